What follows belongs to an exercise in optimizing a design on an open flow for small area; a production flow would make more cautious choices.
RTL that was checked went through simulation tests only; none was proved equivalent to the original.
The runs stand in the order in which they began. Some may have run side by side, so a run need not build on the results above it, and the first need not be the original design.
Some runs may be left out. An edit can pass the tests and still lose a function that they never use.
No functional check of the RTL was part of run 3.
No activity file was given, so power comes from the tool's default toggle rates.

## design/flow/design.v

```verilog
module afe_rndsat #(
    parameter W = 26
) (
    input  wire signed [W-1:0] acc,
    input  wire        [4:0]   sh,
    output reg  signed [23:0]  y,
    output reg                 sat
);
    localparam WE = ((W > 32) ? W : 32) + 2;
    wire signed [WE-1:0] ext = {{(WE-W){acc[W-1]}}, acc};
    wire        [WE-1:0] rnd = (sh == 5'd0) ? {WE{1'b0}} : ({{(WE-1){1'b0}}, 1'b1} << (sh - 5'd1));
    wire signed [WE-1:0] sum = ext + $signed(rnd);
    wire signed [WE-1:0] shf = sum >>> sh;
    localparam signed [WE-1:0] MAXV = 8388607;
    localparam signed [WE-1:0] MINV = -8388608;
    always @(*) begin
        if (shf > MAXV) begin
            y   = 24'sh7fffff;
            sat = 1'b1;
        end else if (shf < MINV) begin
            y   = -24'sh800000;
            sat = 1'b1;
        end else begin
            y   = shf[23:0];
            sat = 1'b0;
        end
    end
endmodule
module afe_sinc3 (
    input  wire               clk,
    input  wire               rst,
    input  wire               clr,
    input  wire               run,
    input  wire               bit_valid,
    input  wire               bit_in,
    input  wire        [7:0]  r_m1,
    input  wire        [4:0]  sh,
    output reg                out_valid,
    output reg  signed [23:0] out_y,
    output reg                out_sat
);
    localparam W = 26;
    wire [7:0] r_eff = (r_m1 < 8'd15) ? 8'd15 : r_m1;
    reg signed [W-1:0] i1, i2, i3;
    reg signed [W-1:0] d1, d2, d3;
    reg        [7:0]   cnt;
    reg                dec_pend;
    wire signed [W-1:0] x      = bit_in ? 26'sd1 : -26'sd1;
    wire signed [W-1:0] i1_nxt = i1 + x;
    wire signed [W-1:0] i2_nxt = i2 + i1_nxt;
    wire signed [W-1:0] i3_nxt = i3 + i2_nxt;
    wire signed [W-1:0] c1 = i3 - d1;
    wire signed [W-1:0] c2 = c1 - d2;
    wire signed [W-1:0] c3 = c2 - d3;
    wire signed [23:0] rs_y;
    wire               rs_sat;
    afe_rndsat #(.W(W)) u_rs (.acc(c3), .sh(sh), .y(rs_y), .sat(rs_sat));
    wire take = bit_valid & (run | clr);
    always @(posedge clk) begin
        if (rst) begin
            i1        <= 0;
            i2        <= 0;
            i3        <= 0;
            d1        <= 0;
            d2        <= 0;
            d3        <= 0;
            cnt       <= 8'd0;
            dec_pend  <= 1'b0;
            out_valid <= 1'b0;
            out_y     <= 24'sd0;
            out_sat   <= 1'b0;
        end else begin
            out_valid <= 1'b0;
            if (clr) begin
                d1       <= 0;
                d2       <= 0;
                d3       <= 0;
                dec_pend <= 1'b0;
                if (take) begin
                    i1  <= x;
                    i2  <= x;
                    i3  <= x;
                    cnt <= 8'd1;
                end else begin
                    i1  <= 0;
                    i2  <= 0;
                    i3  <= 0;
                    cnt <= 8'd0;
                end
            end else begin
                if (dec_pend) begin
                    d1        <= i3;
                    d2        <= c1;
                    d3        <= c2;
                    dec_pend  <= 1'b0;
                    out_valid <= 1'b1;
                    out_y     <= rs_y;
                    out_sat   <= rs_sat;
                end
                if (take) begin
                    i1 <= i1_nxt;
                    i2 <= i2_nxt;
                    i3 <= i3_nxt;
                    if (cnt == r_eff) begin
                        cnt      <= 8'd0;
                        dec_pend <= 1'b1;
                    end else begin
                        cnt <= cnt + 8'd1;
                    end
                end
            end
        end
    end
endmodule
module afe_halfband (
    input  wire               clk,
    input  wire               rst,
    input  wire               clr,
    input  wire               in_valid,
    input  wire signed [23:0] in_x,
    input  wire               in_sat,
    input  wire        [4:0]  sh,
    output reg                out_valid,
    output reg  signed [23:0] out_y,
    output reg                out_sat
);
    localparam NT = 15;
    function signed [12:0] coef;
        input integer j;
        case (j)
            0, 14:   coef = -13'sd5;
            2, 12:   coef = 13'sd49;
            4, 10:   coef = -13'sd245;
            6, 8:    coef = 13'sd1225;
            7:       coef = 13'sd2048;
            default: coef = 13'sd0;
        endcase
    endfunction
    reg signed [23:0] dl [0:NT-2];
    reg               ph;
    reg               flag;
    reg signed [39:0] acc;
    integer           j;
    always @(*) begin
        acc = coef(0) * in_x;
        for (j = 1; j < NT; j = j + 1)
            acc = acc + coef(j) * dl[j-1];
    end
    wire signed [23:0] rs_y;
    wire               rs_sat;
    afe_rndsat #(.W(40)) u_rs (.acc(acc), .sh(sh), .y(rs_y), .sat(rs_sat));
    integer k;
    always @(posedge clk) begin
        if (rst || clr) begin
            for (k = 0; k < NT - 1; k = k + 1)
                dl[k] <= 24'sd0;
            ph        <= 1'b0;
            flag      <= 1'b0;
            out_valid <= 1'b0;
            out_y     <= 24'sd0;
            out_sat   <= 1'b0;
        end else begin
            out_valid <= 1'b0;
            if (in_valid) begin
                dl[0] <= in_x;
                for (k = 1; k < NT - 1; k = k + 1)
                    dl[k] <= dl[k-1];
                ph <= ~ph;
                if (ph) begin
                    out_valid <= 1'b1;
                    out_y     <= rs_y;
                    out_sat   <= rs_sat | flag | in_sat;
                    flag      <= 1'b0;
                end else begin
                    flag      <= flag | in_sat;
                end
            end
        end
    end
endmodule
module afe_fir #(
    parameter NT = 64,
    parameter AW = 6
) (
    input  wire               clk,
    input  wire               rst,
    input  wire               clr,
    input  wire               dec2,
    input  wire        [4:0]  sh,
    input  wire               coef_we,
    input  wire [AW-1:0]      coef_addr,
    input  wire signed [19:0] coef_data,
    input  wire               in_valid,
    input  wire signed [23:0] in_x,
    input  wire               in_sat,
    output reg                out_valid,
    output reg  signed [23:0] out_y,
    output reg                out_sat
);
    localparam AccW = 52;
    localparam [AW-1:0] LAST = NT - 1;
    reg signed [19:0] coef [0:NT-1];
    reg signed [23:0] dl   [0:NT-1];
    reg               ph;
    reg               flag;
    reg               busy;
    reg               fin;
    reg [AW-1:0]      idx;
    reg               run_sat;
    reg signed [AccW-1:0] acc;
    wire signed [43:0]     prod    = coef[idx] * dl[idx];
    wire signed [AccW-1:0] acc_nxt = acc + {{(AccW-44){prod[43]}}, prod};
    wire signed [23:0] rs_y;
    wire               rs_sat;
    afe_rndsat #(.W(AccW)) u_rs (.acc(acc), .sh(sh), .y(rs_y), .sat(rs_sat));
    always @(posedge clk) begin
        if (coef_we)
            coef[coef_addr] <= coef_data;
    end
    integer k;
    always @(posedge clk) begin
        if (rst || clr) begin
            for (k = 0; k < NT; k = k + 1)
                dl[k] <= 24'sd0;
            ph        <= 1'b0;
            flag      <= 1'b0;
            busy      <= 1'b0;
            fin       <= 1'b0;
            idx       <= {AW{1'b0}};
            run_sat   <= 1'b0;
            acc       <= {AccW{1'b0}};
            out_valid <= 1'b0;
            out_y     <= 24'sd0;
            out_sat   <= 1'b0;
        end else begin
            out_valid <= 1'b0;
            fin       <= 1'b0;
            if (in_valid) begin
                dl[0] <= in_x;
                for (k = 1; k < NT; k = k + 1)
                    dl[k] <= dl[k-1];
                ph <= ~ph;
                if (!dec2 || ph) begin
                    busy    <= 1'b1;
                    idx     <= {AW{1'b0}};
                    acc     <= {AccW{1'b0}};
                    run_sat <= flag | in_sat;
                    flag    <= 1'b0;
                end else begin
                    flag    <= flag | in_sat;
                end
            end else if (busy) begin
                acc <= acc_nxt;
                idx <= idx + 1'b1;
                if (idx == LAST) begin
                    busy <= 1'b0;
                    fin  <= 1'b1;
                end
            end
            if (fin) begin
                out_valid <= 1'b1;
                out_y     <= rs_y;
                out_sat   <= rs_sat | run_sat;
            end
        end
    end
endmodule
module afe_chain (
    input  wire               clk,
    input  wire               rst,
    input  wire               start,
    input  wire               bit_valid,
    input  wire               bit_in,
    input  wire        [7:0]  sinc_r_m1,
    input  wire               fir_dec,
    input  wire        [4:0]  sh0,
    input  wire        [4:0]  sh1,
    input  wire        [4:0]  sh2,
    input  wire        [4:0]  sh3,
    input  wire               coef_we,
    input  wire        [5:0]  coef_addr,
    input  wire        [19:0] coef_data,
    output wire               y0_valid,
    output wire signed [23:0] y0,
    output wire               y0_sat,
    output wire               y_valid,
    output wire signed [23:0] y,
    output wire               y_sat
);
    reg running;
    always @(posedge clk) begin
        if (rst)
            running <= 1'b0;
        else if (start)
            running <= 1'b1;
    end
    wire               s1_valid, s2_valid;
    wire signed [23:0] s1_y, s2_y;
    wire               s1_sat, s2_sat;
    afe_sinc3 u_sinc (
        .clk(clk), .rst(rst), .clr(start), .run(running),
        .bit_valid(bit_valid), .bit_in(bit_in),
        .r_m1(sinc_r_m1), .sh(sh0),
        .out_valid(y0_valid), .out_y(y0), .out_sat(y0_sat)
    );
    afe_halfband u_hb1 (
        .clk(clk), .rst(rst), .clr(start),
        .in_valid(y0_valid), .in_x(y0), .in_sat(1'b0), .sh(sh1),
        .out_valid(s1_valid), .out_y(s1_y), .out_sat(s1_sat)
    );
    afe_halfband u_hb2 (
        .clk(clk), .rst(rst), .clr(start),
        .in_valid(s1_valid), .in_x(s1_y), .in_sat(s1_sat), .sh(sh2),
        .out_valid(s2_valid), .out_y(s2_y), .out_sat(s2_sat)
    );
    afe_fir #(.NT(64), .AW(6)) u_fir (
        .clk(clk), .rst(rst), .clr(start),
        .dec2(fir_dec), .sh(sh3),
        .coef_we(coef_we), .coef_addr(coef_addr), .coef_data(coef_data),
        .in_valid(s2_valid), .in_x(s2_y), .in_sat(s2_sat),
        .out_valid(y_valid), .out_y(y), .out_sat(y_sat)
    );
endmodule
```

## design/flow/run.sh

```bash
#!/bin/bash
# synth_recipe.tcl (not shown) runs the flow's synth.tcl, then flattens the netlist and writes it again
# the make line also repeats each setting of config.mk as NAME=value (left out here)
make -C /OpenROAD-flow-scripts/flow DESIGN_CONFIG=/design/flow/config.mk WORK_HOME=/design/flow/orfs CLKGATE_MAP_FILE= SYNTH_SCRIPT=/design/flow/synth_recipe.tcl finish
```

## design/flow/config.mk

```make
export PLATFORM = sky130hd
export DESIGN_NAME = afe_chain
export DESIGN_NICKNAME = afe_chain
export VERILOG_FILES = /design/flow/design.v
export SDC_FILE = /design/flow/constraint.sdc
export NUM_CORES = 4
export LEC_CHECK = 0
export CAP_MARGIN = 20
export CELL_PAD_IN_SITES_DETAIL_PLACEMENT = 1
export CELL_PAD_IN_SITES_GLOBAL_PLACEMENT = 2
export CORE_MARGIN = 2
export CORE_UTILIZATION = 35
export SLEW_MARGIN = 20
```

## design/flow/constraint.sdc

```tcl
create_clock -name core_clock -period 15.0 [get_ports {clk}]
set_input_delay 3.0000 -clock core_clock [delete_from_list [all_inputs] [get_ports {clk}]]
set_output_delay 3.0000 -clock core_clock [all_outputs]
set_load 0.01 [all_outputs]
```

==> flow_summary.toml, run 1 <==
[grt]
grt_pass1_vias = 195900
antenna_found_initial = 48
use_met3_pct = 2.297
grt_busiest_layer = "met2"
met1_usage_pct = 35.20
met2_usage_pct = 39.28
grt_max_degree = 208
track_usage_pct = 24.13
gr-total-overflow = 0
grt_pass1_wl_mm = 1362

[cts]
clk_pin_slew_worst_paths_ns = 0.06
worstSkewPairLatency_ns = 1.12
cts_buffer_depth = 4
clk_root_buffer_cell = "clkbuf_16"
htreeDepth = 5
cts_sinks = 3830
cts_tree = "built"
cts_hold_buf = 0
cts_made_buffers = 457

[yosys]
synthArstFlopShare_pct = 0
yosysUniqueCellTypes = 109
synthesis.area_um2 = 259500
netlist_instances = 25070
synth_edf_count = 1280
synth_top_flop_cell = "dfxtp_1"
synth_top_area_cell = "dfxtp_1"
synth-seq-cells = 3830
syn_avg_cell_area_um2 = 10.35
yosys.area.top_type_share_pct = 19.68
yosysWarningCount = 9
yosysSeqAreaShare_pct = 34.49
yosys-top-cells-area = "dfxtp_1, edfxtp_1, fa_1"

[route]
final_antenna_net_count = 0
wl_mm = 922.8
drtIter0Drc = 11590
wl_per_cell_um = 26.12
vias = 186900
drc = 0
first_pass_iters = 8
vias_per_cell = 5.290

[timing]
fmax_ghz = 0.07003
hold_viol_final = 0
fin_skew_ns = 0.1273
setup_violations = 0
finalCriticalPeriod_ns = 14.28
slew_violations = 0
worst_slew_pin_slew_ns = 1.208
setup_ws_ns = 0.7212
fin_crit_sh_pct = 95.19
relSlewSlack_pct = 19.30

[power_and_ir_drop]
power_leakage_nw = 114.1
ir_worst_vdd_mv = 0.2524
power.density_nw_per_um2 = 107.3
fin_total_pwr_mw = 31.17

[floorplan]
die_h_um = 865.0
start_util_pct = 35.07
core_region_area_um2 = 739800
fp.dieArea_um2 = 748200
rows = 316
ios = 113
die_w_um = 865.0

[placed_design]
post_dp_cell_area_um2 = 274700
place_inst = 34460
gp_congestion = 0.8352
numPortBuffers = 112
place_hpwl_mm = 683.4
dp_worst_setup_slack_ns = 0.03247

[flow_run]
maxCapViolCount = 0

[hold_path]
min_path_type = "flop to flop"
hold_depth = 2

[setup_path]
slowest_stage = "dfxtp_1"
start_kind = "flop"
cp_max_fo = 16
cp.required_ns = 15.98
end_kind = "flop"
max_stage_delay_ns = 0.69
r2r_slack_ns = 0.72
crit_type = "flop to flop"
rr_worst_depth = 50
worstPathArrival_ns = 15.26

[cells_and_area]
fin_area_um2 = 290500
final_core_util_pct = 39.27
drive_gt1_share_pct = 9.171
syn2layout_area_growth_pct = 11.97
num-fill-cells = 80810
final_cells = 35330
nNetsFinal = 29010

[status]
outcome = "finished clean"
synthesized netlist by cell type (all sizes together), types with 64 or more instances:
library cell	instances
nor2b	107
o211ai	74
xnor2	537
mux4	449
a221oi	245
a21o	245
a21boi	64
mux2	95
or3	86
a21oi	801
o21a	127
ha	2212
clkbuf	979
nand4	175
nand2	726
a31oi	98
a22oi	319
a211oi	150
o21ai	492
xor2	252
edfxtp	1280
or2	151
buf	176
and2	71
and3	91
a22o	224
nand2b	265
fa	1660
mux2i	2512
nand3	268
nor2	3443
dfxtp	2550
inv	2988
o21bai	121
o31ai	68
nor3	373
final cells by class:
cell class                      count  area, um^2  area share [%]
Sequential cell                  3830       89520           30.81
Inverter                         2994       11240           3.868
Timing Repair Buffer              694        6181           2.128
Tap cell                         9858       12330           4.246
Clock buffer                      620       12770           4.397
Multi-Input combinational cell  17100      155800           53.62
Antenna cell                       11       27.53        0.009475
Clock inverter                    224        2668          0.9182
repair_timing:
action,in CTS,in global routing
gates resized for setup,1,46
pin swaps,0,8
gates cloned,0,1
setup buffers,0,10
endpoints found under the setup margin,2,51
placed cells by master (no fill, tap or decap), types with 262 or more instances in the layout:
master	n
dfxtp_1	2540
nand2_1	724
ha_1	2212
nor3_1	369
nand2b_1	262
a22oi_1	319
nor2_1	3317
xnor2_1	531
a21oi_1	795
inv_1	2979
mux4_2	449
buf_4	527
edfxtp_1	1280
mux2i_1	2492
fa_1	1660
clkbuf_16	462
o21ai_0	471
nand3_1	267
sequential cells by signal, summed over array words and instances, names as in the netlist, 24 cells and up, named ones only:
| signal | cells |
|---|---|
| u_sinc.d3 | 26 |
| u_fir.acc | 52 |
| u_fir.dl | 1536 |
| u_sinc.out_y | 24 |
| u_sinc.i3 | 26 |
| u_sinc.i2 | 26 |
| u_fir.out_y | 24 |
| u_fir.coef | 1280 |
| u_hb2.out_y | 24 |
| u_hb1.out_y | 24 |
| u_sinc.d2 | 26 |
| u_sinc.d1 | 26 |
| u_hb2.dl | 336 |
| u_hb1.dl | 336 |
| u_sinc.i1 | 26 |
layer usage:
layer,wire length (um),vias up
li1,-,86840
met1,450400,96250
met2,421800,2900
met3,31710,877
met4,18730,18
met5,112,-
cells by family (layout without fill, tap and decap cells):
logic type | after synthesis | in the layout | synth area share, %
xor+xnor | 790 | 790 | 2.678
other cells | 2 | 16 | 0.002895
buf+inv | 4149 | 4532 | 6.017
flops | 3830 | 3830 | 34.49
fa+ha+maj | 3872 | 3872 | 23.48
mux | 3056 | 3056 | 14.00
simple gates | 5888 | 5888 | 9.947
compound gates | 3487 | 3488 | 9.388
metrics by stage:
stage / setup TNS [ns] / hold WS, ns
6_report: 0 / 0.4420
5_1_grt: -0.009623 / 0.4778
4_1_cts: 0 / 0.4356
3_5_place_dp: 0 / 0.4713
3_3_place_gp: 0 / 0.4477
2_1_floorplan: 0 / 0.4362
report_power, final:
| part | internal [mW] | switching (mW) | total (mW) |
|---|---|---|---|
| sequential | 10.8 | 0.0472 | 10.8 |
| clock | 6.66 | 4.93 | 11.6 |
| combinational | 3.13 | 5.63 | 8.76 |
| total | 20.6 | 10.6 | 31.2 |
worst max-delay path: cells and delay by family (launching register included):
kind / cells / cell delay [ns]
buf+inv: 8 / 1.38
simple gates: 11 / 2.89
flops: 1 / 0.69
fa+ha+maj: 9 / 3.77
compound gates: 19 / 4.24
mux: 1 / 0.63
xor+xnor: 2 / 0.56
final timing paths:
| path | from | endpoint |
|---|---|---|
| worst min register to register | u_hb2.dl[4][17]$_SDFFE_PP0P_ | u_hb2.dl[5][17]$_SDFFE_PP0P_ |
| worst max register to register | u_fir.idx[4]$_SDFFE_PP0N_ | u_fir.acc[51]$_SDFFE_PP0N_ |
| worst max-delay path | u_fir.idx[4]$_SDFFE_PP0N_ | u_fir.acc[51]$_SDFFE_PP0N_ |
| worst min-delay path | u_hb2.dl[4][17]$_SDFFE_PP0P_ | u_hb2.dl[5][17]$_SDFFE_PP0P_ |
==> run 2: changes to the inputs <==
==> design/flow/design.v (replaced) <==
module afe_add #(
    parameter W = 8
) (
    input  wire [W-1:0] a,
    input  wire [W-1:0] b,
    input  wire         ci,
    output wire [W-1:0] s,
    output wire         co
);
    wire [W:0] c;
    assign c[0] = ci;
    genvar i;
    generate
        for (i = 0; i < W; i = i + 1) begin : g_fa
            assign s[i]   = a[i] ^ b[i] ^ c[i];
            assign c[i+1] = (a[i] & b[i]) | (c[i] & (a[i] ^ b[i]));
        end
    endgenerate
    assign co = c[W];
endmodule
module afe_rndsat (
    input  wire signed [26:0] v,
    input  wire        [4:0]  sh,
    output reg  signed [23:0] y,
    output reg                sat
);
    wire signed [26:0] shf = v >>> sh;
    wire big = (sh > 5'd26);
    always @(*) begin
        if (big) begin
            y   = 24'sd0;
            sat = 1'b0;
        end else if (shf[26:23] != 4'b0000 && shf[26:23] != 4'b1111) begin
            y   = shf[26] ? -24'sh800000 : 24'sh7fffff;
            sat = 1'b1;
        end else begin
            y   = shf[23:0];
            sat = 1'b0;
        end
    end
endmodule
module afe_sinc3 (
    input  wire               clk,
    input  wire               rst,
    input  wire               clr,
    input  wire               run,
    input  wire               bit_valid,
    input  wire               bit_in,
    input  wire        [7:0]  r_m1,
    input  wire        [4:0]  sh,
    output reg                out_valid,
    output wire signed [23:0] out_y,
    output wire               out_sat
);
    localparam W = 26;
    reg [W-1:0] i1, i2, j3, d2, dd;
    reg [26:0]  cr;
    reg [7:0]   cnt;
    reg [4:0]   shr;
    reg [7:0]   r_eff;
    reg         tk, bt, cl, s1, dp1, dp2;
    wire [W-1:0] xa = tk ? (bt ? {{(W-1){1'b0}}, 1'b1} : {W{1'b1}}) : {W{1'b0}};
    wire [W-1:0] i1_n, i2_n, j3_n;
    afe_add #(.W(W)) u_a1 (.a(cl ? {W{1'b0}} : i1), .b(xa), .ci(1'b0), .s(i1_n), .co());
    afe_add #(.W(W)) u_a2 (.a(i2), .b(i1), .ci(1'b0), .s(i2_n), .co());
    afe_add #(.W(W)) u_a3 (.a(j3), .b(i2_n), .ci(1'b0), .s(j3_n), .co());
    wire [W-1:0] c3, dd_n;
    afe_add #(.W(W)) u_c3 (.a(j3), .b(~dd), .ci(1'b1), .s(c3), .co());
    afe_add #(.W(W)) u_dd (.a({j3[W-2:0], 1'b0}), .b(~d2), .ci(1'b1), .s(dd_n), .co());
    reg [26:0] rnd;
    integer b;
    always @(*) begin
        for (b = 0; b < 27; b = b + 1)
            rnd[b] = (shr != 5'd0) && ({27'd0, shr} == b + 1);
    end
    wire [26:0] v_n;
    afe_add #(.W(27)) u_rd (.a({c3[W-1], c3}), .b(rnd), .ci(1'b0), .s(v_n), .co());
    always @(posedge clk) begin
        shr   <= sh;
        r_eff <= (r_m1 < 8'd15) ? 8'd15 : r_m1;
        if (rst) begin
            tk        <= 1'b0;
            bt        <= 1'b0;
            cl        <= 1'b0;
            s1        <= 1'b0;
            dp1       <= 1'b0;
            dp2       <= 1'b0;
            i1        <= {W{1'b0}};
            i2        <= {W{1'b0}};
            j3        <= {W{1'b0}};
            d2        <= {W{1'b0}};
            dd        <= {W{1'b0}};
            cnt       <= 8'd0;
            out_valid <= 1'b0;
        end else begin
            tk        <= bit_valid & (run | clr);
            bt        <= bit_in;
            cl        <= clr;
            out_valid <= 1'b0;
            i1  <= i1_n;
            s1  <= tk;
            dp1 <= 1'b0;
            if (cl) begin
                cnt <= tk ? 8'd1 : 8'd0;
            end else if (tk) begin
                if (cnt == r_eff) begin
                    cnt <= 8'd0;
                    dp1 <= 1'b1;
                end else begin
                    cnt <= cnt + 8'd1;
                end
            end
            dp2 <= dp1 & ~cl;
            if (cl) begin
                i2 <= {W{1'b0}};
                j3 <= {W{1'b0}};
            end else if (s1) begin
                i2 <= i2_n;
                j3 <= j3_n;
            end
            if (cl) begin
                d2 <= {W{1'b0}};
                dd <= {W{1'b0}};
            end else if (dp2) begin
                d2        <= j3;
                dd        <= dd_n;
                j3        <= {W{1'b0}};
                cr        <= v_n;
                out_valid <= 1'b1;
            end
        end
    end
    afe_rndsat u_rs (.v(cr), .sh(sh), .y(out_y), .sat(out_sat));
endmodule
module afe_halfband (
    input  wire               clk,
    input  wire               rst,
    input  wire               clr,
    input  wire               in_valid,
    input  wire signed [23:0] in_x,
    input  wire        [4:0]  sh1,
    input  wire        [4:0]  sh2,
    output reg                out_valid,
    output wire signed [23:0] out_y,
    output reg                out_sat
);
    reg [4:0] g;
    always @(posedge clk) begin
        if (rst)
            g <= 5'd0;
        else
            g <= (g == 5'd23) ? 5'd0 : g + 5'd1;
    end
    wire g_last = (g == 5'd23);
    reg r1o, r1e, r2o, r2e, rclr;
    reg [23:0] e1 [0:6];
    reg [23:0] o1 [0:3];
    reg [23:0] e2 [0:6];
    reg [23:0] o2 [0:3];
    reg [23:0] z1, z2;
    reg        sat1, sgn1, sat2, sgn2;
    wire x1 = in_x[g];
    wire x2 = sat1 ? (g_last ? sgn1 : ~sgn1) : z1[0];
    integer k;
    always @(posedge clk) begin
        e1[0] <= {rclr ? 1'b0 : (r1e ? x1 : e1[0][0]), e1[0][23:1]};
        o1[0] <= {rclr ? 1'b0 : (r1o ? x1 : o1[0][0]), o1[0][23:1]};
        e2[0] <= {rclr ? 1'b0 : (r2e ? x2 : e2[0][0]), e2[0][23:1]};
        o2[0] <= {rclr ? 1'b0 : (r2o ? x2 : o2[0][0]), o2[0][23:1]};
        for (k = 1; k < 7; k = k + 1) begin
            e1[k] <= {rclr ? 1'b0 : (r1e ? e1[k-1][0] : e1[k][0]), e1[k][23:1]};
            e2[k] <= {rclr ? 1'b0 : (r2e ? e2[k-1][0] : e2[k][0]), e2[k][23:1]};
        end
        for (k = 1; k < 4; k = k + 1) begin
            o1[k] <= {rclr ? 1'b0 : (r1o ? o1[k-1][0] : o1[k][0]), o1[k][23:1]};
            o2[k] <= {rclr ? 1'b0 : (r2o ? o2[k-1][0] : o2[k][0]), o2[k][23:1]};
        end
    end
    reg               busy;
    reg               stg;       
    reg        [6:0]  c;
    reg signed [13:0] acc;
    reg               carry, t23, sat, sgn;
    wire [4:0] sh = stg ? sh2 : sh1;
    wire [6:0] jl = (sh > 5'd24) ? 7'd72 : 7'd48;
    wire       eng_end = busy && (c == jl - 7'd1);
    wire a0 = stg ? x2       : x1;
    wire b1 = stg ? e2[0][0] : e1[0][0];
    wire b2 = stg ? e2[1][0] : e1[1][0];
    wire b3 = stg ? e2[2][0] : e1[2][0];
    wire b4 = stg ? e2[3][0] : e1[3][0];
    wire b5 = stg ? e2[4][0] : e1[4][0];
    wire b6 = stg ? e2[5][0] : e1[5][0];
    wire b7 = stg ? e2[6][0] : e1[6][0];
    wire bq = stg ? o2[3][0] : o1[3][0];
    wire signed [14:0] p0 = {13'd0, a0} + {13'd0, b7};
    wire signed [14:0] p1 = {13'd0, b1} + {13'd0, b6};
    wire signed [14:0] p2 = {13'd0, b2} + {13'd0, b5};
    wire signed [14:0] p3 = {13'd0, b3} + {13'd0, b4};
    wire signed [14:0] qq = {14'd0, bq};
    wire signed [14:0] d  = 15'sd1225 * p3 - 15'sd245 * p2 + 15'sd49 * p1
                          - 15'sd5 * p0 + 15'sd2048 * qq;
    wire signed [14:0] dd = (c < 7'd24) ? ((c == 7'd23) ? -d : d) : 15'sd0;
    wire signed [14:0] t  = {acc[13], acc} + dd;
    wire               sbit = t[0];
    wire [6:0] shx   = {2'b00, sh};
    wire       ge    = (c >= shx);
    wire [6:0] kk    = c - shx;
    wire       tb    = sbit ^ carry;
    wire       cap   = busy && ge && (kk < 7'd24);
    wire       chk   = busy && ge && (kk > 7'd23);
    wire       sat_n = sat | (chk & (tb ^ t23));
    wire       sgn_n = chk ? tb : sgn;
    wire s1_done = eng_end && !stg;
    wire s2_done = eng_end && stg;
    reg ph1, ph2, in1_pend, in1_even, fl2;
    wire eng_free = !busy || eng_end;
    wire st_r2   = g_last && s1_done && !clr;
    wire st_r2e  = st_r2 && ph2;
    wire st_r1   = g_last && in1_pend && !clr && (!in1_even || (eng_free && !st_r2e));
    wire st_r1e  = st_r1 && in1_even;
    reg clr_pend;
    always @(posedge clk) begin
        if (rst || clr) begin
            r1o <= 1'b0; r1e <= 1'b0; r2o <= 1'b0; r2e <= 1'b0; rclr <= 1'b0;
            busy <= 1'b0; stg <= 1'b0; c <= 7'd0;
            ph1 <= 1'b0; ph2 <= 1'b0; in1_pend <= 1'b0; in1_even <= 1'b0;
            fl2 <= 1'b0;
            out_valid <= 1'b0; out_sat <= 1'b0;
            clr_pend <= clr;
            carry <= 1'b0; sat <= 1'b0; sgn <= 1'b0; t23 <= 1'b0;
            acc <= 14'sd0;
        end else begin
            out_valid <= 1'b0;
            if (in_valid) begin
                in1_pend <= 1'b1;
                in1_even <= ph1;
                ph1      <= ~ph1;
            end
            if (g_last) begin
                rclr     <= clr_pend;
                clr_pend <= 1'b0;
                r1o      <= st_r1 && !in1_even;
                r1e      <= st_r1e;
                r2o      <= st_r2 && !ph2;
                r2e      <= st_r2e;
                if (st_r1 && !in_valid)
                    in1_pend <= 1'b0;
                if (st_r2) begin
                    ph2 <= ~ph2;
                    fl2 <= fl2 | sat_n;
                end
            end
            if (busy) begin
                acc   <= t[14:1];
                sat   <= sat_n;
                sgn   <= sgn_n;
                if (c + 7'd1 == shx)
                    carry <= sbit;
                else if (ge)
                    carry <= sbit & carry;
                if (busy && ge && (kk == 7'd23))
                    t23 <= tb;
                c <= c + 7'd1;
            end
            if (s1_done) begin
                sat1 <= sat_n;
                sgn1 <= sgn_n;
            end
            if (s2_done) begin
                sat2      <= sat_n;
                sgn2      <= sgn_n;
                out_valid <= 1'b1;
                out_sat   <= sat_n | fl2;
                fl2       <= 1'b0;
            end
            if (eng_end)
                busy <= 1'b0;
            if (st_r2e || st_r1e) begin
                busy  <= 1'b1;
                stg   <= st_r2e;
                c     <= 7'd0;
                acc   <= 14'sd0;
                carry <= 1'b0;
                sat   <= 1'b0;
                sgn   <= 1'b0;
                t23   <= 1'b0;
            end
        end
    end
    always @(posedge clk) begin
        if (cap && !stg)
            z1 <= {tb, z1[23:1]};
        else if (r2o || r2e)
            z1 <= {z1[0], z1[23:1]};
        if (cap && stg)
            z2 <= {tb, z2[23:1]};
    end
    assign out_y = sat2 ? {sgn2, {23{~sgn2}}} : z2;
endmodule
module afe_fir (
    input  wire               clk,
    input  wire               rst,
    input  wire               clr,
    input  wire               dec2,
    input  wire        [4:0]  sh,
    input  wire               coef_we,
    input  wire        [5:0]  coef_addr,
    input  wire signed [19:0] coef_data,
    input  wire               in_valid,
    input  wire signed [23:0] in_x,
    input  wire               in_sat,
    output reg                out_valid,
    output wire signed [23:0] out_y,
    output reg                out_sat
);
    localparam AccW = 50;
    localparam [1:0] IDLE = 2'd0, EMIT = 2'd1, PRE = 2'd2;
    reg [19:0] cr [0:62];
    reg [19:0] ce;
    reg [19:0] c0;
    reg        modeb;
    reg [5:0]  bcnt;
    reg [5:0]  z;             
    wire [19:0] chd = modeb ? ce : cr[62];
    wire [6:0] wdiff = {1'b0, coef_addr} - {1'b0, z};
    wire [5:0] wpos  = wdiff[6] ? (wdiff[5:0] - 6'd1) : wdiff[5:0];
    wire       wr_ring = coef_we && (coef_addr != 6'd0);
    integer k;
    always @(posedge clk) begin
        ce <= cr[62];
        cr[0] <= (wr_ring && wpos == 6'd0) ? coef_data : chd;
        for (k = 1; k < 63; k = k + 1) begin
            if (k % 2 == 1)
                cr[k] <= ~((wr_ring && wpos == k) ? coef_data : cr[k-1]);
            else
                cr[k] <= ~((wr_ring && wpos == k) ? ~coef_data : cr[k-1]);
        end
        if (coef_we && coef_addr == 6'd0)
            c0 <= coef_data;
    end
    reg [1:0]  st;
    reg [5:0]  cnt;           
    reg [1:0]  dg;            
    reg        junk;          
    reg        pend, pend_out;
    reg        fph, flf, curf;
    reg        clearing;
    reg [5:0]  ccnt;
    reg        need_pre;
    reg [23:0] dr [0:62];
    wire ins = (st == PRE) && !junk && (dg == 2'd3) && (z == 6'd1);
    wire [23:0] dh = ins ? in_x : (clearing ? 24'd0 : dr[62]);
    always @(posedge clk) begin
        dr[0] <= dh;
        for (k = 1; k < 63; k = k + 1)
            dr[k] <= dr[k-1];
    end
    reg signed [AccW-1:0] acc;
    wire        emit = (st == EMIT);
    wire [1:0]  edg  = (cnt == 6'd0) ? 2'd0 : (cnt == 6'd5) ? 2'd1 :
                       (cnt == 6'd10) ? 2'd2 : 2'd3;
    wire        eadd = emit && (cnt == 6'd0 || cnt == 6'd5 || cnt == 6'd10 || cnt == 6'd15);
    wire [19:0] dsrc = emit ? c0 : chd;
    wire [1:0]  dsel = emit ? edg : dg;
    reg  signed [5:0] dig;
    always @(*) begin
        case (dsel)
            2'd0: dig = {1'b0, dsrc[4:0]};
            2'd1: dig = {1'b0, dsrc[9:5]};
            2'd2: dig = {1'b0, dsrc[14:10]};
            default: dig = {dsrc[19], dsrc[19:15]};
        endcase
    end
    wire signed [23:0] mx   = emit ? in_x : dh;
    wire signed [29:0] prod = mx * dig;
    wire pass = (st == PRE) && !junk;
    wire signed [AccW-1:0] opa = (pass && cnt == 6'd0) ?
                                 ((dg == 2'd3) ? {AccW{1'b0}} : (acc <<< 5)) : acc;
    wire signed [AccW-1:0] addv = (pass || eadd) ? {{(AccW-30){prod[29]}}, prod} : {AccW{1'b0}};
    wire signed [AccW-1:0] sum  = opa + addv;
    wire sbit = sum[0];
    reg  [23:0] yreg;
    reg         carry, t23, sat, sgn;
    wire        ge    = (cnt >= {1'b0, sh});
    wire [5:0]  kk    = cnt - {1'b0, sh};
    wire        tb    = sbit ^ carry;
    wire        cap   = emit && ge && (kk < 6'd24);
    wire        chk   = emit && ge && (kk > 6'd23);
    wire        sat_n = sat | (chk & (tb ^ t23));
    wire        sgn_n = chk ? tb : sgn;
    wire in_out = !dec2 || fph;      
    wire go     = (st == IDLE) && pend && !clearing;
    wire go_pre = !modeb && (((st == IDLE) && ((pend && !pend_out) || need_pre) && !clearing) ||
                             (emit && cnt == 6'd56));
    always @(posedge clk) begin
        if (rst) begin
            modeb <= 1'b0;
            bcnt  <= 6'd0;
            z     <= 6'd1;
        end else begin
            if (go_pre && !clr) begin
                modeb <= 1'b1;
                bcnt  <= 6'd0;
            end else if (modeb) begin
                bcnt <= bcnt + 6'd1;
                if (bcnt == 6'd63)
                    modeb <= 1'b0;
            end
            if (!(modeb && bcnt == 6'd0))
                z <= (z == 6'd1) ? 6'd63 : z - 6'd1;
        end
    end
    always @(posedge clk) begin
        if (rst || clr) begin
            st        <= IDLE;
            cnt       <= 6'd0;
            dg        <= 2'd3;
            junk      <= 1'b0;
            pend      <= 1'b0;
            pend_out  <= 1'b0;
            fph       <= 1'b0;
            flf       <= 1'b0;
            curf      <= 1'b0;
            clearing  <= clr;
            ccnt      <= 6'd0;
            need_pre  <= 1'b0;
            acc       <= {AccW{1'b0}};
            out_valid <= 1'b0;
            out_sat   <= 1'b0;
            carry <= 1'b0; sat <= 1'b0; sgn <= 1'b0; t23 <= 1'b0;
        end else begin
            out_valid <= 1'b0;
            if (clearing) begin
                ccnt <= ccnt + 6'd1;
                if (ccnt == 6'd62)
                    clearing <= 1'b0;
            end
            if (in_valid) begin
                pend     <= 1'b1;
                pend_out <= in_out;
                fph      <= ~fph;
                if (in_out) begin
                    curf <= flf | in_sat;
                    flf  <= 1'b0;
                end else begin
                    flf  <= flf | in_sat;
                end
            end
            case (st)
                IDLE: begin
                    if (go && pend_out) begin
                        st    <= EMIT;
                        cnt   <= 6'd0;
                        carry <= 1'b0;
                        sat   <= 1'b0;
                        sgn   <= 1'b0;
                        t23   <= 1'b0;
                        if (!in_valid) pend <= 1'b0;
                    end else if (go_pre) begin
                        st       <= PRE;
                        cnt      <= 6'd0;
                        dg       <= 2'd3;
                        junk     <= 1'b1;
                        need_pre <= 1'b0;
                        if (!need_pre && !in_valid) pend <= 1'b0;
                    end
                end
                EMIT: begin
                    acc <= sum >>> 1;
                    sat <= sat_n;
                    sgn <= sgn_n;
                    if (cnt + 6'd1 == {1'b0, sh})
                        carry <= sbit;
                    else if (ge)
                        carry <= sbit & carry;
                    if (cap && kk == 6'd23)
                        t23 <= tb;
                    cnt <= cnt + 6'd1;
                    if (cnt == 6'd56) begin
                        out_valid <= 1'b1;
                        out_sat   <= sat_n | curf;
                        if (go_pre) begin
                            st   <= PRE;
                            cnt  <= 6'd0;
                            dg   <= 2'd3;
                            junk <= 1'b1;
                        end else begin
                            st       <= IDLE;
                            need_pre <= 1'b1;
                        end
                    end
                end
                PRE: begin
                    if (junk) begin
                        junk <= 1'b0;
                    end else begin
                        acc <= sum;
                        cnt <= (cnt == 6'd62) ? 6'd0 : cnt + 6'd1;
                        if (cnt == 6'd62) begin
                            dg <= dg - 2'd1;
                            if (dg == 2'd0)
                                st <= IDLE;
                        end
                    end
                end
                default: st <= IDLE;
            endcase
        end
    end
    always @(posedge clk) begin
        if (cap)
            yreg <= {tb, yreg[23:1]};
    end
    assign out_y = sat ? {sgn, {23{~sgn}}} : yreg;
endmodule
module afe_chain (
    input  wire               clk,
    input  wire               rst,
    input  wire               start,
    input  wire               bit_valid,
    input  wire               bit_in,
    input  wire        [7:0]  sinc_r_m1,
    input  wire               fir_dec,
    input  wire        [4:0]  sh0,
    input  wire        [4:0]  sh1,
    input  wire        [4:0]  sh2,
    input  wire        [4:0]  sh3,
    input  wire               coef_we,
    input  wire        [5:0]  coef_addr,
    input  wire        [19:0] coef_data,
    output wire               y0_valid,
    output wire signed [23:0] y0,
    output wire               y0_sat,
    output wire               y_valid,
    output wire signed [23:0] y,
    output wire               y_sat
);
    reg running;
    always @(posedge clk) begin
        if (rst)
            running <= 1'b0;
        else if (start)
            running <= 1'b1;
    end
    wire               s2_valid;
    wire signed [23:0] s2_y;
    wire               s2_sat;
    afe_sinc3 u_sinc (
        .clk(clk), .rst(rst), .clr(start), .run(running),
        .bit_valid(bit_valid), .bit_in(bit_in),
        .r_m1(sinc_r_m1), .sh(sh0),
        .out_valid(y0_valid), .out_y(y0), .out_sat(y0_sat)
    );
    afe_halfband u_hb (
        .clk(clk), .rst(rst), .clr(start),
        .in_valid(y0_valid), .in_x(y0), .sh1(sh1), .sh2(sh2),
        .out_valid(s2_valid), .out_y(s2_y), .out_sat(s2_sat)
    );
    afe_fir u_fir (
        .clk(clk), .rst(rst), .clr(start),
        .dec2(fir_dec), .sh(sh3),
        .coef_we(coef_we), .coef_addr(coef_addr), .coef_data(coef_data),
        .in_valid(s2_valid), .in_x(s2_y), .in_sat(s2_sat),
        .out_valid(y_valid), .out_y(y), .out_sat(y_sat)
    );
endmodule
--- a/design/flow/config.mk
+++ b/design/flow/config.mk
@@ -5,6 +5,7 @@
 export SDC_FILE = /design/flow/constraint.sdc
 export NUM_CORES = 4
 export LEC_CHECK = 0
+export ABC_AREA = 1
 export CAP_MARGIN = 20
 export CELL_PAD_IN_SITES_DETAIL_PLACEMENT = 1
 export CELL_PAD_IN_SITES_GLOBAL_PLACEMENT = 2
==> run 2 against run 1 <==
Synthesized area shrank 56%. Utilization grew 1.8 points. Via count shrank 61%. Final cell count shrank 56%. Flip-flop and latch count shrank 90. Die area shrank 56%. Critical endpoint is now u_sinc.cr[26]$_DFFE_PP_. Clock skew shrank 0.061 ns. Non-clock buffer count shrank 444. Combinational power shrank about 70%. Still clean on timing, DRC and antenna. Register-to-register slack gained 1.1 ns. Power shrank 21%. Worst hold slack lost 0.14 ns.
==> flow_summary.toml, run 2 <==
[cells_and_area]
layout_commonest_cell = "dfxtp_1"
final_cells = 15710
largest_reg_flops = 1512
regMostFlops = "u_fir.dr"
drive_gt1_share_pct = 8.370
syn2layout_area_growth_pct = 16.59
num-fill-cells = 35160
final_cell_mix = "dfxtp_1, a21oi_1, nor2_1"
nNetsFinal = 11600
reg_top3 = "u_fir.dr x1512, u_fir.cr x1260"

[power_and_ir_drop]
swShare_pct = 25.36
p_seq_share_pct = 49.1
fin_total_pwr_mw = 24.61
power_leakage_nw = 55.19
ir_worst_vdd_mv = 0.1012
clock_power_share_pct = 40.3
power.density_nw_per_um2 = 184.7
comb_power_share_pct = 10.6
p_switching_mw = 6.241
p_int_mw = 18.36

[setup_path]
start_kind = "flop"
crit_family = "adder cells"
path_buf_inv = 4
end_kind = "flop"
max_stage_delay_ns = 0.49
cp_max_fo = 4
slowest_stage = "fa_1"
worstPathArrival_ns = 13.87
cp.required_ns = 15.66
crit_type = "flop to flop"
crit_path_frequent_cell = "fa_1"

[timing]
setup_violations = 0
finalCriticalPeriod_ns = 13.21
tns_ns = 0
slew_violations = 0
fmax_ghz = 0.07572
fin_skew_ns = 0.06627
setup_ws_ns = 1.793
relSlewSlack_pct = 29.09
grt_setup_unrepaired = "no"
worst_slew_pin_slew_ns = 1.060
hold_viol_final = 0
fin_crit_sh_pct = 88.04

[status]
outcome = "finished clean"

[yosys]
syn_avg_cell_area_um2 = 10.41
synth_edf_count = 124
synth_top_flop_cell = "dfxtp_1"
yosysUniqueCellTypes = 57
synth_top_cells_by_count = "dfxtp_1, nor2_1, a21oi_1, nand2_1, inv_1"
yosysMostFrequentCell = "dfxtp_1"
yosysWarningCount = 11
yosys.area.top_type_share_pct = 63.35
yosys-top-cells-area = "dfxtp_1, a21oi_1, nor2_1"
synth-seq-cells = 3740
synth_top_area_cell = "dfxtp_1"
yosysSeqAreaShare_pct = 66.61
synthesis.area_um2 = 114300
netlist_instances = 10980
synthArstFlopShare_pct = 0

[cts]
clk_root_buffer_cell = "clkbuf_16"
cts_sinks = 3740
cts-resized-gates = 0
cts_made_buffers = 385
worstSkewPairLatency_ns = 0.95
htreeDepth = 5
cts_hold_buf = 0
clk_pin_slew_worst_paths_ns = 0.06
cts_tree = "built"
cts_buffer_depth = 4
postCtsSetupRepairBufs = 0

[floorplan]
ios = 113
die_w_um = 575.4
rows = 209
core_region_area_um2 = 324500
die_h_um = 575.4
fp.dieArea_um2 = 331100
start_util_pct = 35.21

[flow_run]
maxCapViolCount = 0

[grt]
gr-total-overflow = 0
antenna_found_initial = 15
track_usage_pct = 17.88
grt_pass1_wl_mm = 462.2
grt_pass1_vias = 76630
grt_max_degree = 58

[route]
vias = 72160
vias_per_cell = 4.594
final_antenna_net_count = 0
drtIter0Drc = 3438
drc = 0
first_pass_iters = 5
wl_mm = 299.1
wl_per_cell_um = 19.05

[placed_design]
place_inst = 14990
gp_congestion = 0.8029
numPortBuffers = 112
dp_worst_setup_slack_ns = 1.594
place_hpwl_mm = 190.6

[hold_path]
min_path_type = "flop to flop"
==> run 2: worst paths after layout <==
kind / slack, ns / start / end / depth (start not counted)
setup / recovery: 1.79 / u_sinc.j3[0]$_SDFF_PP0_ / u_sinc.cr[26]$_DFFE_PP_ / 33
hold / removal: 0.30 / u_hb.o1[2][5]$_DFF_P_ / u_hb.o1[2][4]$_DFF_P_ / 0
setup reg to reg: 1.79 / u_sinc.j3[0]$_SDFF_PP0_ / u_sinc.cr[26]$_DFFE_PP_ / 33
hold reg to reg: 0.30 / u_hb.o1[2][5]$_DFF_P_ / u_hb.o1[2][4]$_DFF_P_ / 0
==> run 2: area by class of cell <==
| cell class | instances | area [um^2] | share of cell area [%] |
|---|---|---|---|
| Sequential cell | 3740 | 76110 | 57.13 |
| Multi-Input combinational cell | 5919 | 33310 | 25.00 |
| Clock buffer | 571 | 11740 | 8.810 |
| Tap cell | 4325 | 5411 | 4.062 |
| Inverter | 758 | 2845 | 2.136 |
| Timing Repair Buffer | 250 | 2077 | 1.559 |
| Clock inverter | 136 | 1715 | 1.288 |
| Antenna cell | 7 | 17.52 | 0.01315 |
==> run 2: cell families (layout without fill, tap and decap cells) <==
group / Yosys count / after routing / share of synthesized area, %
and+or+nand+nor: 3177 / 3177 / 11.22
buffers and inverters: 1318 / 1715 / 4.370
muxes: 4 / 4 / 0.03613
AOI/OAI and AO/OA: 2133 / 2133 / 9.759
DFF: 3740 / 3740 / 66.61
xor gates and xnor gates: 120 / 120 / 0.9329
adders and majority gates: 485 / 485 / 7.078
other: 0 / 7 / 0
==> run 2: power by group through the flow <==
stage,Clock [mW],Sequential [mW],Combinational (mW)
after floorplan,0,12.0,1.78
after global placement,0,12.3,2.59
after detailed placement,0,12.3,2.63
after CTS,10.2,12.1,2.67
after global routing,10.6,12.2,2.98
final,9.90,12.1,2.62
==> run 2: per-stage QoR <==
stage | instance area (um^2) | hold WS [ns] | util, %
after floorplan | 114300 | 0.3096 | -
after global placement | 119700 | 0.3095 | 36.89
after detailed placement | 119700 | 0.3132 | 36.90
after CTS | 133200 | 0.2931 | 41.04
after global routing | 133200 | 0.3024 | 41.05
final | 133200 | 0.3015 | 41.05
==> run 2: metal layers <==
metal | up-vias | share of wire (%) | GRT usage [%]
met5 | - | 0.0084 | 0
met4 | 4 | 2.7 | 5.233
li1 | 35420 | - | -
met3 | 474 | 3.8 | 2.729
met2 | 1001 | 45 | 28.63
met1 | 35270 | 49 | 24.90
==> run 2: worst register-to-register path: cells and delay by family, from the launching register on <==
| family | cells | cell delay [ns] |
|---|---|---|
| xor gates and xnor gates | 2 | 0.38 |
| adders and majority gates | 27 | 12.01 |
| buffers and inverters | 4 | 0.29 |
| DFF | 1 | 0.31 |
==> run 3: changes to the inputs <==
--- a/design/flow/design.v
+++ b/design/flow/design.v
@@ -39,6 +39,67 @@
         end
     end
 endmodule
+module afe_mac (
+    input  wire [49:0] acc,
+    input  wire [23:0] mx,
+    input  wire [5:0]  dig,
+    input  wire        zero,
+    input  wire        shl,
+    input  wire        emit,
+    output wire [49:0] acc_n,
+    output wire        lsb
+);
+    wire [49:0] a = zero ? 50'd0 : (shl ? {acc[44:0], 5'd0} : acc);
+    wire [2:0] g0 = {dig[1], dig[0], 1'b0};
+    wire [2:0] g1 = {dig[3], dig[2], dig[1]};
+    wire [2:0] g2 = {dig[5], dig[4], dig[3]};
+    wire [25:0] x  = {mx[23], mx[23], mx};
+    wire [25:0] x2 = {mx[23], mx, 1'b0};
+    wire one0 = g0[0] ^ g0[1];
+    wire one1 = g1[0] ^ g1[1];
+    wire one2 = g2[0] ^ g2[1];
+    wire two0 = (g0 == 3'b011) || (g0 == 3'b100);
+    wire two1 = (g1 == 3'b011) || (g1 == 3'b100);
+    wire two2 = (g2 == 3'b011) || (g2 == 3'b100);
+    wire neg0 = g0[2] & ~(g0[1] & g0[0]);
+    wire neg1 = g1[2] & ~(g1[1] & g1[0]);
+    wire neg2 = g2[2] & ~(g2[1] & g2[0]);
+    wire [25:0] pp0 = (({26{one0}} & x) | ({26{two0}} & x2)) ^ {26{neg0}};
+    wire [25:0] pp1 = (({26{one1}} & x) | ({26{two1}} & x2)) ^ {26{neg1}};
+    wire [25:0] pp2 = (({26{one2}} & x) | ({26{two2}} & x2)) ^ {26{neg2}};
+    wire [31:0] ra = {2'b00, a[29:0]};
+    wire [31:0] r0 = {6'd0, ~pp0[25], pp0[24:0]};
+    wire [31:0] r1 = {4'd0, ~pp1[25], pp1[24:0], 2'd0};
+    wire [31:0] r2 = {2'd0, ~pp2[25], pp2[24:0], 4'd0};
+    wire [31:0] rk = 32'hD6000000;
+    wire [31:0] re = {27'd0, neg2, 1'b0, neg1, 2'd0};
+    wire [31:0] s1 = ra ^ r0 ^ r1;
+    wire [31:0] c1 = {((ra & r0) | (ra & r1) | (r0 & r1)), 1'b0};
+    wire [31:0] s2 = r2 ^ rk ^ re;
+    wire [31:0] c2 = {((r2 & rk) | (r2 & re) | (rk & re)), 1'b0};
+    wire [31:0] s3 = s1 ^ c1 ^ s2;
+    wire [31:0] c3 = {((s1 & c1) | (s1 & s2) | (c1 & s2)), 1'b0};
+    wire [31:0] s4 = s3 ^ c3 ^ c2;
+    wire [31:0] c4 = {((s3 & c3) | (s3 & c2) | (c3 & c2)), 1'b0};
+    wire [31:0] t = s4 + c4 + {31'd0, neg0};
+    wire [19:0] ah = a[49:30];
+    wire [19:0] inc_c, dec_b;
+    assign inc_c[0] = 1'b1;
+    assign dec_b[0] = 1'b1;
+    genvar i;
+    generate
+        for (i = 1; i < 20; i = i + 1) begin : g_id
+            assign inc_c[i] = inc_c[i-1] & ah[i-1];
+            assign dec_b[i] = dec_b[i-1] & ~ah[i-1];
+        end
+    endgenerate
+    wire [19:0] ahp = ah ^ inc_c;
+    wire [19:0] ahm = ah ^ dec_b;
+    wire [19:0] sh_ = t[31] ? ahm : (t[30] ? ahp : ah);
+    wire [49:0] sum = {sh_, t[29:0]};
+    assign acc_n = emit ? {sum[49], sum[49:1]} : sum;
+    assign lsb   = t[0];
+endmodule
 module afe_sinc3 (
     input  wire               clk,
     input  wire               rst,
@@ -357,6 +418,7 @@
             dr[k] <= dr[k-1];
     end
     reg signed [AccW-1:0] acc;
+    reg                   clr_r;      
     wire        emit = (st == EMIT);
     wire [1:0]  edg  = (cnt == 6'd0) ? 2'd0 : (cnt == 6'd5) ? 2'd1 :
                        (cnt == 6'd10) ? 2'd2 : 2'd3;
@@ -373,13 +435,15 @@
         endcase
     end
     wire signed [23:0] mx   = emit ? in_x : dh;
-    wire signed [29:0] prod = mx * dig;
     wire pass = (st == PRE) && !junk;
-    wire signed [AccW-1:0] opa = (pass && cnt == 6'd0) ?
-                                 ((dg == 2'd3) ? {AccW{1'b0}} : (acc <<< 5)) : acc;
-    wire signed [AccW-1:0] addv = (pass || eadd) ? {{(AccW-30){prod[29]}}, prod} : {AccW{1'b0}};
-    wire signed [AccW-1:0] sum  = opa + addv;
-    wire sbit = sum[0];
+    wire        addp = pass || eadd;
+    wire [49:0] acc_n;
+    afe_mac u_mac (
+        .acc(acc), .mx(mx), .dig(addp ? dig : 6'd0),
+        .zero(clr_r || (pass && cnt == 6'd0 && dg == 2'd3)),
+        .shl(pass && cnt == 6'd0),
+        .emit(emit), .acc_n(acc_n), .lsb(sbit)
+    );
     reg  [23:0] yreg;
     reg         carry, t23, sat, sgn;
     wire        ge    = (cnt >= {1'b0, sh});
@@ -425,7 +489,6 @@
             clearing  <= clr;
             ccnt      <= 6'd0;
             need_pre  <= 1'b0;
-            acc       <= {AccW{1'b0}};
             out_valid <= 1'b0;
             out_sat   <= 1'b0;
             carry <= 1'b0; sat <= 1'b0; sgn <= 1'b0; t23 <= 1'b0;
@@ -467,7 +530,6 @@
                     end
                 end
                 EMIT: begin
-                    acc <= sum >>> 1;
                     sat <= sat_n;
                     sgn <= sgn_n;
                     if (cnt + 6'd1 == {1'b0, sh})
@@ -495,7 +557,6 @@
                     if (junk) begin
                         junk <= 1'b0;
                     end else begin
-                        acc <= sum;
                         cnt <= (cnt == 6'd62) ? 6'd0 : cnt + 6'd1;
                         if (cnt == 6'd62) begin
                             dg <= dg - 2'd1;
@@ -509,6 +570,8 @@
         end
     end
     always @(posedge clk) begin
+        acc   <= acc_n;
+        clr_r <= clr;
         if (cap)
             yreg <= {tb, yreg[23:1]};
     end
==> design/flow/config.mk (replaced) <==
export PLATFORM = sky130hd
export DESIGN_NAME = afe_chain
export DESIGN_NICKNAME = afe_chain
export VERILOG_FILES = /design/flow/design.v
export SDC_FILE = /design/flow/constraint.sdc
export NUM_CORES = 4
export LEC_CHECK = 0
export ABC_AREA = 1
export CAP_MARGIN = 20
export CELL_PAD_IN_SITES_DETAIL_PLACEMENT = 0
export CELL_PAD_IN_SITES_GLOBAL_PLACEMENT = 0
export CORE_MARGIN = 2
export CORE_UTILIZATION = 65
export CTS_CLUSTER_DIAMETER = 100
export CTS_CLUSTER_SIZE = 30
export PLACE_DENSITY = 0.75
export SLEW_MARGIN = 20
==> run 3 against run 2 <==
Die area is 47% lower. Utilization grew 28 points. Final area decreased by 11%. Wire length shrank 23%. Critical path depth decreased by 1. Largest cell class unchanged. Highest routed layer unchanged. Non-clock buffer count shrank 30. Combinational power decreased by about 20%. Critical endpoint unchanged. Critical path type unchanged. Synthesized area decreased by 2.1%. Power is 23% lower. Sequential share of layout area rose by 7.0 points. Still clean on timing, DRC and antenna.
==> flow_summary.toml, run 3 <==
[floorplan]
core_region_area_um2 = 171400
rows = 152
start_util_pct = 65.28
fp.dieArea_um2 = 175400
die_w_um = 418.9
ios = 113
die_h_um = 418.9

[status]
outcome = "finished clean"

[yosys]
synth_top_flop_cell = "dfxtp_1"
yosysUniqueCellTypes = 59
synth_top_area_cell = "dfxtp_1"
yosysWarningCount = 12
netlist_instances = 10540
synth_top_cells_by_count = "dfxtp_1, nor2_1, a21oi_1, nand2_1, inv_1"
yosysSeqAreaShare_pct = 68.06
synth-seq-cells = 3741
synthesis.area_um2 = 111900
synthArstFlopShare_pct = 0
syn_avg_cell_area_um2 = 10.61
yosys.area.top_type_share_pct = 64.73
synth_edf_count = 124
yosys-top-cells-area = "dfxtp_1, a21oi_1, nor2_1"
yosysMostFrequentCell = "dfxtp_1"

[cells_and_area]
num-fill-cells = 12380
final_cells = 12710
drive_gt1_share_pct = 4.116
nNetsFinal = 10850
layout_commonest_cell = "dfxtp_1"
final_cell_mix = "dfxtp_1, nor2_1, a21oi_1"
syn2layout_area_growth_pct = 6.192
reg_top3 = "u_fir.dr x1512, u_fir.cr x1260"
largest_reg_flops = 1512
regMostFlops = "u_fir.dr"

[route]
first_pass_iters = 6
drtIter0Drc = 4937
vias_per_cell = 5.260
wl_per_cell_um = 18.13
final_antenna_net_count = 0
wl_mm = 230.4
drc = 0
vias = 66870

[timing]
hold_viol_final = 0
hold-worst-slack_ns = 0.3065
fmax_ghz = 0.07548
slew_violations = 0
relSlewSlack_pct = 24.87
worst_slew_pin_slew_ns = 1.125
tns_ns = 0
fin_skew_ns = 0.04754
finalCriticalPeriod_ns = 13.25
fin_crit_sh_pct = 88.33
setup_violations = 0
grt_setup_unrepaired = "no"

[grt]
grt_pass1_vias = 66400
antenna_found_initial = 6
track_usage_pct = 26.24
grt_pass1_wl_mm = 364.4
gr-total-overflow = 0
grt_max_degree = 77

[setup_path]
cp_max_fo = 4
cp.required_ns = 15.60
cp-startpoint = "u_sinc.j3[0]$_SDFF_PP0_"
worstPathArrival_ns = 13.85
max_stage_delay_ns = 0.49
r2r_slack_ns = 1.75
reg2reg_from = "u_sinc.j3[0]$_SDFF_PP0_"
crit_type = "flop to flop"
crit_path_frequent_cell = "fa_1"
end_kind = "flop"
start_kind = "flop"
slowest_stage = "fa_1"

[cts]
cts_buffer_depth = 3
worstSkewPairLatency_ns = 0.85
htreeDepth = 4
cts_hold_buf = 0
clk_pin_slew_worst_paths_ns = 0.12
cts-resized-gates = 0
cts_sinks = 3741
cts_tree = "built"
clk_root_buffer_cell = "clkbuf_16"
postCtsSetupRepairBufs = 0
cts_made_buffers = 146

[power_and_ir_drop]
ir_worst_vdd_mv = 0.1377
power_leakage_nw = 49.85
power.density_nw_per_um2 = 159.0

[flow_run]
maxCapViolCount = 0

[placed_design]
place_inst = 12520
place_hpwl_mm = 141.6
numPortBuffers = 112
gp_congestion = 0.9207

[hold_path]
min_path_type = "flop to flop"
min_from = "u_hb.e2[5][6]$_DFF_P_"
[run 3: changes by cell type after synthesis, moves of 15 or more]
| cell | delta |
|---|---|
| o21ai_0 | -92 |
| o31ai_1 | -18 |
| buf_1 | -18 |
| fa_1 | -45 |
| nand2_1 | -142 |
| a21oi_1 | -127 |
| inv_1 | -66 |
| o21ai_1 | +16 |
| xor2_1 | +49 |
| or2_2 | -18 |
| nor2_1 | -15 |
| o22ai_1 | +68 |
| mux2i_1 | +22 |
[run 3: final cells by class]
| type | count | area, um^2 | area share (%) |
|---|---|---|---|
| flip-flops and latches | 3741 | 76130 | 64.09 |
| clock inverters | 22 | 390.4 | 0.3286 |
| well taps | 2310 | 2890 | 2.433 |
| clock buffers | 169 | 3792 | 3.192 |
| diodes | 3 | 7.507 | 0.006320 |
| repair buffers | 220 | 1892 | 1.593 |
| multi-input cells | 5554 | 31080 | 26.17 |
| inverters | 693 | 2603 | 2.191 |
[run 3: per-stage QoR]
step	instance area, um^2	utilization, %	power (mW)	setup WS (ns)
after global routing	118800	69.33	19.71	1.331
after global placement	114600	66.86	14.19	1.915
final	118800	69.33	18.88	1.751
after floorplan	111900	-	13.57	2.270
after detailed placement	114600	66.87	14.27	1.719
after CTS	118800	69.31	18.98	1.676
[run 3: power breakdown]
group / internal [mW] / total [mW] / leakage [nW] / switching, mW
logic: 0.796 / 2.10 / 17.1 / 1.31
clock network: 1.87 / 4.79 / 2.02 / 2.93
registers: 11.5 / 12.0 / 30.7 / 0.461
total: 14.2 / 18.9 / 49.8 / 4.69
[run 3: final timing paths]
| check | end | depth (start not counted) |
|---|---|---|
| worst max-delay path | u_sinc.cr[26]$_DFFE_PP_ | 32 |
| worst min-delay path | u_hb.e2[5][5]$_DFF_P_ | 0 |
| worst max register to register | u_sinc.cr[26]$_DFFE_PP_ | 32 |
| worst min register to register | u_hb.e2[5][5]$_DFF_P_ | 0 |
[run 3: critical path: cells and delay by family, from the launching register on]
kind	cells	cell delay, ns
adder cells (fa/ha/maj)	27	12.07
XOR/XNOR	2	0.32
buffers and inverters	3	0.26
flip-flops	1	0.34
[run 3: cells by family (layout without fill, tap and decap cells)]
group,after synthesis,after routing,share of synthesized area (%)
flops,3741,3741,68.06
buf+inv,1247,1104,4.249
simple gates,2992,2992,10.77
xor+xnor,175,175,1.370
fa+ha+maj,435,435,6.369
other cells,0,3,0
compound gates,1926,1926,8.953
mux,26,26,0.2338
[run 3: metal layers]
metal,share of wire [%],track usage [%],wire [um],vias up
met2,48,44.46,111100,1536
met4,3.4,9.496,7937,2
met3,4.3,3.081,9882,393
met5,0.0056,0,13,-
li1,-,-,-,33130
met1,44,34.84,101500,31810
==> run 4: changes to the inputs <==
--- a/design/flow/design.v
+++ b/design/flow/design.v
@@ -387,15 +387,23 @@
     wire [6:0] wdiff = {1'b0, coef_addr} - {1'b0, z};
     wire [5:0] wpos  = wdiff[6] ? (wdiff[5:0] - 6'd1) : wdiff[5:0];
     wire       wr_ring = coef_we && (coef_addr != 6'd0);
+    wire [19:0] wd_o = coef_data | {20{~wr_ring}};
+    wire [19:0] wd_e = ~coef_data | {20{~wr_ring}};
+    reg  [62:0] dec;
     integer k;
+    always @(*) begin
+        for (k = 0; k < 63; k = k + 1)
+            dec[k] = (wpos == k);
+    end
+    wire [62:0] wep = dec & {63{wr_ring}};
     always @(posedge clk) begin
         ce <= cr[62];
-        cr[0] <= (wr_ring && wpos == 6'd0) ? coef_data : chd;
+        cr[0] <= wep[0] ? coef_data : chd;
         for (k = 1; k < 63; k = k + 1) begin
             if (k % 2 == 1)
-                cr[k] <= ~((wr_ring && wpos == k) ? coef_data : cr[k-1]);
+                cr[k] <= ~((cr[k-1] | {20{wep[k]}}) & (wd_o | {20{~dec[k]}}));
             else
-                cr[k] <= ~((wr_ring && wpos == k) ? ~coef_data : cr[k-1]);
+                cr[k] <= ~((cr[k-1] | {20{wep[k]}}) & (wd_e | {20{~dec[k]}}));
         end
         if (coef_we && coef_addr == 6'd0)
             c0 <= coef_data;
==> run 4 against run 3 <==
Count of clock-buffer cells in the layout is 6 higher. Wire length is 2.1% lower. Synthesized cell count is 11% lower. Register-to-register slack better by 0.18 ns. Combinational power is 17% higher. Sequential share of layout area is 1.6 points higher. Non-clock buffer count is 21 lower. Power is 1.3% higher. Clock power is 1% lower. Worst setup slack better by 0.18 ns. Largest power group unchanged. Highest routed layer is now met4.
==> flow_summary.toml, run 4 <==
[cts]
worstSkewPairLatency_ns = 0.83
postCtsSetupRepairBufs = 0
cts_tree = "built"
cts_sinks = 3741
cts_hold_buf = 0
cts_made_buffers = 144
clk_pin_slew_worst_paths_ns = 0.12
clk_root_buffer_cell = "clkbuf_16"
cts_buffer_depth = 3
cts-resized-gates = 0
htreeDepth = 4

[setup_path]
r2r_end = "u_sinc.cr[26]$_DFFE_PP_"
cp.required_ns = 15.59
end_kind = "flop"
crit_path_frequent_cell = "fa_1"
rr_worst_depth = 32
slowest_stage = "fa_1"
start_kind = "flop"
crit_type = "flop to flop"
r2r_slack_ns = 1.93
max_stage_delay_ns = 0.49
cp_max_fo = 4
reg2reg_from = "u_sinc.j3[0]$_SDFF_PP0_"
worstPathArrival_ns = 13.66

[grt]
met2_usage_pct = 41.70
antenna_found_initial = 4
gr-total-overflow = 0
grt_pass1_wl_mm = 354.1
grt_max_degree = 61
grt_pass1_vias = 63640
use_met3_pct = 3.752
track_usage_pct = 25.80
met1_usage_pct = 35.13
grt_busiest_layer = "met2"

[yosys]
syn_avg_cell_area_um2 = 11.67
synth-seq-cells = 3741
synth_top_cells_by_count = "dfxtp_1, o22ai_1, nand2_1, inv_1, nor2_1"
yosysSeqAreaShare_pct = 69.50
yosysMostFrequentCell = "dfxtp_1"
synth_top_flop_cell = "dfxtp_1"
yosysUniqueCellTypes = 68
netlist_instances = 9390
yosysWarningCount = 12
synthesis.area_um2 = 109500
synth_top_area_cell = "dfxtp_1"
synth_edf_count = 124
yosys-top-cells-area = "dfxtp_1, o22ai_1, fa_1"
synthArstFlopShare_pct = 0
yosys.area.top_type_share_pct = 66.10

[floorplan]
rows = 150
ios = 113
fp.dieArea_um2 = 171800
die_w_um = 414.5
die_h_um = 414.5
start_util_pct = 65.51
core_region_area_um2 = 167200

[timing]
relSlewSlack_pct = 17.43
slew_violations = 0
fin_crit_sh_pct = 87.10
tns_ns = 0
fmax_ghz = 0.07654
worst_slew_pin_slew_ns = 1.236
grt_setup_unrepaired = "no"
hold_viol_final = 0
finalCriticalPeriod_ns = 13.07
fin_skew_ns = 0.03485
setup_violations = 0

[cells_and_area]
largest_reg_flops = 1512
num-fill-cells = 11820
ff_latch_area_um2 = 76130
fin_area_um2 = 116000
drive_gt1_share_pct = 5.045
multi_input_area_um2 = 28690
regMostFlops = "u_fir.dr"
syn2layout_area_growth_pct = 5.869
reg_top3 = "u_fir.dr x1512, u_fir.cr x1260"
layout_commonest_cell = "dfxtp_1"
final_cell_mix = "dfxtp_1, o22ai_1, nand2_1"
nNetsFinal = 9667

[route]
wl_per_cell_um = 19.76
drtIter0Drc = 5150
first_pass_iters = 6
vias = 64760
drc = 0
wl_mm = 225.7
vias_per_cell = 5.670
final_antenna_net_count = 0

[hold_path]
hold_end = "u_hb.o1[3][6]$_DFF_P_"
min_path_type = "flop to flop"
min_from = "u_hb.o1[3][7]$_DFF_P_"
hold_depth = 0

[placed_design]
numPortBuffers = 112
place_hpwl_mm = 141.4
gp_congestion = 0.8973
post_dp_cell_area_um2 = 111800

[flow_run]
maxCapViolCount = 0

[status]
outcome = "finished clean"

[power_and_ir_drop]
power_leakage_nw = 46.91
ir_worst_vdd_mv = 0.1372
power.density_nw_per_um2 = 165.0
## run 4: worst max-delay path: cells and delay by family (launching register included)
family | cells | cell delay, ns
adders and majority gates | 27 | 11.98
xor gates and xnor gates | 2 | 0.31
buffers and inverters | 3 | 0.24
DFF | 1 | 0.34
## run 4: cell type report
| class | instances | share of cell area (%) |
|---|---|---|
| Sequential cell | 3741 | 65.65 |
| Inverter | 682 | 2.209 |
| Timing Repair Buffer | 199 | 1.529 |
| Tap cell | 2204 | 2.378 |
| Clock inverter | 17 | 0.1942 |
| Multi-Input combinational cell | 4403 | 24.74 |
| Clock buffer | 175 | 3.299 |
| Antenna cell | 1 | 0.002158 |
## run 4: worst max path at each step
stage | start | endpoint | slack [ns] | cells past startpoint
4_1_cts | u_sinc.j3[0]$_SDFF_PP0_ | u_sinc.cr[26]$_DFFE_PP_ | 1.83 | 32
3_5_place_dp | sh0[0] | u_hb.acc[13]$_SDFFE_PP0P_ | 1.68 | 50
5_1_grt | sh0[0] | u_hb.acc[13]$_SDFFE_PP0P_ | 1.40 | 50
6_report | u_sinc.j3[0]$_SDFF_PP0_ | u_sinc.cr[26]$_DFFE_PP_ | 1.93 | 32
2_1_floorplan | u_sinc.j3[0]$_SDFF_PP0_ | u_sinc.cr[26]$_DFFE_PP_ | 2.27 | 32
3_3_place_gp | sh0[0] | u_hb.acc[13]$_SDFFE_PP0P_ | 1.59 | 51
## run 4: logic make-up (layout without fill, tap and decap cells)
logic type | Yosys count | after routing | share of synthesized area, %
flops | 3741 | 3741 | 69.50
compound gates | 1936 | 1936 | 10.71
simple gates | 1830 | 1830 | 7.128
buf+inv | 1246 | 1073 | 4.497
fa+ha+maj | 435 | 435 | 6.497
xor+xnor | 173 | 173 | 1.397
mux | 29 | 29 | 0.2661
other cells | 0 | 1 | 0
## run 4: routing by layer
layer | share of wire [%] | vias up
met2 | 46 | 2014
met4 | 4.0 | 0
met3 | 5.6 | 476
met1 | 44 | 31300
li1 | - | 30970
met5 | 0 | -
## run 4: power by group
| part | total, mW | internal (mW) | leakage (nW) | switching [mW] |
|---|---|---|---|---|
| registers | 12.0 | 11.5 | 30.7 | 0.487 |
| logic | 2.45 | 0.943 | 14.2 | 1.51 |
| clock network | 4.72 | 1.85 | 1.97 | 2.86 |
## run 4: through the flow
step / worst slack (ns) / hold slack (ns) / power [mW] / std cells / utilization [%]
floorplan: 2.270 / 0.3096 / 13.77 / 9390 / -
global placement: 1.585 / 0.3095 / 14.46 / 11230 / 66.84
detailed placement: 1.681 / 0.3121 / 14.54 / 11230 / 66.86
CTS: 1.828 / 0.3071 / 19.16 / 11420 / 69.28
global route: 1.403 / 0.3088 / 19.89 / 11420 / 69.35
finish: 1.935 / 0.3053 / 19.14 / 11420 / 69.35
==> run 5: changes to the inputs <==
--- a/design/flow/design.v
+++ b/design/flow/design.v
@@ -19,22 +19,21 @@
     assign co = c[W];
 endmodule
 module afe_rndsat (
-    input  wire signed [26:0] v,
+    input  wire signed [25:0] v,
     input  wire        [4:0]  sh,
     output reg  signed [23:0] y,
     output reg                sat
 );
-    wire signed [26:0] shf = v >>> sh;
-    wire big = (sh > 5'd26);
+    wire signed [26:0] u = $signed({v, 1'b0}) >>> sh;
+    wire        [26:0] w;
+    afe_add #(.W(27)) u_inc (.a(u), .b(27'd0), .ci(sh != 5'd0), .s(w), .co());
+    wire        [25:0] q = w[26:1];
     always @(*) begin
-        if (big) begin
-            y   = 24'sd0;
-            sat = 1'b0;
-        end else if (shf[26:23] != 4'b0000 && shf[26:23] != 4'b1111) begin
-            y   = shf[26] ? -24'sh800000 : 24'sh7fffff;
+        if (q[25:23] != 3'b000 && q[25:23] != 3'b111) begin
+            y   = q[25] ? -24'sh800000 : 24'sh7fffff;
             sat = 1'b1;
         end else begin
-            y   = shf[23:0];
+            y   = q[23:0];
             sat = 1'b0;
         end
     end
@@ -115,10 +114,9 @@
 );
     localparam W = 26;
     reg [W-1:0] i1, i2, j3, d2, dd;
-    reg [26:0]  cr;
+    reg [W-1:0] cr;
     reg [7:0]   cnt;
-    reg [4:0]   shr;
-    reg [7:0]   r_eff;
+    wire [7:0]  r_eff = (r_m1 < 8'd15) ? 8'd15 : r_m1;
     reg         tk, bt, cl, s1, dp1, dp2;
     wire [W-1:0] xa = tk ? (bt ? {{(W-1){1'b0}}, 1'b1} : {W{1'b1}}) : {W{1'b0}};
     wire [W-1:0] i1_n, i2_n, j3_n;
@@ -128,17 +126,7 @@
     wire [W-1:0] c3, dd_n;
     afe_add #(.W(W)) u_c3 (.a(j3), .b(~dd), .ci(1'b1), .s(c3), .co());
     afe_add #(.W(W)) u_dd (.a({j3[W-2:0], 1'b0}), .b(~d2), .ci(1'b1), .s(dd_n), .co());
-    reg [26:0] rnd;
-    integer b;
-    always @(*) begin
-        for (b = 0; b < 27; b = b + 1)
-            rnd[b] = (shr != 5'd0) && ({27'd0, shr} == b + 1);
-    end
-    wire [26:0] v_n;
-    afe_add #(.W(27)) u_rd (.a({c3[W-1], c3}), .b(rnd), .ci(1'b0), .s(v_n), .co());
     always @(posedge clk) begin
-        shr   <= sh;
-        r_eff <= (r_m1 < 8'd15) ? 8'd15 : r_m1;
         if (rst) begin
             tk        <= 1'b0;
             bt        <= 1'b0;
@@ -186,7 +174,7 @@
                 d2        <= j3;
                 dd        <= dd_n;
                 j3        <= {W{1'b0}};
-                cr        <= v_n;
+                cr        <= c3;
                 out_valid <= 1'b1;
             end
         end
@@ -206,11 +194,12 @@
     output reg                out_sat
 );
     reg [4:0] g;
+    wire [4:0] g_n = (g == 5'd23) ? 5'd0 : g + 5'd1;
     always @(posedge clk) begin
         if (rst)
             g <= 5'd0;
         else
-            g <= (g == 5'd23) ? 5'd0 : g + 5'd1;
+            g <= g_n;
     end
     wire g_last = (g == 5'd23);
     reg r1o, r1e, r2o, r2e, rclr;
@@ -220,7 +209,8 @@
     reg [23:0] o2 [0:3];
     reg [23:0] z1, z2;
     reg        sat1, sgn1, sat2, sgn2;
-    wire x1 = in_x[g];
+    reg        x1;
+    always @(posedge clk) x1 <= in_x[g_n];
     wire x2 = sat1 ? (g_last ? sgn1 : ~sgn1) : z1[0];
     integer k;
     always @(posedge clk) begin
@@ -254,15 +244,37 @@
     wire b6 = stg ? e2[5][0] : e1[5][0];
     wire b7 = stg ? e2[6][0] : e1[6][0];
     wire bq = stg ? o2[3][0] : o1[3][0];
-    wire signed [14:0] p0 = {13'd0, a0} + {13'd0, b7};
-    wire signed [14:0] p1 = {13'd0, b1} + {13'd0, b6};
-    wire signed [14:0] p2 = {13'd0, b2} + {13'd0, b5};
-    wire signed [14:0] p3 = {13'd0, b3} + {13'd0, b4};
-    wire signed [14:0] qq = {14'd0, bq};
-    wire signed [14:0] d  = 15'sd1225 * p3 - 15'sd245 * p2 + 15'sd49 * p1
-                          - 15'sd5 * p0 + 15'sd2048 * qq;
-    wire signed [14:0] dd = (c < 7'd24) ? ((c == 7'd23) ? -d : d) : 15'sd0;
-    wire signed [14:0] t  = {acc[13], acc} + dd;
+    wire       act = (c < 7'd24);
+    wire       neg = (c == 7'd23);
+    wire       l3 = act & (b3 ^ neg);
+    wire       l4 = act & (b4 ^ neg);
+    wire       l2 = act & (~b2 ^ neg);
+    wire       l5 = act & (~b5 ^ neg);
+    wire       l1 = act & (b1 ^ neg);
+    wire       l6 = act & (b6 ^ neg);
+    wire       l0 = act & (~a0 ^ neg);
+    wire       l7 = act & (~b7 ^ neg);
+    wire       lq = act & (bq ^ neg);
+    wire p30 = l3 ^ l4, p31 = l3 & l4;
+    wire p20 = l2 ^ l5, p21 = l2 & l5;
+    wire p10 = l1 ^ l6, p11 = l1 & l6;
+    wire p00 = l0 ^ l7, p01 = l0 & l7;
+    wire [14:0] ra = {acc[13], acc};
+    wire [14:0] rk = neg ? 15'b110110000011000 : 15'd0;     
+    wire [14:0] r1 = {3'b000, p31, p30, 1'b0, p31, p30, p30, p20, p31, p30, p20, p31, p30};
+    wire [14:0] r2 = {3'b000, lq,  1'b0, 1'b0, p21, p31, p20, p21, p20, p21, p00, p21, p20};
+    wire [14:0] r3 = {7'd0, p20, p21, p10, p10, p01, 1'b0, p11, p10};
+    wire [14:0] r4 = {7'd0, p21, p11, p11, 1'b0, 1'b0, 1'b0, p01, p00};
+    wire [14:0] s1 = ra ^ r1 ^ r2;
+    wire [14:0] c1 = {((ra & r1) | (ra & r2) | (r1 & r2)), 1'b0};
+    wire [14:0] s2 = r3 ^ r4 ^ rk;
+    wire [14:0] c2 = {((r3 & r4) | (r3 & rk) | (r4 & rk)), 1'b0};
+    wire [14:0] s3 = s1 ^ c1 ^ s2;
+    wire [14:0] c3 = {((s1 & c1) | (s1 & s2) | (c1 & s2)), 1'b0};
+    wire [14:0] s4 = s3 ^ c3 ^ c2;
+    wire [14:0] c4 = {((s3 & c3) | (s3 & c2) | (c3 & c2)), 1'b0};
+    wire [14:0] t;
+    afe_add #(.W(15)) u_t (.a(s4), .b(c4), .ci(1'b0), .s(t), .co());
     wire               sbit = t[0];
     wire [6:0] shx   = {2'b00, sh};
     wire       ge    = (c >= shx);
@@ -313,7 +325,7 @@
                 end
             end
             if (busy) begin
-                acc   <= t[14:1];
+                acc   <= t[14:1];    
                 sat   <= sat_n;
                 sgn   <= sgn_n;
                 if (c + 7'd1 == shx)
@@ -341,7 +353,7 @@
                 busy  <= 1'b1;
                 stg   <= st_r2e;
                 c     <= 7'd0;
-                acc   <= 14'sd0;
+                acc   <= 14'sd500;
                 carry <= 1'b0;
                 sat   <= 1'b0;
                 sgn   <= 1'b0;
--- a/design/flow/config.mk
+++ b/design/flow/config.mk
@@ -11,7 +11,7 @@
 export CELL_PAD_IN_SITES_GLOBAL_PLACEMENT = 0
 export CORE_MARGIN = 2
 export CORE_UTILIZATION = 65
-export CTS_CLUSTER_DIAMETER = 100
+export CTS_CLUSTER_DIAMETER = 60
 export CTS_CLUSTER_SIZE = 30
 export PLACE_DENSITY = 0.75
 export SLEW_MARGIN = 20
==> run 5 against run 4 <==
Fmax is 7.7% lower. Register-to-register slack better by 0.67 ns. Still clean on timing, DRC and antenna. Sequential share of layout area is 0.076 points higher. Count of clock-buffer cells in the layout is 20 higher. Utilization is 0.85 points higher. Critical path depth is 10 higher. Non-clock buffer count is 5 lower. Clock power is 19% higher. Die area is 2.0% lower. First-iteration DRC count is 8.1% higher. Largest cell class unchanged. Power is 4.3% higher. Clock skew is 0.023 ns higher.
==> flow_summary.toml, run 5 <==
[power_and_ir_drop]
p_int_mw = 14.86
p_switching_mw = 5.093
ir_worst_vdd_mv = 0.1747
comb_power_share_pct = 11.2
p_seq_share_pct = 60.6
power_leakage_nw = 46.72
swShare_pct = 25.53
power.density_nw_per_um2 = 172.8
clock_power_share_pct = 28.2

[setup_path]
cp-startpoint = "sh0[0]"
cp.required_ns = 12.00
crit_type = "input pin to output port"
cp-endpoint = "y0[22]"
reg2reg_from = "u_sinc.cl$_SDFF_PP0_"
r2r_end = "u_sinc.i1[25]$_SDFF_PP0_"
end_kind = "output port"
crit_family = "adder cells"
path_buf_inv = 6
cp_max_fo = 26
max_stage_delay_ns = 0.49
r2r_slack_ns = 2.60
start_kind = "input pin"
worstPathArrival_ns = 11.16
crit_path_frequent_cell = "ha_1"
crit_cells = 42
slowest_stage = "clkdlybuf4s50_1"
rr_worst_depth = 32

[cts]
clk_pin_slew_worst_paths_ns = 0.10
cts_sinks = 3728
clk_root_buffer_cell = "clkbuf_16"
postCtsSetupRepairBufs = 0
cts_made_buffers = 170
cts_buffer_depth = 3
htreeDepth = 4
cts_tree = "built"
worstSkewPairLatency_ns = 0.88
cts-resized-gates = 0
cts_hold_buf = 0

[timing]
hold_viol_final = 0
fin_skew_ns = 0.05803
slew_violations = 0
fin_crit_sh_pct = 94.40
tns_ns = 0
finalCriticalPeriod_ns = 14.16
relSlewSlack_pct = 18.36
setup_violations = 0
worst_slew_pin_slew_ns = 1.225
grt_setup_unrepaired = "no"
fmax_ghz = 0.07062

[cells_and_area]
reg_top3 = "u_fir.dr x1512, u_fir.cr x1260"
diodes = 0
regMostFlops = "u_fir.dr"
final_cell_mix = "dfxtp_1, o22ai_1, nand2_1"
num-fill-cells = 11320
syn2layout_area_growth_pct = 7.511
drive_gt1_share_pct = 6.182
fin_area_um2 = 115400
largest_reg_flops = 1512
nNetsFinal = 9273
layout_commonest_cell = "dfxtp_1"

[yosys]
synth_top_area_cell = "dfxtp_1"
yosysSeqAreaShare_pct = 70.66
yosys-top-cells-area = "dfxtp_1, o22ai_1, fa_1"
synthArstFlopShare_pct = 0
synth_edf_count = 123
synth-seq-cells = 3728
synthesis.area_um2 = 107400
yosysWarningCount = 12
yosysMostFrequentCell = "dfxtp_1"
synth_top_cells_by_count = "dfxtp_1, o22ai_1, nand2_1, inv_1, nor2_1"
netlist_instances = 8999
synth_top_flop_cell = "dfxtp_1"
yosysUniqueCellTypes = 63
yosys.area.top_type_share_pct = 67.22
syn_avg_cell_area_um2 = 11.93

[placed_design]
post_dp_cell_area_um2 = 109600
gp_congestion = 0.8888
place_hpwl_mm = 137.2
numPortBuffers = 112

[grt]
grt_max_degree = 76
antenna_found_initial = 3
gr-total-overflow = 0
grt_pass1_wl_mm = 352.9
track_usage_pct = 26.66
grt_pass1_vias = 62370

[floorplan]
fp.dieArea_um2 = 168400
ios = 113
core_region_area_um2 = 164400
start_util_pct = 65.29
die_w_um = 410.4
rows = 149
die_h_um = 410.4

[route]
vias_per_cell = 5.700
vias = 63280
wl_mm = 227.3
final_antenna_net_count = 0
drc = 0
drtIter0Drc = 5566
first_pass_iters = 7
wl_per_cell_um = 20.47

[flow_run]
maxCapViolCount = 0

[hold_path]
min_from = "u_hb.e2[0][22]$_DFF_P_"
min_path_type = "flop to flop"
hold_depth = 0

[status]
outcome = "finished clean"
## run 5: cell count changes in the layout (fill, tap and decap cells not counted), sizes merged, moves of 16 or more
| cell | previous run | this run |
|---|---|---|
| ha | 212 | 192 |
| o21ai | 285 | 343 |
| mux2i | 28 | 48 |
| o22ai | 1335 | 1313 |
| a21oi | 210 | 181 |
| nand3 | 343 | 268 |
| nor3 | 59 | 43 |
| clkinv | 11 | 29 |
| inv | 688 | 630 |
| clkbuf | 175 | 195 |
| nand2 | 955 | 755 |
| nor2 | 391 | 430 |
## run 5: cell families (layout without fill, tap and decap cells)
family / count (synthesis) / after routing / share of synthesized area, %
buffers and inverters: 1149 / 1063 / 4.320
adders and majority gates: 404 / 404 / 6.191
muxes: 49 / 49 / 0.4580
AOI/OAI and AO/OA: 1938 / 1938 / 10.82
DFF: 3728 / 3728 / 70.66
and+or+nand+nor: 1579 / 1579 / 6.305
xor gates and xnor gates: 152 / 152 / 1.240
## run 5: worst min-delay path by stage
stage | end | slack [ns]
after CTS | u_hb.e2[1][22]$_DFF_P_ | 0.30
after floorplan | u_fir.dr[10][0]$_DFF_P_ | 0.31
after global routing | u_hb.e2[1][22]$_DFF_P_ | 0.31
after global placement | u_fir.dr[13][6]$_DFF_P_ | 0.31
final | u_hb.e2[0][21]$_DFF_P_ | 0.30
after detailed placement | u_fir.dr[27][22]$_DFF_P_ | 0.31
## run 5: cell type report
cell class | count | area, um^2 | area share, %
Sequential cell | 3728 | 75860 | 65.73
Clock buffer | 195 | 4451 | 3.856
Tap cell | 2189 | 2739 | 2.373
Clock inverter | 82 | 1308 | 1.133
Timing Repair Buffer | 194 | 1735 | 1.504
Inverter | 592 | 2223 | 1.926
Multi-Input combinational cell | 4122 | 27100 | 23.48
## run 5: per-layer routing
layer	share of wire, %	global-route usage, %
met1	43	36.37
met2	46	42.08
met3	6.7	4.755
met4	4.3	11.33
met5	0.058	0.4310
## run 5: power by group through the flow
stage          clock, mW  combinational [mW]  sequential, mW
2_1_floorplan          0                1.60            12.1
3_3_place_gp           0                2.07            12.3
3_5_place_dp           0                2.15            12.3
4_1_cts             5.71                2.17            12.1
5_1_grt             6.04                2.42            12.2
6_report            5.63                2.23            12.1
## run 5: per-stage QoR
| step | hold slack, ns | total power [mW] | setup WS [ns] | cells | util (%) |
|---|---|---|---|---|---|
| 2_1_floorplan | 0.3096 | 13.68 | 2.419 | 8999 | - |
| 3_3_place_gp | 0.3096 | 14.33 | 0.8075 | 10820 | 66.61 |
| 3_5_place_dp | 0.3121 | 14.41 | 0.7739 | 10830 | 66.65 |
| 4_1_cts | 0.3028 | 19.95 | 0.7627 | 11100 | 70.15 |
| 5_1_grt | 0.3060 | 20.66 | 0.1807 | 11100 | 70.20 |
| 6_report | 0.3027 | 19.95 | 0.8396 | 11100 | 70.20 |
==> run 6: changes to the inputs <==
--- a/design/flow/config.mk
+++ b/design/flow/config.mk
@@ -11,7 +11,7 @@
 export CELL_PAD_IN_SITES_GLOBAL_PLACEMENT = 0
 export CORE_MARGIN = 2
 export CORE_UTILIZATION = 65
-export CTS_CLUSTER_DIAMETER = 60
-export CTS_CLUSTER_SIZE = 30
+export CTS_CLUSTER_DIAMETER = 100
+export CTS_CLUSTER_SIZE = 24
 export PLACE_DENSITY = 0.75
 export SLEW_MARGIN = 20
==> run 6 against run 5 <==
Still clean. Utilization down 0.58 points. Non-clock buffer count is 1 higher. Count of clock-buffer cells in the layout is 6 higher. First-iteration DRC count up 3.7%. Register-to-register slack about the same. Sequential power hardly changed. Die area stayed put. Clock power down 9.4%. Synthesized cell count stayed put. Final cell count down 0.55%. Combinational power about the same. Largest cell class unchanged.
==> flow_summary.toml, run 6 <==
[setup_path]
end_kind = "output port"
start_kind = "input pin"
cp.required_ns = 12.00
crit_path_frequent_cell = "ha_1"
crit_type = "input pin to output port"
worstPathArrival_ns = 11.15
slowest_stage = "clkdlybuf4s50_1"
max_stage_delay_ns = 0.49
cp_max_fo = 26

[cts]
postCtsSetupRepairBufs = 0
clk_pin_slew_worst_paths_ns = 0.08
cts_buffer_depth = 3
cts_tree = "built"
cts_sinks = 3728
cts_made_buffers = 173
worstSkewPairLatency_ns = 0.86
clk_root_buffer_cell = "clkbuf_16"
htreeDepth = 4
cts-resized-gates = 0
cts_hold_buf = 0

[timing]
slew_violations = 0
hold_viol_final = 0
fin_crit_sh_pct = 94.36
setup_violations = 0
tns_ns = 0
grt_setup_unrepaired = "no"
fmax_ghz = 0.07065
worst_slew_pin_slew_ns = 1.245
fin_skew_ns = 0.04769
relSlewSlack_pct = 16.73
finalCriticalPeriod_ns = 14.15
setup_ws_ns = 0.8463

[route]
drc = 0
final_antenna_net_count = 0
drtIter0Drc = 5774
wl_mm = 226.8
vias = 63350
vias_per_cell = 5.738
wl_per_cell_um = 20.55
first_pass_iters = 6

[cells_and_area]
layout_commonest_cell = "dfxtp_1"
largest_reg_flops = 1512
syn2layout_area_growth_pct = 6.626
regMostFlops = "u_fir.dr"
final_cell_mix = "dfxtp_1, o22ai_1, nand2_1"
diodes = 0
reg_top3 = "u_fir.dr x1512, u_fir.cr x1260"
nNetsFinal = 9277
drive_gt1_share_pct = 5.423

[yosys]
synth_edf_count = 123
syn_avg_cell_area_um2 = 11.93
yosysMostFrequentCell = "dfxtp_1"
synthArstFlopShare_pct = 0
synth_top_flop_cell = "dfxtp_1"
synth-seq-cells = 3728
yosys.area.top_type_share_pct = 67.22
yosysSeqAreaShare_pct = 70.66
synth_top_area_cell = "dfxtp_1"
synth_top_cells_by_count = "dfxtp_1, o22ai_1, nand2_1, inv_1, nor2_1"
synthesis.area_um2 = 107400
yosysUniqueCellTypes = 63
yosys-top-cells-area = "dfxtp_1, o22ai_1, fa_1"
netlist_instances = 8999
yosysWarningCount = 12

[placed_design]
place_hpwl_mm = 137.2
dp_worst_setup_slack_ns = 0.7739
numPortBuffers = 112
gp_congestion = 0.8888

[grt]
track_usage_pct = 26.65
grt_pass1_vias = 62430
grt_max_degree = 76
antenna_found_initial = 2
gr-total-overflow = 0
grt_pass1_wl_mm = 353.6

[power_and_ir_drop]
power_leakage_nw = 46.26
ir_worst_vdd_mv = 0.1476
power.density_nw_per_um2 = 169.6

[floorplan]
start_util_pct = 65.29
fp.dieArea_um2 = 168400
ios = 113
rows = 149
die_h_um = 410.4
core_region_area_um2 = 164400
die_w_um = 410.4

[hold_path]
min_path_type = "flop to flop"

[flow_run]
maxCapViolCount = 0

[status]
outcome = "finished clean"
-- run 6: cell counts after synthesis --
Identical to the previous run, type by type.
-- run 6: cell families (layout without fill, tap and decap cells) --
group,Yosys count,in the layout,share of synthesized area [%]
compound gates,1938,1938,10.82
xor+xnor,152,152,1.240
fa+ha+maj,404,404,6.191
buf+inv,1149,1002,4.320
flops,3728,3728,70.66
mux,49,49,0.4580
simple gates,1579,1579,6.305
-- run 6: worst paths after layout --
path | endpoint | cells after the start | slack, ns | from
max reg2reg | u_sinc.i1[25]$_SDFF_PP0_ | 32 | 2.60 | u_sinc.cl$_SDFF_PP0_
min | u_fir.dr[45][21]$_DFF_P_ | 0 | 0.31 | u_fir.dr[44][21]$_DFF_P_
min reg2reg | u_fir.dr[45][21]$_DFF_P_ | 0 | 0.31 | u_fir.dr[44][21]$_DFF_P_
max | y0[22] | 42 | 0.85 | sh0[0]
-- run 6: cell type report --
cell class,count,area [um^2]
inverter,592,2223
clock buffer,201,4498
fill,11500,49960
timing repair buffer,195,1755
sequential,3728,75860
multi-input combinational,4122,27100
tap,2189,2739
clock inverter,14,294.0
-- run 6: layer usage --
metal  part of all wire, %  up-vias  global-route usage (%)
li1                      -    29830                       -
met1                    43    30640                   36.47
met2                    46     2329                   42.46
met3                   6.6      545                   4.326
met4                   4.2        2                   11.00
met5                0.0057        -                       0
-- run 6: worst max-delay path, delay by kind of cell --
family,cells,cell delay (ns)
buf+inv,6,1.73
simple gates,4,0.44
xor+xnor,1,0.24
mux,1,0.16
fa+ha+maj,25,4.57
compound gates,5,1.02
-- run 6: power breakdown --
part	leakage [nW]	internal (mW)	switching (mW)	total, mW
sequential	30.5	11.6	0.528	12.1
combinational	13.4	0.865	1.36	2.22
clock	2.32	2.16	2.95	5.10
-- run 6: per-stage QoR --
stage	std cells	utilization [%]	instance area, um^2	hold WS [ns]	power (mW)
CTS	11040	69.56	114400	0.2980	19.43
detailed placement	10830	66.65	109600	0.3121	14.41
floorplan	8999	-	107400	0.3096	13.68
global route	11040	69.62	114500	0.3077	20.14
global placement	10820	66.61	109500	0.3096	14.33
finish	11040	69.62	114500	0.3061	19.42
==> run 7: changes to the inputs <==
--- a/design/flow/design.v
+++ b/design/flow/design.v
@@ -80,7 +80,8 @@
     wire [31:0] c3 = {((s1 & c1) | (s1 & s2) | (c1 & s2)), 1'b0};
     wire [31:0] s4 = s3 ^ c3 ^ c2;
     wire [31:0] c4 = {((s3 & c3) | (s3 & c2) | (c3 & c2)), 1'b0};
-    wire [31:0] t = s4 + c4 + {31'd0, neg0};
+    wire [31:0] t;
+    afe_addbk u_t (.a(s4), .b(c4), .ci(neg0), .s(t));
     wire [19:0] ah = a[49:30];
     wire [19:0] inc_c, dec_b;
     assign inc_c[0] = 1'b1;
@@ -99,6 +100,40 @@
     assign acc_n = emit ? {sum[49], sum[49:1]} : sum;
     assign lsb   = t[0];
 endmodule
+module afe_addbk (
+    input  wire [31:0] a,
+    input  wire [31:0] b,
+    input  wire        ci,
+    output wire [31:0] s
+);
+    wire [31:0] p = a ^ b;
+    reg  [31:0] gg, pp;
+    integer l, i, d;
+    always @(*) begin
+        gg = a & b;
+        pp = p;
+        gg[0] = gg[0] | (pp[0] & ci);
+        for (l = 1; l <= 5; l = l + 1) begin
+            d = 1 << (l - 1);
+            for (i = 0; i < 32; i = i + 1) begin
+                if (((i + 1) % (2 * d)) == 0) begin
+                    gg[i] = gg[i] | (pp[i] & gg[i-d]);
+                    pp[i] = pp[i] & pp[i-d];
+                end
+            end
+        end
+        for (l = 4; l >= 1; l = l - 1) begin
+            d = 1 << (l - 1);
+            for (i = 0; i < 32; i = i + 1) begin
+                if ((((i + 1) % (2 * d)) == d) && (i >= 2 * d)) begin
+                    gg[i] = gg[i] | (pp[i] & gg[i-d]);
+                    pp[i] = pp[i] & pp[i-d];
+                end
+            end
+        end
+    end
+    assign s = p ^ {gg[30:0], ci};
+endmodule
 module afe_sinc3 (
     input  wire               clk,
     input  wire               rst,
==> run 7 against run 6 <==
Still clean. Clock power is essentially flat. Worst hold slack lost 0.0069 ns. Combinational power increased by 7%. First-iteration DRC count up 2.6%. Wire length decreased by 0.69%. Clock skew is 0.0066 ns higher. Non-clock buffer count grew 8. Critical path depth up 2. Fmax decreased by 1.3%. Utilization is 0.33 points higher. Critical path type unchanged. Largest power group unchanged.
==> flow_summary.toml, run 7 <==
[setup_path]
start_kind = "input pin"
cp-startpoint = "sh0[0]"
path_buf_inv = 6
reg2reg_from = "u_sinc.i2[0]$_SDFFE_PP0P_"
cp-endpoint = "y0[19]"
max_stage_delay_ns = 0.48
cp_max_fo = 15
cp.required_ns = 12.00
worstPathArrival_ns = 11.34
r2r_end = "u_sinc.j3[25]$_SDFF_PP0_"
r2r_slack_ns = 2.28
crit_cells = 44
rr_worst_depth = 34
end_kind = "output port"
crit_path_frequent_cell = "ha_1"
slowest_stage = "clkdlybuf4s50_1"
crit_type = "input pin to output port"
crit_family = "adder cells"

[timing]
slew_violations = 0
worst_slew_pin_slew_ns = 1.240
hold-worst-slack_ns = 0.2992
finalCriticalPeriod_ns = 14.34
setup_violations = 0
grt_setup_unrepaired = "no"
tns_ns = 0
relSlewSlack_pct = 17.07
fin_skew_ns = 0.05432
fmax_ghz = 0.06975
fin_crit_sh_pct = 95.57
hold_viol_final = 0
setup_ws_ns = 0.6640

[route]
drc = 0
wl_mm = 225.3
wl_per_cell_um = 20.65
drtIter0Drc = 5925
vias = 62530
first_pass_iters = 8
vias_per_cell = 5.732
final_antenna_net_count = 0

[power_and_ir_drop]
power_leakage_nw = 46.28
power.density_nw_per_um2 = 170.4
ir_worst_vdd_mv = 0.1387
fin_total_pwr_mw = 19.40

[cts]
clk_root_buffer_cell = "clkbuf_16"
postCtsSetupRepairBufs = 0
htreeDepth = 4
worstSkewPairLatency_ns = 0.85
cts_made_buffers = 173
cts_sinks = 3728
cts-resized-gates = 0
cts_hold_buf = 0
cts_buffer_depth = 3
cts_tree = "built"
clk_pin_slew_worst_paths_ns = 0.10

[yosys]
synthArstFlopShare_pct = 0
netlist_instances = 8875
synth_top_flop_cell = "dfxtp_1"
synthesis.area_um2 = 106600
yosysUniqueCellTypes = 52
syn_avg_cell_area_um2 = 12.01
synth-seq-cells = 3728
yosys.area.top_type_share_pct = 67.68
yosysMostFrequentCell = "dfxtp_1"
yosysWarningCount = 13
synth_edf_count = 123
synth_top_cells_by_count = "dfxtp_1, o22ai_1, nand2_1, inv_1, nor2_1"
synth_top_area_cell = "dfxtp_1"
yosysSeqAreaShare_pct = 71.15
yosys-top-cells-area = "dfxtp_1, o22ai_1, fa_1"

[flow_run]
maxCapViolCount = 0

[floorplan]
ios = 113
fp.dieArea_um2 = 167300
core_region_area_um2 = 162800
die_h_um = 409.0
die_w_um = 409.0
start_util_pct = 65.51
rows = 148

[grt]
grt_max_degree = 74
grt_pass1_wl_mm = 350.8
antenna_found_initial = 9
track_usage_pct = 26.51
grt_pass1_vias = 61260
gr-total-overflow = 0

[status]
outcome = "finished clean"

[cells_and_area]
syn2layout_area_growth_pct = 6.771
nNetsFinal = 9177
reg_top3 = "u_fir.dr x1512, u_fir.cr x1260"
final_cells = 10910
drive_gt1_share_pct = 4.855
layout_commonest_cell = "dfxtp_1"
largest_reg_flops = 1512
regMostFlops = "u_fir.dr"
final_cell_mix = "dfxtp_1, o22ai_1, nand2_1"

[placed_design]
gp_congestion = 0.8863
numPortBuffers = 112
place_hpwl_mm = 138.0
dp_worst_setup_slack_ns = 0.6286
place_inst = 10700

[hold_path]
min_path_type = "flop to flop"
min_from = "u_fir.dr[1][0]$_DFF_P_"
## run 7: changes by cell type in the layout (fill, tap and decap cells not counted), sizes merged, moves of 7 or more
cell	change
a211oi	-10
fa	+13
xor2	+8
nand3	-18
a31oi	-9
inv	-63
nor2	+7
mux2i	-7
nand2	-9
buf	+8
or2	-13
## run 7: per-layer routing
metal | share of wire, % | vias to the layer above | global-route usage, %
met3 | 7.3 | 472 | 5.338
met5 | 0.025 | - | 0
met4 | 3.0 | 8 | 8.048
met2 | 46 | 2261 | 41.87
li1 | - | 29420 | -
met1 | 44 | 30370 | 37.09
## run 7: how the worst min path moves through the flow
stage | slack, ns | depth (start not counted) | to
after global placement | 0.31 | 0 | u_hb.o2[3][14]$_DFF_P_
final | 0.30 | 0 | u_fir.dr[2][0]$_DFF_P_
after floorplan | 0.31 | 0 | u_fir.dr[10][0]$_DFF_P_
after CTS | 0.30 | 0 | u_fir.dr[2][0]$_DFF_P_
after global routing | 0.31 | 0 | u_hb.o2[1][20]$_DFF_P_
after detailed placement | 0.31 | 0 | u_fir.dr[19][22]$_DFF_P_
## run 7: power breakdown
part	internal [mW]	leakage, nW	total [mW]	switching, mW
registers	11.4	30.6	11.9	0.498
clock network	2.17	2.30	5.08	2.92
logic	0.899	13.4	2.38	1.48
total	14.5	46.3	19.4	4.90
## run 7: logic make-up after synthesis
logic type | count (synthesis) | share of synthesized area, %
AND/OR/NAND/NOR | 1538 | 5.970
buffers and inverters | 1084 | 4.018
adder cells (fa/ha/maj) | 419 | 6.501
XOR/XNOR | 154 | 1.279
flip-flops | 3728 | 71.15
multiplexers | 42 | 0.3954
AO/OA/AOI/OAI | 1910 | 10.69
## run 7: through the flow
step	area (um^2)	utilization, %
floorplan	106600	-
global placement	108900	66.93
detailed placement	109000	66.97
CTS	113700	69.87
global route	113800	69.94
finish	113800	69.94
## run 7: cell type report
type / count / area (um^2)
Antenna cell: 1 / 2.502
Clock buffer: 200 / 4537
Clock inverter: 11 / 186.4
Fill cell: 11160 / 48920
Inverter: 528 / 1984
Multi-Input combinational cell: 4063 / 26720
Sequential cell: 3728 / 75860
Tap cell: 2175 / 2721
Timing Repair Buffer: 203 / 1832
==> run 8: changes to the inputs <==
--- a/design/flow/config.mk
+++ b/design/flow/config.mk
@@ -10,8 +10,8 @@
 export CELL_PAD_IN_SITES_DETAIL_PLACEMENT = 0
 export CELL_PAD_IN_SITES_GLOBAL_PLACEMENT = 0
 export CORE_MARGIN = 2
-export CORE_UTILIZATION = 65
+export CORE_UTILIZATION = 69
 export CTS_CLUSTER_DIAMETER = 100
 export CTS_CLUSTER_SIZE = 24
-export PLACE_DENSITY = 0.75
+export PLACE_DENSITY = 0.78
 export SLEW_MARGIN = 20
==> run 8 against run 7 <==
Still clean. Critical path depth decreased by 1. Non-clock buffer count unchanged. Sequential share of layout area barely moved. Via count is 1.1% higher. Critical endpoint unchanged.
==> flow_summary.toml, run 8 <==
[floorplan]
rows = 144
fp.dieArea_um2 = 157700
die_h_um = 397.1
start_util_pct = 69.38
core_region_area_um2 = 153700
die_w_um = 397.1
ios = 113

[cells_and_area]
layout_commonest_cell = "dfxtp_1"
regMostFlops = "u_fir.dr"
syn2layout_area_growth_pct = 6.740
num-fill-cells = 9797
nNetsFinal = 9178
final_cell_mix = "dfxtp_1, o22ai_1, nand2_1"
largest_reg_flops = 1512
drive_gt1_share_pct = 4.864
reg_top3 = "u_fir.dr x1512, u_fir.cr x1260"
final_cells = 10790

[grt]
gr-total-overflow = 0
track_usage_pct = 29.22
grt_max_degree = 75
grt_pass1_wl_mm = 360.9
antenna_found_initial = 11
grt_pass1_vias = 63520

[yosys]
yosysSeqAreaShare_pct = 71.15
yosysMostFrequentCell = "dfxtp_1"
syn_avg_cell_area_um2 = 12.01
synth_top_area_cell = "dfxtp_1"
synth_edf_count = 123
synthesis.area_um2 = 106600
synthArstFlopShare_pct = 0
yosys.area.top_type_share_pct = 67.68
netlist_instances = 8875
synth_top_cells_by_count = "dfxtp_1, o22ai_1, nand2_1, inv_1, nor2_1"
yosys-top-cells-area = "dfxtp_1, o22ai_1, fa_1"
synth-seq-cells = 3728
synth_top_flop_cell = "dfxtp_1"
yosysWarningCount = 13
yosysUniqueCellTypes = 52

[timing]
finalCriticalPeriod_ns = 14.37
fin_crit_sh_pct = 95.82
hold_viol_final = 0
setup_ws_ns = 0.6266
worst_slew_pin_slew_ns = 1.270
grt_setup_unrepaired = "no"
hold-worst-slack_ns = 0.3204
tns_ns = 0
fin_skew_ns = 0.06520
relSlewSlack_pct = 15.33
setup_violations = 0
fmax_ghz = 0.06957
slew_violations = 0

[route]
final_antenna_net_count = 0
drtIter0Drc = 5992
drc = 0
vias_per_cell = 5.862
wl_mm = 232.7
vias = 63230
wl_per_cell_um = 21.57
first_pass_iters = 6

[setup_path]
r2r_slack_ns = 2.11
cp_max_fo = 13
end_kind = "output port"
crit_path_frequent_cell = "ha_1"
worstPathArrival_ns = 11.37
slowest_stage = "clkdlybuf4s50_1"
max_stage_delay_ns = 0.57
crit_type = "input pin to output port"
cp.required_ns = 12.00
start_kind = "input pin"

[cts]
cts_made_buffers = 174
cts_hold_buf = 0
clk_pin_slew_worst_paths_ns = 0.09
cts_buffer_depth = 3
htreeDepth = 4
worstSkewPairLatency_ns = 0.86
cts_tree = "built"
cts_sinks = 3728
clk_root_buffer_cell = "clkbuf_16"

[placed_design]
place_hpwl_mm = 139.1
dp_worst_setup_slack_ns = 0.5346
place_inst = 10560
gp_congestion = 0.8732
numPortBuffers = 112

[power_and_ir_drop]
power_leakage_nw = 46.34
power.density_nw_per_um2 = 171.3
ir_worst_vdd_mv = 0.1510

[flow_run]
maxCapViolCount = 0

[hold_path]
min_path_type = "flop to flop"

[status]
outcome = "finished clean"
run 8: power breakdown:
group	total [mW]	switching (mW)	internal [mW]	leakage [nW]
Sequential	11.9	0.493	11.4	30.6
Clock	5.14	2.97	2.16	2.33
Combinational	2.43	1.53	0.903	13.4
run 8: kinds of logic (layout without fill, tap and decap cells):
logic type	after synthesis	in the layout	share of synthesized area, %
adder cells (fa/ha/maj)	419	419	6.501
buffers and inverters	1084	947	4.018
AND/OR/NAND/NOR	1538	1538	5.970
AO/OA/AOI/OAI	1910	1910	10.69
multiplexers	42	42	0.3954
other	0	4	0
flip-flops	3728	3728	71.15
XOR/XNOR	154	154	1.279
run 8: critical path, delay by kind of cell:
kind	cells	cell delay (ns)
buf+inv	6	1.64
xor+xnor	1	0.23
compound gates	5	0.87
simple gates	6	0.64
fa+ha+maj	25	4.97
run 8: final timing paths:
| check | startpoint | end | depth (start not counted) |
|---|---|---|---|
| worst max-delay path | sh0[0] | y0[19] | 43 |
| worst min-delay path | u_fir.dr[25][5]$_DFF_P_ | u_fir.dr[26][5]$_DFF_P_ | 0 |
| worst max register to register | u_sinc.i1[0]$_SDFF_PP0_ | u_sinc.j3[25]$_SDFF_PP0_ | 34 |
| worst min register to register | u_fir.dr[25][5]$_DFF_P_ | u_fir.dr[26][5]$_DFF_P_ | 0 |
run 8: layer usage:
layer	track usage, %	wire [um]
met1	39.01	98140
met2	47.42	109400
met3	5.558	16010
met4	11.51	9155
met5	0	0
run 8: final cells by class:
class                           count  area (um^2)  share of cell area (%)
Timing Repair Buffer              203         1862                   1.636
Sequential cell                  3728        75860                   66.65
Clock buffer                      203         4506                   3.959
Antenna cell                        4        10.01                0.008795
Tap cell                         2044         2557                   2.247
Multi-Input combinational cell   4063        26740                   23.49
Inverter                          528         1988                   1.747
Clock inverter                     13        291.5                  0.2561
run 8: timing repair:
item / 4_1_cts / 5_1_grt
setup buffers: 0 / 1
setup endpoints to repair: 0 / 2
gates resized for setup: 0 / 3
run 8: per-stage QoR:
step                instance area, um^2  utilization (%)  power (mW)
floorplan                        106600                -       13.63
global placement                 108800            70.80       14.33
detailed placement               108900            70.83       14.43
CTS                              113700            73.95       19.47
global route                     113800            74.05       20.18
finish                           113800            74.06       19.50
==> run 9: changes to the inputs <==
--- a/design/flow/config.mk
+++ b/design/flow/config.mk
@@ -10,8 +10,8 @@
 export CELL_PAD_IN_SITES_DETAIL_PLACEMENT = 0
 export CELL_PAD_IN_SITES_GLOBAL_PLACEMENT = 0
 export CORE_MARGIN = 2
-export CORE_UTILIZATION = 69
+export CORE_UTILIZATION = 65
 export CTS_CLUSTER_DIAMETER = 100
-export CTS_CLUSTER_SIZE = 24
-export PLACE_DENSITY = 0.78
+export CTS_CLUSTER_SIZE = 27
+export PLACE_DENSITY = 0.75
 export SLEW_MARGIN = 20
==> run 9 against run 8 <==
Still clean on timing, DRC and antenna. Clock power decreased by 4.9%. Clock skew shrank 0.017 ns. Sequential power is essentially flat. Count of clock-buffer cells in the layout shrank 27. Die area grew 6.1%. Fmax rose by 0.39%. Combinational power is 2% lower. First-iteration DRC count is 3.8% lower. Critical path depth up 1. Flip-flop and latch count did not move. Largest cell class unchanged.
==> flow_summary.toml, run 9 <==
[cts]
clk_root_buffer_cell = "clkbuf_16"
worstSkewPairLatency_ns = 0.86
cts_sinks = 3728
clk_pin_slew_worst_paths_ns = 0.10
postCtsSetupRepairBufs = 0
cts_hold_buf = 0
cts_buffer_depth = 3
cts_tree = "built"
cts-resized-gates = 0
cts_made_buffers = 156
htreeDepth = 4

[yosys]
yosys.area.top_type_share_pct = 67.68
yosysUniqueCellTypes = 52
yosysMostFrequentCell = "dfxtp_1"
synth_top_cells_by_count = "dfxtp_1, o22ai_1, nand2_1, inv_1, nor2_1"
yosys-top-cells-area = "dfxtp_1, o22ai_1, fa_1"
yosysSeqAreaShare_pct = 71.15
syn_avg_cell_area_um2 = 12.01
synthesis.area_um2 = 106600
synth_edf_count = 123
synth_top_flop_cell = "dfxtp_1"
synthArstFlopShare_pct = 0
yosysWarningCount = 13
synth-seq-cells = 3728
synth_top_area_cell = "dfxtp_1"
netlist_instances = 8875

[cells_and_area]
layout_commonest_cell = "dfxtp_1"
final_cell_mix = "dfxtp_1, o22ai_1, nand2_1"
largest_reg_flops = 1512
reg_top3 = "u_fir.dr x1512, u_fir.cr x1260"
final_core_util_pct = 69.76
final_cells = 10900
drive_gt1_share_pct = 4.713
regMostFlops = "u_fir.dr"
fin_area_um2 = 113500
nNetsFinal = 9162
syn2layout_area_growth_pct = 6.483

[placed_design]
place_inst = 10700
dp_worst_setup_slack_ns = 0.6286
gp_congestion = 0.8863
numPortBuffers = 112
place_hpwl_mm = 138.0
post_dp_cell_area_um2 = 109000

[timing]
relSlewSlack_pct = 16.19
tns_ns = 0
finalCriticalPeriod_ns = 14.32
fin_skew_ns = 0.04792
hold_viol_final = 0
fmax_ghz = 0.06985
setup_violations = 0
worst_slew_pin_slew_ns = 1.253
slew_violations = 0
grt_setup_unrepaired = "no"
setup_ws_ns = 0.6831
fin_crit_sh_pct = 95.45

[grt]
grt_pass1_wl_mm = 349.2
track_usage_pct = 26.40
met2_usage_pct = 41.42
use_met3_pct = 5.157
grt_busiest_layer = "met2"
gr-total-overflow = 0
grt_max_degree = 74
antenna_found_initial = 7
grt_pass1_vias = 60880
met1_usage_pct = 37.24

[hold_path]
hold_end = "u_fir.dr[37][8]$_DFF_P_"
min_path_type = "flop to flop"
hold_depth = 0
min_from = "u_fir.dr[36][8]$_DFF_P_"

[route]
wl_per_cell_um = 20.57
wl_mm = 224.1
final_antenna_net_count = 0
drtIter0Drc = 5763
vias = 62250
first_pass_iters = 8
vias_per_cell = 5.712
drc = 0

[power_and_ir_drop]
power.density_nw_per_um2 = 169.0
power_leakage_nw = 46.11
ir_worst_vdd_mv = 0.1585

[setup_path]
r2r_end = "u_sinc.j3[25]$_SDFF_PP0_"
reg2reg_from = "u_sinc.i1[0]$_SDFF_PP0_"
rr_worst_depth = 34
slowest_stage = "clkdlybuf4s50_1"
start_kind = "input pin"
end_kind = "output port"
max_stage_delay_ns = 0.48
crit_path_frequent_cell = "ha_1"
worstPathArrival_ns = 11.32
cp_max_fo = 15
crit_type = "input pin to output port"
cp.required_ns = 12.00
r2r_slack_ns = 2.31

[floorplan]
die_h_um = 409.0
die_w_um = 409.0
start_util_pct = 65.51
ios = 113
fp.dieArea_um2 = 167300
core_region_area_um2 = 162800
rows = 148

[flow_run]
maxCapViolCount = 0

[status]
outcome = "finished clean"
-- run 9: cell counts after synthesis --
No cell type changed its count.
-- run 9: kinds of logic (layout without fill, tap and decap cells) --
kind of cell | count (synthesis) | count (layout) | synth area share, %
AND/OR/NAND/NOR | 1538 | 1538 | 5.970
buffers and inverters | 1084 | 929 | 4.018
flip-flops | 3728 | 3728 | 71.15
adder cells (fa/ha/maj) | 419 | 419 | 6.501
multiplexers | 42 | 42 | 0.3954
XOR/XNOR | 154 | 154 | 1.279
AO/OA/AOI/OAI | 1910 | 1910 | 10.69
other | 0 | 2 | 0
-- run 9: how the worst max path moves through the flow --
stage | from | endpoint | slack [ns]
floorplan | sh0[0] | y0[19] | 1.86
global route | sh0[0] | y0[19] | 0.01
global placement | sh0[0] | y0[19] | 0.64
CTS | sh0[0] | y0[19] | 0.61
finish | sh0[0] | y0[19] | 0.68
detailed placement | sh0[0] | y0[19] | 0.63
-- run 9: final cells by class --
cell class	instances	area (um^2)
Antenna cell	2	5.005
Tap cell	2175	2721
Fill cell	11230	49230
Sequential cell	3728	75860
Timing Repair Buffer	205	1862
Multi-Input combinational cell	4063	26710
Inverter	528	1984
Clock buffer	176	3979
Clock inverter	20	412.9
-- run 9: where the power goes --
| part | internal (mW) | switching, mW | leakage [nW] |
|---|---|---|---|
| clock | 1.96 | 2.93 | 2.12 |
| combinational | 0.899 | 1.47 | 13.4 |
| sequential | 11.4 | 0.497 | 30.6 |
-- run 9: stage by stage --
| stage | power [mW] | hold WS (ns) |
|---|---|---|
| after floorplan | 13.63 | 0.3096 |
| after global placement | 14.32 | 0.3096 |
| after detailed placement | 14.40 | 0.3121 |
| after CTS | 19.17 | 0.3210 |
| after global routing | 19.89 | 0.3271 |
| final | 19.19 | 0.3217 |
-- run 9: metal layers --
metal,share of wire (%),wire [um]
met1,45,99830
met2,45,101800
met3,7.0,15770
met5,0.020,44
met4,3.0,6717
-- run 9: worst max-delay path: cells and delay by family --
kind	cells	cell delay, ns
adder cells (fa/ha/maj)	25	4.98
buffers and inverters	6	1.45
AO/OA/AOI/OAI	5	0.89
AND/OR/NAND/NOR	7	0.77
XOR/XNOR	1	0.22
==> run 10: changes to the inputs <==
--- a/design/flow/design.v
+++ b/design/flow/design.v
@@ -268,8 +268,7 @@
     reg signed [13:0] acc;
     reg               carry, t23, sat, sgn;
     wire [4:0] sh = stg ? sh2 : sh1;
-    wire [6:0] jl = (sh > 5'd24) ? 7'd72 : 7'd48;
-    wire       eng_end = busy && (c == jl - 7'd1);
+    wire       eng_end = busy && (c == 7'd71);
     wire a0 = stg ? x2       : x1;
     wire b1 = stg ? e2[0][0] : e1[0][0];
     wire b2 = stg ? e2[1][0] : e1[1][0];
@@ -423,7 +422,7 @@
     output reg                out_sat
 );
     localparam AccW = 50;
-    localparam [1:0] IDLE = 2'd0, EMIT = 2'd1, PRE = 2'd2;
+    localparam [1:0] IDLE = 2'd0, EMIT = 2'd1, PRE = 2'd2, CLR = 2'd3;
     reg [19:0] cr [0:62];
     reg [19:0] ce;
     reg [19:0] c0;
@@ -461,8 +460,7 @@
     reg        junk;          
     reg        pend, pend_out;
     reg        fph, flf, curf;
-    reg        clearing;
-    reg [5:0]  ccnt;
+    wire       clearing = (st == CLR);    
     reg        need_pre;
     reg [23:0] dr [0:62];
     wire ins = (st == PRE) && !junk && (dg == 2'd3) && (z == 6'd1);
@@ -532,7 +530,7 @@
     end
     always @(posedge clk) begin
         if (rst || clr) begin
-            st        <= IDLE;
+            st        <= clr ? CLR : IDLE;
             cnt       <= 6'd0;
             dg        <= 2'd3;
             junk      <= 1'b0;
@@ -541,19 +539,12 @@
             fph       <= 1'b0;
             flf       <= 1'b0;
             curf      <= 1'b0;
-            clearing  <= clr;
-            ccnt      <= 6'd0;
             need_pre  <= 1'b0;
             out_valid <= 1'b0;
             out_sat   <= 1'b0;
             carry <= 1'b0; sat <= 1'b0; sgn <= 1'b0; t23 <= 1'b0;
         end else begin
             out_valid <= 1'b0;
-            if (clearing) begin
-                ccnt <= ccnt + 6'd1;
-                if (ccnt == 6'd62)
-                    clearing <= 1'b0;
-            end
             if (in_valid) begin
                 pend     <= 1'b1;
                 pend_out <= in_out;
@@ -620,7 +611,11 @@
                         end
                     end
                 end
-                default: st <= IDLE;
+                default: begin    
+                    cnt <= cnt + 6'd1;
+                    if (cnt == 6'd62)
+                        st <= IDLE;
+                end
             endcase
         end
     end
==> run 10 against run 9 <==
Still clean on timing, DRC and antenna. Non-clock buffer count shrank 3. Count of clock-buffer cells in the layout grew 3. First-iteration DRC count is essentially flat. Sequential share of layout area grew 0.21 points. Global-route usage is essentially flat. Clock power shrank 0.8%. Synthesized cell count shrank 1.0%. Final cell count shrank 0.77%. Largest power group unchanged. Highest routed layer unchanged.
==> flow_summary.toml, run 10 <==
[timing]
slew_violations = 0
worst_slew_pin_slew_ns = 1.258
fin_crit_sh_pct = 94.85
finalCriticalPeriod_ns = 14.23
setup_violations = 0
tns_ns = 0
hold_viol_final = 0
fin_skew_ns = 0.05736
fmax_ghz = 0.07029
grt_setup_unrepaired = "no"
relSlewSlack_pct = 15.82

[yosys]
netlist_instances = 8785
syn_avg_cell_area_um2 = 12.08
synth-seq-cells = 3721
synthArstFlopShare_pct = 0
synth_top_cells_by_count = "dfxtp_1, o22ai_1, nand2_1, inv_1, nor2_1"
yosysSeqAreaShare_pct = 71.36
yosys.area.top_type_share_pct = 67.82
yosysMostFrequentCell = "dfxtp_1"
synth_edf_count = 125
yosys-top-cells-area = "dfxtp_1, o22ai_1, fa_1"
synthesis.area_um2 = 106100
yosysUniqueCellTypes = 56
synth_top_flop_cell = "dfxtp_1"
synth_top_area_cell = "dfxtp_1"
yosysWarningCount = 13

[route]
final_antenna_net_count = 0
wl_met1_mm = 97.30
first_pass_iters = 6
drtIter0Drc = 5765
drc = 0
wl_mm = 223.7
met3_length_mm = 17.08
wl_met2_mm = 101.2
vias = 61580
routed.top_layer = "met5"
wl_per_cell_um = 20.69
vias_per_cell = 5.695

[cts]
worstSkewPairLatency_ns = 0.84
clk_root_buffer_cell = "clkbuf_16"
htreeDepth = 4
clk_pin_slew_worst_paths_ns = 0.11
cts_hold_buf = 0
cts_tree = "built"
cts_sinks = 3721
cts_made_buffers = 156
cts_buffer_depth = 3
postCtsSetupRepairBufs = 0
cts-resized-gates = 0

[cells_and_area]
ff_latch_area_um2 = 75740
nNetsFinal = 9070
final_cell_mix = "dfxtp_1, o22ai_1, nand2_1"
drive_gt1_share_pct = 4.713
regMostFlops = "u_fir.dr"
reg_top3 = "u_fir.dr x1512, u_fir.cr x1260"
layout_commonest_cell = "dfxtp_1"
num-fill-cells = 11250
fin_area_um2 = 113000
final_cells = 10810
multi_input_area_um2 = 26410
largest_reg_flops = 1512
syn2layout_area_growth_pct = 6.463

[floorplan]
rows = 148
die_h_um = 408.1
start_util_pct = 65.36
fp.dieArea_um2 = 166600
die_w_um = 408.1
ios = 113
core_region_area_um2 = 162400

[setup_path]
reg2reg_from = "u_sinc.i2[0]$_SDFFE_PP0P_"
r2r_end = "u_sinc.j3[25]$_SDFF_PP0_"
crit_cells = 39
cp_max_fo = 21
cp-endpoint = "y0[17]"
cp-startpoint = "sh0[1]"
end_kind = "output port"
cp.required_ns = 12.00
crit_path_frequent_cell = "ha_1"
rr_worst_depth = 34
worstPathArrival_ns = 11.23
crit_type = "input pin to output port"
path_buf_inv = 6
r2r_slack_ns = 2.22
slowest_stage = "clkdlybuf4s50_1"
start_kind = "input pin"
max_stage_delay_ns = 0.57
crit_family = "adder cells"

[status]
outcome = "finished clean"

[placed_design]
place_hpwl_mm = 131.2
post_dp_cell_area_um2 = 108500
numPortBuffers = 112
place_inst = 10610
gp_congestion = 0.8597

[flow_run]
maxCapViolCount = 0

[grt]
antenna_found_initial = 9
track_usage_pct = 26.35
grt_pass1_wl_mm = 345.4
gr-total-overflow = 0
grt_pass1_vias = 60300
grt_max_degree = 76

[power_and_ir_drop]
power.density_nw_per_um2 = 195.9
ir_worst_vdd_mv = 0.1365
power_leakage_nw = 45.85

[hold_path]
min_path_type = "flop to flop"
-- run 10: cell count changes in the layout (fill, tap and decap cells not counted), moves of 8 or more --
cell | previous run | this run
nor2_1 | 391 | 337
xnor2_1 | 48 | 21
xor2_1 | 104 | 127
a21oi_1 | 180 | 164
nor2_2 | 40 | 56
nand2_2 | 39 | 25
nand2_1 | 705 | 716
o21ai_0 | 320 | 309
mux2i_1 | 41 | 51
inv_1 | 518 | 509
nand3_1 | 248 | 239
dfxtp_1 | 3604 | 3596
-- run 10: metal layers --
metal / track usage, % / up-vias
met4: 9.451 / 6
met3: 5.406 / 569
met2: 41.19 / 2339
met1: 36.64 / 29540
li1: - / 29130
met5: 0 / -
-- run 10: how the worst min path moves through the flow --
stage                                    end  slack (ns)                      from  cells after the start
finish                 u_hb.e1[6][2]$_DFF_P_        0.29     u_hb.e1[6][3]$_DFF_P_                      0
global route           u_hb.e1[6][8]$_DFF_P_        0.29     u_hb.e1[6][9]$_DFF_P_                      0
detailed placement  u_fir.dr[27][13]$_DFF_P_        0.31  u_fir.dr[26][13]$_DFF_P_                      0
CTS                    u_hb.e1[6][2]$_DFF_P_        0.28     u_hb.e1[6][3]$_DFF_P_                      0
global placement    u_fir.dr[23][23]$_DFF_P_        0.31  u_fir.dr[22][23]$_DFF_P_                      0
floorplan            u_fir.dr[10][0]$_DFF_P_        0.31    u_fir.dr[9][0]$_DFF_P_                      0
-- run 10: cells by family after synthesis --
group | Yosys count | share of synthesized area, %
adder cells (fa/ha/maj) | 413 | 6.460
multiplexers | 51 | 0.4809
buffers and inverters | 1075 | 3.989
AO/OA/AOI/OAI | 1897 | 10.71
AND/OR/NAND/NOR | 1479 | 5.764
flip-flops | 3721 | 71.36
XOR/XNOR | 149 | 1.237
-- run 10: area by class of cell --
type	count	share of cell area, %
multi-input combinational	3989	23.37
timing repair buffer	202	1.621
tap	2175	2.408
clock inverter	18	0.2757
clock buffer	179	3.550
sequential	3721	67.02
antenna	3	0.006643
inverter	526	1.748
-- run 10: stage by stage --
stage / setup WS, ns / hold WS (ns) / util [%] / power [mW]
2_1_floorplan: 1.920 / 0.3096 / - / 16.00
3_3_place_gp: 0.6801 / 0.3097 / 66.79 / 17.16
3_5_place_dp: 0.7029 / 0.3121 / 66.84 / 17.32
4_1_cts: 0.7021 / 0.2772 / 69.50 / 22.11
5_1_grt: 0.09232 / 0.2890 / 69.58 / 23.20
6_report: 0.7730 / 0.2934 / 69.59 / 22.14
-- run 10: where the power goes --
group / internal (mW) / switching [mW]
registers: 12.0 / 0.689
clock network: 1.95 / 2.91
logic: 1.72 / 2.88
==> run 11: changes to the inputs <==
--- a/design/flow/design.v
+++ b/design/flow/design.v
@@ -425,7 +425,6 @@
     localparam [1:0] IDLE = 2'd0, EMIT = 2'd1, PRE = 2'd2, CLR = 2'd3;
     reg [19:0] cr [0:62];
     reg [19:0] ce;
-    reg [19:0] c0;
     reg        modeb;
     reg [5:0]  bcnt;
     reg [5:0]  z;             
@@ -443,7 +442,10 @@
     end
     wire [62:0] wep = dec & {63{wr_ring}};
     always @(posedge clk) begin
-        ce <= cr[62];
+        if (modeb)
+            ce <= cr[62];
+        else if (coef_we && coef_addr == 6'd0)
+            ce <= coef_data;
         cr[0] <= wep[0] ? coef_data : chd;
         for (k = 1; k < 63; k = k + 1) begin
             if (k % 2 == 1)
@@ -451,8 +453,6 @@
             else
                 cr[k] <= ~((cr[k-1] | {20{wep[k]}}) & (wd_e | {20{~dec[k]}}));
         end
-        if (coef_we && coef_addr == 6'd0)
-            c0 <= coef_data;
     end
     reg [1:0]  st;
     reg [5:0]  cnt;           
@@ -476,7 +476,7 @@
     wire [1:0]  edg  = (cnt == 6'd0) ? 2'd0 : (cnt == 6'd5) ? 2'd1 :
                        (cnt == 6'd10) ? 2'd2 : 2'd3;
     wire        eadd = emit && (cnt == 6'd0 || cnt == 6'd5 || cnt == 6'd10 || cnt == 6'd15);
-    wire [19:0] dsrc = emit ? c0 : chd;
+    wire [19:0] dsrc = (emit || modeb) ? ce : cr[62];
     wire [1:0]  dsel = emit ? edg : dg;
     reg  signed [5:0] dig;
     always @(*) begin
==> run 11 against run 10 <==
Combinational power is 7.4% lower. Flip-flop and latch count down 20. Fmax shrank 1.1%. Largest cell class unchanged. Critical path depth rose by 2. Utilization is 0.18 points lower. Synthesized cell count up 0.30%. Critical path type unchanged. Die area is 0.14% lower. Synthesized area down 0.14%. Sequential share of layout area shrank 0.18 points. Wire length increased by 1.4%. Sequential power barely moved. Clock power is essentially flat.
==> flow_summary.toml, run 11 <==
[status]
outcome = "finished clean"

[placed_design]
dp_worst_setup_slack_ns = 0.4901
numPortBuffers = 112
gp_congestion = 0.9123
place_hpwl_mm = 135.7

[route]
drtIter0Drc = 5847
drc = 0
wl_mm = 226.9
first_pass_iters = 6
final_antenna_net_count = 0
vias = 62360
wl_per_cell_um = 20.95
vias_per_cell = 5.757

[timing]
relSlewSlack_pct = 14.41
tns_ns = 0
grt_setup_unrepaired = "no"
fin_crit_sh_pct = 95.93
slew_violations = 0
setup_ws_ns = 0.6109
fmax_ghz = 0.06950
setup_violations = 0
hold_viol_final = 0
worst_slew_pin_slew_ns = 1.279
finalCriticalPeriod_ns = 14.39
fin_skew_ns = 0.04468

[cts]
htreeDepth = 4
clk_root_buffer_cell = "clkbuf_16"
clk_pin_slew_worst_paths_ns = 0.11
worstSkewPairLatency_ns = 0.85
cts_sinks = 3701
cts_hold_buf = 0
cts_made_buffers = 155
cts_tree = "built"
cts_buffer_depth = 3

[power_and_ir_drop]
power_leakage_nw = 45.46
power.density_nw_per_um2 = 191.8
ir_worst_vdd_mv = 0.1659

[hold_path]
min_from = "u_hb.o1[0][5]$_DFF_P_"
min_path_type = "flop to flop"
hold_depth = 0
hold_end = "u_hb.o1[0][4]$_DFF_P_"

[setup_path]
cp_max_fo = 26
r2r_end = "u_sinc.j3[25]$_SDFF_PP0_"
start_kind = "input pin"
crit_family = "adder cells"
rr_worst_depth = 34
max_stage_delay_ns = 0.56
crit_cells = 41
slowest_stage = "clkdlybuf4s50_1"
crit_type = "input pin to output port"
worstPathArrival_ns = 11.39
cp.required_ns = 12.00
crit_path_frequent_cell = "ha_1"
end_kind = "output port"
reg2reg_from = "u_sinc.i2[0]$_SDFFE_PP0P_"
path_buf_inv = 6
r2r_slack_ns = 2.23

[grt]
grt_max_degree = 87
antenna_found_initial = 8
track_usage_pct = 26.84
grt_pass1_vias = 61750
gr-total-overflow = 0
grt_pass1_wl_mm = 351.6

[floorplan]
ios = 113
die_w_um = 407.8
die_h_um = 407.8
fp.dieArea_um2 = 166300
start_util_pct = 65.27
rows = 148
core_region_area_um2 = 162400

[cells_and_area]
final_core_util_pct = 69.41
num-fill-cells = 11400
largest_reg_flops = 1512
layout_commonest_cell = "dfxtp_1"
regMostFlops = "u_fir.dr"
nNetsFinal = 9088
syn2layout_area_growth_pct = 6.337
multi_input_area_um2 = 26520
reg_top3 = "u_fir.dr x1512, u_fir.cr x1260"
ff_latch_area_um2 = 75340
drive_gt1_share_pct = 4.750
final_cell_mix = "dfxtp_1, o22ai_1, nand2_1"

[yosys]
netlist_instances = 8811
syn_avg_cell_area_um2 = 12.03
yosys.area.top_type_share_pct = 67.54
yosysMostFrequentCell = "dfxtp_1"
yosysUniqueCellTypes = 56
synth_top_area_cell = "dfxtp_1"
yosysWarningCount = 13
synth_top_cells_by_count = "dfxtp_1, o22ai_1, nand2_1, inv_1, nor2_1"
synth_top_flop_cell = "dfxtp_1"
synth-seq-cells = 3701
synthArstFlopShare_pct = 0
yosys-top-cells-area = "dfxtp_1, o22ai_1, fa_1"
synth_edf_count = 125
synthesis.area_um2 = 106000
yosysSeqAreaShare_pct = 71.08

[flow_run]
maxCapViolCount = 0
[run 11: cell types whose count changed in the layout (fill, tap and decap cells not counted), sizes merged, moves of 13 or more]
| cell | before | now |
|---|---|---|
| o21ai | 333 | 404 |
| xnor2 | 22 | 47 |
| nand2 | 743 | 719 |
| a21oi | 164 | 151 |
| inv | 523 | 545 |
| dfxtp | 3596 | 3576 |
| xor2 | 127 | 104 |
[run 11: logic make-up after synthesis]
kind of cell	Yosys count	synth area share, %
DFF	3701	71.08
and+or+nand+nor	1449	5.661
buffers and inverters	1098	4.135
adders and majority gates	413	6.469
muxes	42	0.3966
xor gates and xnor gates	151	1.248
AOI/OAI and AO/OA	1957	11.01
[run 11: stage by stage]
stage / hold slack, ns / total power, mW / std cells / cell area, um^2
6_report: 0.3001 / 21.62 / 10830 / 112700
5_1_grt: 0.3117 / 22.63 / 10830 / 112700
4_1_cts: 0.3128 / 21.58 / 10820 / 112600
3_5_place_dp: 0.3121 / 16.80 / 10630 / 108300
3_3_place_gp: 0.3097 / 16.66 / 10630 / 108200
2_1_floorplan: 0.3096 / 15.55 / 8811 / 106000
[run 11: layout make-up]
class	instances	area share (%)
antenna	4	0.008880
clock buffer	181	3.622
timing repair buffer	202	1.608
inverter	542	1.808
clock inverter	14	0.1676
multi-input combinational	4012	23.53
sequential	3701	66.84
tap	2175	2.414
[run 11: worst register-to-register path: cells and delay by family, from the launching register on]
| family | cells | cell delay [ns] |
|---|---|---|
| DFF | 1 | 0.35 |
| AOI/OAI and AO/OA | 2 | 0.22 |
| buffers and inverters | 4 | 0.26 |
| and+or+nand+nor | 2 | 0.39 |
| adders and majority gates | 26 | 11.46 |
[run 11: worst max-delay path by stage]
stage,startpoint,endpoint,slack (ns)
after floorplan,sh0[0],y0[16],2.00
after global placement,sh0[0],y0[20],0.53
after detailed placement,sh0[0],y0[21],0.49
after CTS,sh0[0],y0[21],0.47
after global routing,sh0[0],y0[21],0.11
final,sh0[0],y0[21],0.61
[run 11: routing by layer]
layer  global-route usage [%]  share of wire (%)  routed length, um
met5                        0              0.012                 27
met4                    10.83                4.0               9167
met3                    4.616                7.2              16390
met2                    42.08                 45             103000
met1                    37.34                 43              98330
[run 11: what timing repair did]
item	in CTS	in global routing
endpoints found under the setup margin	0	3
endpoints found under the hold margin	0	0
gates resized for setup	0	2
setup buffers	0	1
[run 11: where the power goes]
part           internal [mW]  switching [mW]  leakage [nW]  total, mW
sequential              11.8           0.699          30.5       12.5
combinational           1.61            2.65          12.9       4.26
clock                   1.97            2.88          2.09       4.84
total                   15.4            6.23          45.5       21.6

[afterwards: timing with drivers on the ports]
Ports are ideal in the flow. The routed layouts listed here were re-timed in OpenROAD. Step 1: set_driving_cell puts a clkbuf_16 on clk and a buf_2 on each other input, an assumption about the parent block. Step 2, shift: input delay + t, output delay - t, t = (earliest + latest rising clock arrival at the registers) / 2. This alone moves slack from input paths to output paths. Slacks: no drivers / after step 1 / after step 2; pairs: no drivers / after step 1.
run | t, ns | slack for setup (ns) | worst setup path after step 2 | slew at the worst register clock pin (ns) | worst slew at a driven data input, ns
run 1 | 1.201 | 0.721 / 0.721 / 0.721 | register to register | 0.08 / 0.08 | 0.28
run 2 | 1.017 | 1.793 / 1.793 / 1.793 | register to register | 0.07 / 0.07 | 0.27
run 3 | 0.913 | 1.751 / 1.751 / 1.751 | register to register | 0.12 / 0.12 | 0.16
run 4 | 0.913 | 1.935 / 1.935 / 1.715 | input to register | 0.12 / 0.12 | 0.05
run 5 | 0.938 | 0.840 / 0.809 / 0.809 | input to output | 0.11 / 0.11 | 0.07
run 6 | 0.922 | 0.846 / 0.815 / 0.815 | input to output | 0.11 / 0.11 | 0.07
run 7 | 0.913 | 0.664 / 0.619 / 0.619 | input to output | 0.11 / 0.11 | 0.20
run 8 | 0.906 | 0.627 / 0.599 / 0.599 | input to output | 0.11 / 0.11 | 0.15
run 9 | 0.924 | 0.683 / 0.639 / 0.639 | input to output | 0.12 / 0.12 | 0.19
run 10 | 0.908 | 0.773 / 0.749 / 0.749 | input to output | 0.11 / 0.11 | 0.21
run 11 | 0.916 | 0.611 / 0.589 / 0.589 | input to output | 0.11 / 0.11 | 0.13
After both steps every run listed still meets setup and hold. For run 4, which loses most, drivers alone change the setup slack by 0.000 ns; drivers and shift together by -0.220 ns.
